This is an optimization exercise on Yosys and OpenROAD, whose aim is small area, a short achievable clock period and few clock cycles per item, not a production implementation. Only simulation tests tie the RTL to the original design; equivalence was not proved. Runs are listed by start time; runs that overlapped did not see each other's results, and the first one shown may already differ from the original design. Some runs may be left out. An edit can pass the tests and still lose a function that they never use.

==> design/flow/design.v <==
module flk_digest (
    input  wire          clk,
    input  wire          rst,
    input  wire          start,
    input  wire [63:0]   sec,
    input  wire [15:0]   tick_k,
    input  wire [15:0]   gen,
    input  wire [63:0]   ltc,
    input  wire [95:0]   dout,
    input  wire [63:0]   trip,
    input  wire [63:0]   bf_trip,
    input  wire [63:0]   wsum,
    input  wire [63:0]   wcnt,
    output wire          busy,
    output reg           done,
    output reg  [127:0]  digest
);
    wire [511:0] rec = {wcnt, wsum, bf_trip, trip, dout, ltc, gen, tick_k, sec};
    localparam [255:0] IV = {32'h6a09e667, 32'hbb67ae85, 32'h3c6ef372, 32'ha54ff53a,
                             32'h510e527f, 32'h9b05688c, 32'h1f83d9ab, 32'h5be0cd19};
    localparam [511:0] PAD = {32'h80000000, {14{32'h00000000}}, 32'h00000200};
    reg         running;
    reg         blk;            
    reg  [5:0]  rnd;
    reg  [255:0] hs;            
    reg  [31:0] a, b, c, d, e, f, g, h;
    reg  [511:0] w;             
    assign busy = running;
    reg [31:0] kt;
    localparam [2047:0] KTAB = {   
        32'hc67178f2, 32'hbef9a3f7, 32'ha4506ceb, 32'h90befffa,
        32'h8cc70208, 32'h84c87814, 32'h78a5636f, 32'h748f82ee,
        32'h682e6ff3, 32'h5b9cca4f, 32'h4ed8aa4a, 32'h391c0cb3,
        32'h34b0bcb5, 32'h2748774c, 32'h1e376c08, 32'h19a4c116,
        32'h106aa070, 32'hf40e3585, 32'hd6990624, 32'hd192e819,
        32'hc76c51a3, 32'hc24b8b70, 32'ha81a664b, 32'ha2bfe8a1,
        32'h92722c85, 32'h81c2c92e, 32'h766a0abb, 32'h650a7354,
        32'h53380d13, 32'h4d2c6dfc, 32'h2e1b2138, 32'h27b70a85,
        32'h14292967, 32'h06ca6351, 32'hd5a79147, 32'hc6e00bf3,
        32'hbf597fc7, 32'hb00327c8, 32'ha831c66d, 32'h983e5152,
        32'h76f988da, 32'h5cb0a9dc, 32'h4a7484aa, 32'h2de92c6f,
        32'h240ca1cc, 32'h0fc19dc6, 32'hefbe4786, 32'he49b69c1,
        32'hc19bf174, 32'h9bdc06a7, 32'h80deb1fe, 32'h72be5d74,
        32'h550c7dc3, 32'h243185be, 32'h12835b01, 32'hd807aa98,
        32'hab1c5ed5, 32'h923f82a4, 32'h59f111f1, 32'h3956c25b,
        32'he9b5dba5, 32'hb5c0fbcf, 32'h71374491, 32'h428a2f98};
    always @(*) kt = KTAB[32*rnd +: 32];
    reg [511:0] rec_words;
    integer i;
    always @(*) begin
        for (i = 0; i < 64; i = i + 1)
            rec_words[511 - 8*i -: 8] = rec[8*i +: 8];
    end
    wire [31:0] w0  = w[511:480];
    wire [31:0] w1  = w[479:448];
    wire [31:0] w9  = w[223:192];
    wire [31:0] w14 = w[63:32];
    wire [31:0] s0w = {w1[6:0], w1[31:7]} ^ {w1[17:0], w1[31:18]} ^ (w1 >> 3);
    wire [31:0] s1w = {w14[16:0], w14[31:17]} ^ {w14[18:0], w14[31:19]} ^ (w14 >> 10);
    wire [31:0] wnew = s1w + w9 + s0w + w0;
    wire [31:0] S1  = {e[5:0], e[31:6]} ^ {e[10:0], e[31:11]} ^ {e[24:0], e[31:25]};
    wire [31:0] ch  = (e & f) ^ (~e & g);
    wire [31:0] t1  = h + S1 + ch + kt + w0;
    wire [31:0] S0  = {a[1:0], a[31:2]} ^ {a[12:0], a[31:13]} ^ {a[21:0], a[31:22]};
    wire [31:0] maj = (a & b) ^ (a & c) ^ (b & c);
    wire [31:0] t2  = S0 + maj;
    wire [31:0] n0 = hs[255:224] + (t1 + t2);
    wire [31:0] n1 = hs[223:192] + a;
    wire [31:0] n2 = hs[191:160] + b;
    wire [31:0] n3 = hs[159:128] + c;
    wire [31:0] n4 = hs[127:96]  + (d + t1);
    wire [31:0] n5 = hs[95:64]   + e;
    wire [31:0] n6 = hs[63:32]   + f;
    wire [31:0] n7 = hs[31:0]    + g;
    always @(posedge clk) begin
        if (rst) begin
            running <= 1'b0;
            done    <= 1'b0;
            blk     <= 1'b0;
            rnd     <= 6'd0;
            digest  <= 128'd0;
        end else begin
            done <= 1'b0;
            if (!running) begin
                if (start) begin
                    running <= 1'b1;
                    blk     <= 1'b0;
                    rnd     <= 6'd0;
                    hs      <= IV;
                    {a, b, c, d, e, f, g, h} <= IV;
                    w       <= rec_words;
                end
            end else begin
                h <= g;
                g <= f;
                f <= e;
                e <= d + t1;
                d <= c;
                c <= b;
                b <= a;
                a <= t1 + t2;
                w <= {w[479:0], wnew};
                rnd <= rnd + 6'd1;
                if (rnd == 6'd63) begin
                    hs <= {n0, n1, n2, n3, n4, n5, n6, n7};
                    if (!blk) begin
                        blk <= 1'b1;
                        {a, b, c, d, e, f, g, h} <= {n0, n1, n2, n3, n4, n5, n6, n7};
                        w <= PAD;
                    end else begin
                        running <= 1'b0;
                        done    <= 1'b1;
                        digest  <= {n0, n1, n2, n3};
                    end
                end
            end
        end
    end
endmodule
==> design/flow/run.sh <==
#!/bin/bash
# synth_recipe.tcl (not shown) runs the flow's synth.tcl, then flattens the netlist and writes it again
# the make line also repeats each setting of config.mk as NAME=value (left out here)
make -C /OpenROAD-flow-scripts/flow DESIGN_CONFIG=/design/flow/config.mk WORK_HOME=/design/flow/orfs CLKGATE_MAP_FILE= SYNTH_SCRIPT=/design/flow/synth_recipe.tcl finish
==> design/flow/config.mk <==
export PLATFORM = sky130hd
export DESIGN_NAME = flk_digest
export DESIGN_NICKNAME = flk_digest
export VERILOG_FILES = /design/flow/design.v
export SDC_FILE = /design/flow/constraint.sdc
export NUM_CORES = 4
export LEC_CHECK = 0
export CAP_MARGIN = 20
export CORE_MARGIN = 2
export CORE_UTILIZATION = 40
export SLEW_MARGIN = 20
==> design/flow/constraint.sdc <==
create_clock -name core_clock -period 10.0 [get_ports {clk}]
set_input_delay 2.0000 -clock core_clock [delete_from_list [all_inputs] [get_ports {clk}]]
set_output_delay 2.0000 -clock core_clock [all_outputs]
set_load 0.01 [all_outputs]
==> flow_metrics.env, run 1 <==
export IMPL_status="finished clean"
export IMPL_dpl_cell_area_um2=86700
export IMPL_globalplace_congestion=0.960
export IMPL_reg2reg_slack_ns=0.33
export IMPL_synth_warnings=1
export IMPL_clk_path_buf_depth=3
export IMPL_cts_root_buf="clkbuf_16"
export IMPL_core_rowCount=159
export IMPL_routed_wl_um=293000
export IMPL_port_buffers=644
export IMPL_grt_pass1_vias=59373
export IMPL_tightest_slew_ns=1.18
export IMPL_synth_distinct_cells=98
export IMPL_synthCells=7461
export IMPL_ys_seq_area_share_pct=44.6
export IMPL_slew_limit_headroom_pct=21.6
export IMPL_utilization_pct=48.9
export IMPL_die_w_um=437
export IMPL_dieArea_um2=191000
export IMPL_area_growth_syn_to_layout_pct=21.7
export IMPL_cap_violations=0
export IMPL_grt_overflow=0
export IMPL_final_common_cell="nand2_1"
export IMPL_cp_slowest_cell="fa_1"
export IMPL_period_needed_ns=9.67
export IMPL_max_stage_delay_ns=0.54
export IMPL_drc=0
export IMPL_drtAntennaViolNets=0
export IMPL_avgSynthCellArea_um2=10.1
export IMPL_grt_util_met2_pct=44.9
export IMPL_wire_per_inst_um=26.9
export IMPL_synth_edff_count=1024
export IMPL_hpwl_um=222000
export IMPL_grt_max_degree=219
export IMPL_ys_flop_type="edfxtp_1"
export IMPL_period_share_pct=96.7
export IMPL_pre_cts_ws_ns=0.0583
export IMPL_grtUsageMet3_pct=5.62
export IMPL_busiest_layer="met2"
export IMPL_synthesis_area_um2=75200
export IMPL_min_path_type="reg -> reg"
export IMPL_final_cell_mix="nand2_1, edfxtp_1, clkdlybuf4s50_1"
export IMPL_cts_tree="done"
export IMPL_grt_pass1_wl_um=418000
export IMPL_start_util_pct=40.1
export IMPL_htree_levels=4
export IMPL_ios=645
export IMPL_slew_viol_final=0
export IMPL_cp_arrival_ns=10.24
export IMPL_clock_latency_ns=0.83
export IMPL_cts_buffers=136
export IMPL_drive_gt1_share_pct=9.52
export IMPL_antenna_found_initial=61
export IMPL_grt_usage_pct=29.7
export IMPL_max_freq_mhz=103
export IMPL_ys_seq_elements=1161
export IMPL_required_ns=10.57
export IMPL_vias=62738
export IMPL_r2r_start="rnd[0]$_SDFFE_PP0N_"
export IMPL_vias_per_cell=5.76
export IMPL_setup_viol=0
export IMPL_syn_nets=8567
export IMPL_holdPathEnd="digest[104]$_SDFFE_PP0P_"
export IMPL_path_clk_slew_ns=0.07
export IMPL_synthArstFlopShare_pct=0
export IMPL_die_h_um=437
export IMPL_dr_pass1_iters=6
export IMPL_timing_final_hold_violations=0
export IMPL_final_nets=9354
export IMPL_rr_worst_depth=49
export IMPL_tns_ns=0
export IMPL_startpoint_type="flop"
export IMPL_skew_ns=0.0458
export IMPL_worst_r2r_endpoint="a[30]$_SDFFCE_PN1P_"
export IMPL_end_kind="flop"
export IMPL_cp_max_fo=5
export IMPL_crit_type="reg -> reg"
export IMPL_holdPathStages=2
export IMPL_final_area_um2=91500
export IMPL_core_area_um2=187000
export IMPL_drt_iter0_markers=7065
export IMPL_clock_sinks=1161
export IMPL_setup_slack_ns=0.331
export IMPL_hp_start="digest[104]$_SDFFE_PP0P_"
export IMPL_gr_usage_met1_pct=42.3
## layer usage
| layer | vias to the layer above | routed length, µm |
|---|---|---|
| met3 | 470 | 24300 |
| met5 | - | 257 |
| met4 | 36 | 11100 |
| met2 | 2722 | 131000 |
| li1 | 28443 | - |
| met1 | 31067 | 127000 |
## how the worst max path moves through the flow
stage,slack [ns],from,end,cells past startpoint
2_1_floorplan,-4.14,rst,a[0]$_SDFFCE_PN1P_,4
3_3_place_gp,0.07,rnd[1]$_SDFFE_PP0N_,a[30]$_SDFFCE_PN1P_,48
3_5_place_dp,0.06,rnd[1]$_SDFFE_PP0N_,a[30]$_SDFFCE_PN1P_,47
4_1_cts,0.0009,rnd[1]$_SDFFE_PP0N_,a[30]$_SDFFCE_PN1P_,44
5_1_grt,-0.04,rnd[1]$_SDFFE_PP0N_,a[30]$_SDFFCE_PN1P_,45
6_report,0.33,rnd[0]$_SDFFE_PP0N_,a[30]$_SDFFCE_PN1P_,49
## registers in the layout, summed over array words and instances (netlist names), 6 cells and up
| signal | count |
|---|---|
| h | 32 |
| e | 32 |
| g | 32 |
| f | 32 |
| a | 32 |
| b | 32 |
| d | 32 |
| rnd | 6 |
| hs | 256 |
| digest | 128 |
| w | 512 |
| c | 32 |
## area by class of cell
class	count	area (µm²)
antenna	45	113
clock buffer	176	3700
clock inverter	74	593
fill	17365	95700
inverter	426	1610
multi-input combinational	5424	38700
sequential	1161	33500
tap	2495	3120
timing repair buffer	1099	10100
## Yosys cell counts (all sizes together), types with 10 or more instances
cell	n	area [µm²]
nand3	89	445
inv	424	1590
fa	195	3900
a21boi	13	97.6
a211oi	55	428
a21o	224	1680
a22o	51	447
mux2	15	169
o31ai	27	203
nor3	93	470
clkbuf	423	1590
nor2b	50	313
o21a	60	452
ha	396	4950
nand3b	13	97.6
or3	17	106
nand4	33	206
o41ai	10	95.1
nand2b	58	363
a21oi	540	2710
o211ai	92	691
and3	27	169
dfxtp	137	2740
edfxtp	1024	30700
o21ai	296	1480
a2111oi	14	154
a31oi	48	300
nand2	1132	4250
or2	14	87.6
and2	83	519
xnor2	363	3180
xor2	221	1940
o2bb2ai	486	4260
buf	27	110
nor3b	21	158
a211o	17	150
nor2	432	1620
o22a	38	333
o21bai	44	330
mux2i	28	280
## worst max-delay path: cells and delay by family (launching register included)
| kind | cells | cell delay [ns] |
|---|---|---|
| flops | 1 | 0.35 |
| xor+xnor | 3 | 0.40 |
| simple gates | 5 | 0.53 |
| compound gates | 22 | 3.87 |
| fa+ha+maj | 7 | 2.58 |
| buf+inv | 11 | 1.23 |
| mux | 1 | 0.45 |
## kinds of logic after synthesis
logic type / share of synthesized area [%]
buffers and inverters: 4.39
and+or+nand+nor: 12.0
AOI/OAI and AO/OA: 19.4
xor gates and xnor gates: 6.87
muxes: 0.867
adders and majority gates: 11.9
DFF: 44.6
## per-stage QoR
| step | hold WS [ns] | instances |
|---|---|---|
| 2_1_floorplan | 0.463 | 7461 |
| 5_1_grt | 0.474 | 10881 |
| 3_3_place_gp | 0.444 | 10596 |
| 3_5_place_dp | 0.446 | 10596 |
| 6_report | 0.452 | 10900 |
| 4_1_cts | 0.454 | 10848 |
## repair_timing
item,4_1_cts,5_1_grt
hold endpoints to repair,0,0
endpoints found under the setup margin,3,41
gates resized for setup,2,85
pin swaps,1,24
hold buffers,0,0
setup buffers,2,7
gates cloned,0,0
Testbench counts, summed over its fixed seeds: cycles 154,800, items 1,200.
Power of run 1 is not shown: default switching activity piles up to over one toggle a cycle in this logic, so the estimate is an artifact.
==> run 2: changes to the inputs <==
==> design/flow/design.v (replaced) <==
module flk_digest (
    input  wire          clk,
    input  wire          rst,
    input  wire          start,
    input  wire [63:0]   sec,
    input  wire [15:0]   tick_k,
    input  wire [15:0]   gen,
    input  wire [63:0]   ltc,
    input  wire [95:0]   dout,
    input  wire [63:0]   trip,
    input  wire [63:0]   bf_trip,
    input  wire [63:0]   wsum,
    input  wire [63:0]   wcnt,
    output wire          busy,
    output reg           done,
    output wire [127:0]  digest
);
    wire [511:0] rec = {wcnt, wsum, bf_trip, trip, dout, ltc, gen, tick_k, sec};
    reg [511:0] rec_words;
    integer i;
    always @(*) begin
        for (i = 0; i < 64; i = i + 1)
            rec_words[511 - 8*i -: 8] = rec[8*i +: 8];
    end
    function [63:0] csa;   
        input [31:0] x, y, z;
        begin
            csa[31:0]  = x ^ y ^ z;
            csa[63:32] = {((x[30:0] & y[30:0]) | (x[30:0] & z[30:0]) | (y[30:0] & z[30:0])), 1'b0};
        end
    endfunction
    reg          running;
    reg  [6:0]   cnt;           
    reg  [31:0]  a, b, c, e, f, g;
    reg  [31:0]  p, q;          
    reg  [511:0] w;             
    assign busy = running;
    wire [31:0] w0  = w[511:480];
    wire [31:0] w1  = w[479:448];
    wire [31:0] w2  = w[447:416];
    wire [31:0] w4  = w[383:352];
    wire [31:0] w9  = w[223:192];
    wire [31:0] w14 = w[63:32];
    reg [31:0] kp, kqx;
    always @(*) begin
        case (cnt)
            7'd0: kp = 32'h71374491;
            7'd1: kp = 32'hb5c0fbcf;
            7'd2: kp = 32'he9b5dba5;
            7'd3: kp = 32'h3956c25b;
            7'd4: kp = 32'h59f111f1;
            7'd5: kp = 32'h923f82a4;
            7'd6: kp = 32'hab1c5ed5;
            7'd7: kp = 32'hd807aa98;
            7'd8: kp = 32'h12835b01;
            7'd9: kp = 32'h243185be;
            7'd10: kp = 32'h550c7dc3;
            7'd11: kp = 32'h72be5d74;
            7'd12: kp = 32'h80deb1fe;
            7'd13: kp = 32'h9bdc06a7;
            7'd14: kp = 32'hc19bf174;
            7'd15: kp = 32'he49b69c1;
            7'd16: kp = 32'hefbe4786;
            7'd17: kp = 32'h0fc19dc6;
            7'd18: kp = 32'h240ca1cc;
            7'd19: kp = 32'h2de92c6f;
            7'd20: kp = 32'h4a7484aa;
            7'd21: kp = 32'h5cb0a9dc;
            7'd22: kp = 32'h76f988da;
            7'd23: kp = 32'h983e5152;
            7'd24: kp = 32'ha831c66d;
            7'd25: kp = 32'hb00327c8;
            7'd26: kp = 32'hbf597fc7;
            7'd27: kp = 32'hc6e00bf3;
            7'd28: kp = 32'hd5a79147;
            7'd29: kp = 32'h06ca6351;
            7'd30: kp = 32'h14292967;
            7'd31: kp = 32'h27b70a85;
            7'd32: kp = 32'h2e1b2138;
            7'd33: kp = 32'h4d2c6dfc;
            7'd34: kp = 32'h53380d13;
            7'd35: kp = 32'h650a7354;
            7'd36: kp = 32'h766a0abb;
            7'd37: kp = 32'h81c2c92e;
            7'd38: kp = 32'h92722c85;
            7'd39: kp = 32'ha2bfe8a1;
            7'd40: kp = 32'ha81a664b;
            7'd41: kp = 32'hc24b8b70;
            7'd42: kp = 32'hc76c51a3;
            7'd43: kp = 32'hd192e819;
            7'd44: kp = 32'hd6990624;
            7'd45: kp = 32'hf40e3585;
            7'd46: kp = 32'h106aa070;
            7'd47: kp = 32'h19a4c116;
            7'd48: kp = 32'h1e376c08;
            7'd49: kp = 32'h2748774c;
            7'd50: kp = 32'h34b0bcb5;
            7'd51: kp = 32'h391c0cb3;
            7'd52: kp = 32'h4ed8aa4a;
            7'd53: kp = 32'h5b9cca4f;
            7'd54: kp = 32'h682e6ff3;
            7'd55: kp = 32'h748f82ee;
            7'd56: kp = 32'h78a5636f;
            7'd57: kp = 32'h84c87814;
            7'd58: kp = 32'h8cc70208;
            7'd59: kp = 32'h90befffa;
            7'd60: kp = 32'ha4506ceb;
            7'd61: kp = 32'hbef9a3f7;
            7'd62: kp = 32'h307b5f59;
            7'd63: kp = 32'h1e6afcb1;
            7'd64: kp = 32'h71374491;
            7'd65: kp = 32'hb5c0fbcf;
            7'd66: kp = 32'he9b5dba5;
            7'd67: kp = 32'h3956c25b;
            7'd68: kp = 32'h59f111f1;
            7'd69: kp = 32'h923f82a4;
            7'd70: kp = 32'hab1c5ed5;
            7'd71: kp = 32'hd807aa98;
            7'd72: kp = 32'h12835b01;
            7'd73: kp = 32'h243185be;
            7'd74: kp = 32'h550c7dc3;
            7'd75: kp = 32'h72be5d74;
            7'd76: kp = 32'h80deb1fe;
            7'd77: kp = 32'h9bdc06a7;
            7'd78: kp = 32'hc19bf374;
            7'd79: kp = 32'h649b69c1;
            7'd80: kp = 32'hf0fe4786;
            7'd81: kp = 32'h0fe1edc6;
            7'd82: kp = 32'h240cf254;
            7'd83: kp = 32'h4fe9346f;
            7'd84: kp = 32'h6cc984be;
            7'd85: kp = 32'h61b9411e;
            7'd86: kp = 32'h16f988fa;
            7'd87: kp = 32'hf2c65152;
            7'd88: kp = 32'ha88e5a6d;
            7'd89: kp = 32'hb019fc65;
            7'd90: kp = 32'hb9d99ec7;
            7'd91: kp = 32'h9a1231c3;
            7'd92: kp = 32'he70eeaa0;
            7'd93: kp = 32'hfdb1232b;
            7'd94: kp = 32'hc7353eb0;
            7'd95: kp = 32'h3069bad5;
            7'd96: kp = 32'hcb976d5f;
            7'd97: kp = 32'h5a0f118f;
            7'd98: kp = 32'hdc1eeefd;
            7'd99: kp = 32'h0a35b689;
            7'd100: kp = 32'hde0b7a04;
            7'd101: kp = 32'h58f4ca9d;
            7'd102: kp = 32'he15d5b16;
            7'd103: kp = 32'h007f3e86;
            7'd104: kp = 32'h37088980;
            7'd105: kp = 32'ha507ea32;
            7'd106: kp = 32'h6fab9537;
            7'd107: kp = 32'h17406110;
            7'd108: kp = 32'h0d8cd6f1;
            7'd109: kp = 32'hcdaa3b6d;
            7'd110: kp = 32'hc0bbbe37;
            7'd111: kp = 32'h83613bda;
            7'd112: kp = 32'hdb48a363;
            7'd113: kp = 32'h0b02e931;
            7'd114: kp = 32'h6fd15ca7;
            7'd115: kp = 32'h521afaca;
            7'd116: kp = 32'h31338431;
            7'd117: kp = 32'h6ed41a95;
            7'd118: kp = 32'h6d437890;
            7'd119: kp = 32'hc39c91f2;
            7'd120: kp = 32'h9eccabbd;
            7'd121: kp = 32'hb5c9a0e6;
            7'd122: kp = 32'h532fb63c;
            7'd123: kp = 32'hd2c741c6;
            7'd124: kp = 32'h07237ea3;
            7'd125: kp = 32'ha4954b68;
            7'd126: kp = 32'h4c191d76;
            7'd127: kp = 32'ha54ff53a;
            default: kp = 32'h0;
        endcase
    end
    always @(*) begin
        case (cnt)
            7'd62: kqx = 32'h27049428;
            7'd63: kqx = 32'hddd00d5a;
            default: kqx = 32'h0;
        endcase
    end
    wire [31:0] kq = kp ^ kqx;
    wire first_ff = (cnt == 7'd63);                  
    wire last     = (cnt == 7'd127);                 
    wire inj      = (cnt >= 7'd63) && (cnt <= 7'd66);
    wire rot      = (cnt >= 7'd67);
    wire [31:0] wop = ({32{(cnt != 7'd0) && (cnt <= 7'd62)}} & w2) |
                      ({32{cnt == 7'd126}} & w4) |
                      ({32{last}} & w0);
    wire [31:0] S1  = {e[5:0], e[31:6]} ^ {e[10:0], e[31:11]} ^ {e[24:0], e[31:25]};
    wire [31:0] ch  = (e & f) ^ (~e & g);
    wire [31:0] S0  = {a[1:0], a[31:2]} ^ {a[12:0], a[31:13]} ^ {a[21:0], a[31:22]};
    wire [31:0] maj = (a & b) | (a & c) | (b & c);
    wire [63:0] ca1 = csa(S1, ch, S0);
    wire [63:0] ca2 = csa(ca1[31:0], ca1[63:32], maj);
    wire [63:0] ca3 = csa(ca2[31:0], ca2[63:32], p);
    wire [31:0] a_n = ca3[31:0] + ca3[63:32];
    wire [63:0] ce1 = csa(S1, ch, q);
    wire [31:0] e_n = ce1[31:0] + ce1[63:32];
    wire [63:0] cp1 = csa(g, kp, wop);
    wire [31:0] p_n = cp1[31:0] + cp1[63:32];
    wire [63:0] cq1 = csa(g & {32{~last}}, kq, wop);
    wire [63:0] cq2 = csa(cq1[31:0], cq1[63:32], c);
    wire [31:0] q_n = cq2[31:0] + cq2[63:32];
    wire [31:0] s0w = {w1[6:0], w1[31:7]} ^ {w1[17:0], w1[31:18]} ^ (w1 >> 3);
    wire [31:0] s1w = {w14[16:0], w14[31:17]} ^ {w14[18:0], w14[31:19]} ^ (w14 >> 10);
    wire [63:0] cw1 = csa(s1w, s0w, w9);
    wire [63:0] cw2 = csa(cw1[31:0], cw1[63:32], w0);
    wire [31:0] wnew = cw2[31:0] + cw2[63:32];
    wire [31:0] w15_n = inj ? c : rot ? w0 : wnew;
    wire [31:0] rw0 = rec_words[511:480];
    wire [31:0] rw1 = rec_words[479:448];
    wire [31:0] a_0 = 32'hfc08884d + rw0;
    wire [31:0] e_0 = 32'h98c7e2a2 + rw0;
    wire [31:0] p_1 = 32'h90bb1e3c + rw1;
    wire [31:0] q_1 = 32'hcd2a11ae + rw1;
    wire go = start && !running;
    always @(posedge clk) begin
        if (rst) begin
            running <= 1'b0;
            done    <= 1'b0;
            cnt     <= 7'd0;
        end else begin
            done <= running && last;
            if (go) begin
                running <= 1'b1;
                cnt     <= 7'd1;
            end else if (running) begin
                cnt <= cnt + 7'd1;
                if (last)
                    running <= 1'b0;
            end
        end
    end
    always @(posedge clk) begin
        if (go) begin
            a <= a_0;
            b <= 32'h6a09e667;
            c <= 32'hbb67ae85;
            e <= e_0;
            f <= 32'h510e527f;
            g <= 32'h9b05688c;
            p <= p_1;
            q <= q_1;
            w <= rec_words;
        end else begin
            a <= a_n;
            e <= e_n;
            p <= p_n;
            q <= q_n;
            if (first_ff) begin
                b <= a + 32'hbb67ae85;
                c <= b + 32'h3c6ef372;
                f <= e + 32'h9b05688c;
                g <= f + 32'h1f83d9ab;
            end else begin
                b <= a;
                c <= b;
                f <= e;
                g <= f;
            end
            w <= {w[479:0], w15_n};
        end
    end
    assign digest = {a, b + w1, c + w0, q};
endmodule
==> run 2 against run 1 <==
- still clean on timing, DRC and antenna
- critical path depth shrank 25
- area after synthesis shrank 26%
- cell area shrank 27%
- setup slack gained 1.6 ns
- core utilization shrank 0.21 points
- clock skew grew 0.024 ns
- via count shrank 10%
- sequential share of layout area shrank 13 points
- sequential cell count shrank 384
- critical endpoint is now q[31]$_DFF_P_
==> flow_metrics.env, run 2 <==
export IMPL_status="finished clean"
export IMPL_slew_viol_final=0
export IMPL_path_common_cell="a21oi_1"
export IMPL_final_area_um2=66900
export IMPL_clk_path_buf_depth=3
export IMPL_period_needed_ns=8.08
export IMPL_path_clk_slew_ns=0.06
export IMPL_synth_xor_area_share_pct=10.1
export IMPL_synth_commonest_cells="nand2_1, dfxtp_1, xnor2_1, inv_1, a21oi_1"
export IMPL_final_nets=8747
export IMPL_worstPathCellList="clkinv_1 -> ha_1 -> and2_0 -> nor2_1 -> nor2_1 -> a21oi_1 -> o21ai_0 -> a21oi_1 -> a21oi_1 -> buf_4 -> xnor2_1 -> fa_1 -> inv_1 -> fa_1 -> inv_1 -> ha_1 -> or4_1 -> o21ai_1 -> a21oi_1 -> o31ai_1 -> o21ai_0 -> a21o_1 -> nor4_1 -> nor3_2"
export IMPL_max_freq_mhz=124
export IMPL_cts_buffers=91
export IMPL_antenna_found_initial=29
export IMPL_regMostFlops="w"
export IMPL_required_ns=10.60
export IMPL_setup_slack_ns=1.92
export IMPL_grt_pass1_vias=52749
export IMPL_period_share_pct=80.8
export IMPL_cp_max_fo=19
export IMPL_clock_latency_ns=0.74
export IMPL_ios=645
export IMPL_routed_wl_um=298000
export IMPL_tns_ns=0
export IMPL_timing_final_hold_violations=0
export IMPL_tightest_slew_ns=1.24
export IMPL_startpoint_type="flop"
export IMPL_synth_area_leaders="dfxtp_1, nand2_1, fa_1"
export IMPL_setup_viol=0
export IMPL_largest_reg_flops=512
export IMPL_cp_slowest_cell="ha_1"
export IMPL_synthesis_area_um2=55400
export IMPL_core_rowCount=136
export IMPL_slew_limit_headroom_pct=16.6
export IMPL_wire_per_inst_um=31.1
export IMPL_synth_simple_area_share_pct=21.7
export IMPL_holdWs_ns=0.415
export IMPL_synth_warnings=1
export IMPL_rr_worst_depth=24
export IMPL_drtAntennaViolNets=0
export IMPL_yosys_mux_area_fraction_pct=0.815
export IMPL_crit_buf_inv=4
export IMPL_pre_cts_ws_ns=2.25
export IMPL_ys_seq_elements=777
export IMPL_worst_r2r_endpoint="q[31]$_DFF_P_"
export IMPL_synth_top_area_share_pct=28.1
export IMPL_final_cell_mix="nand2_1, dfxtp_1, clkdlybuf4s50_1"
export IMPL_hold_buffers=0
export IMPL_crit_type="reg -> reg"
export IMPL_globalplace_congestion=1.07
export IMPL_dpl_cell_area_um2=63700
export IMPL_start_util_pct=40.3
export IMPL_synth_compound_area_share_pct=17.5
export IMPL_die_h_um=376
export IMPL_reg2reg_slack_ns=1.92
export IMPL_max_stage_delay_ns=0.94
export IMPL_grt_pass1_wl_um=407000
export IMPL_area_growth_syn_to_layout_pct=20.8
export IMPL_skew_ns=0.0703
export IMPL_ys_flop_type="dfxtp_1"
export IMPL_avgSynthCellArea_um2=7.65
export IMPL_clock_sinks=777
export IMPL_synth_distinct_cells=102
export IMPL_holdPathStages=2
export IMPL_drc=0
export IMPL_synth_comb_area_leader="simple AND/OR/NAND/NOR gates"
export IMPL_min_path_type="reg -> reg"
export IMPL_grt_overflow=0
export IMPL_cts_post_setup_buffers_inserted=0
export IMPL_port_buffers=644
export IMPL_ys_seq_area_share_pct=28.1
export IMPL_cts_tree="done"
export IMPL_cpLargestDelayFamily="compound AO/OA/AOI/OAI gates"
export IMPL_vias=56227
export IMPL_end_kind="flop"
export IMPL_syn_nets=8286
export IMPL_dieArea_um2=141000
export IMPL_cts_root_buf="clkbuf_16"
export IMPL_synthMostInstantiatedCell="nand2_1"
export IMPL_grt_max_degree=161
export IMPL_hpwl_um=236000
export IMPL_holdPathEnd="w[436]$_DFF_P_"
export IMPL_rsz0062_at_grt="false"
export IMPL_htree_levels=3
export IMPL_synthAdderAreaFrac_pct=15.8
export IMPL_r2r_start="cnt[1]$_SDFFE_PP0P_"
export IMPL_drt_iter0_markers=7336
export IMPL_synth_edff_count=0
export IMPL_dr_pass1_iters=9
export IMPL_grt_usage_pct=40.8
export IMPL_drive_gt1_share_pct=4.86
export IMPL_cap_violations=0
export IMPL_synthArstFlopShare_pct=0
export IMPL_vias_per_cell=5.87
export IMPL_core_area_um2=137000
export IMPL_cp_arrival_ns=8.68
export IMPL_yosysTopAreaCell="dfxtp_1"
export IMPL_hp_start="w[404]$_DFF_P_"
export IMPL_cts_resized=0
export IMPL_synthCells=7238
export IMPL_die_w_um=376
export IMPL_final_common_cell="nand2_1"
## run 2: cell count changes in the layout (fill, tap and decap cells not counted), moves of 108 or more
cell	delta
o2bb2ai_1	-482
buf_4	-301
nand2_1	+760
a21oi_1	-108
o21ai_0	+128
edfxtp_1	-1024
dfxtp_1	+642
ha_1	-129
## run 2: per-layer routing
metal	vias up	track usage [%]	part of all wire, %
met2	3414	60.5	42
li1	25046	-	-
met3	797	12.0	11
met5	-	0	0.090
met4	22	26.8	8.0
met1	26948	51.3	39
## run 2: how the worst max path moves through the flow
stage / end / slack, ns / start / cells past startpoint
floorplan: q[31]$_DFF_P_ / 3.99 / cnt[2]$_SDFFE_PP0P_ / 25
detailed placement: q[31]$_DFF_P_ / 2.25 / cnt[1]$_SDFFE_PP0P_ / 24
global placement: q[31]$_DFF_P_ / 2.16 / cnt[1]$_SDFFE_PP0P_ / 24
global route: q[31]$_DFF_P_ / 1.76 / cnt[1]$_SDFFE_PP0P_ / 24
finish: q[31]$_DFF_P_ / 1.92 / cnt[1]$_SDFFE_PP0P_ / 24
CTS: q[31]$_DFF_P_ / 2.22 / cnt[1]$_SDFFE_PP0P_ / 24
## run 2: final cells by class
| class | instances | area (µm²) |
|---|---|---|
| Antenna cell | 19 | 47.5 |
| Clock buffer | 126 | 2620 |
| Clock inverter | 40 | 564 |
| Fill cell | 13747 | 70600 |
| Inverter | 437 | 1640 |
| Multi-Input combinational cell | 5610 | 36600 |
| Sequential cell | 777 | 15600 |
| Tap cell | 1794 | 2240 |
| Timing Repair Buffer | 782 | 7570 |
## run 2: through the flow
stage                     instances  util [%]
after floorplan                7238         -
after global placement         9400      46.3
after detailed placement       9400      46.3
after CTS                      9566      48.6
after global routing           9576      48.6
final                          9585      48.7
## run 2: cells by family (layout without fill, tap and decap cells)
group	Yosys count	count (layout)
AO/OA/AOI/OAI	1531	1531
XOR/XNOR	638	638
adder cells (fa/ha/maj)	535	535
buffers and inverters	851	1385
flip-flops	777	777
multiplexers	40	40
other	0	19
AND/OR/NAND/NOR	2866	2866
## run 2: worst reg2reg max path, stage by stage (launching register included)
cell,delay (ns)
dfxtp_1,0.84
clkinv_1,0.22
ha_1,0.94
and2_0,0.58
nor2_1,0.10
nor2_1,0.13
a21oi_1,0.05
o21ai_0,0.17
a21oi_1,0.08
a21oi_1,0.45
buf_4,0.26
xnor2_1,0.11
fa_1,0.54
inv_1,0.06
fa_1,0.47
inv_1,0.04
ha_1,0.22
or4_1,0.54
o21ai_1,0.34
a21oi_1,0.27
o31ai_1,0.69
o21ai_0,0.28
a21o_1,0.24
nor4_1,0.28
nor3_2,0.08
Testbench counts for the RTL of run 2, summed over its fixed seeds: cycles 153,600, items 1,200.
Power of run 2 is left out for the same reason.
==> run 3: changes to the inputs <==
==> design/flow/design.v (replaced) <==
module flk_digest (
    input  wire          clk,
    input  wire          rst,
    input  wire          start,
    input  wire [63:0]   sec,
    input  wire [15:0]   tick_k,
    input  wire [15:0]   gen,
    input  wire [63:0]   ltc,
    input  wire [95:0]   dout,
    input  wire [63:0]   trip,
    input  wire [63:0]   bf_trip,
    input  wire [63:0]   wsum,
    input  wire [63:0]   wcnt,
    output wire          busy,
    output reg           done,
    output wire [127:0]  digest
);
    wire [511:0] rec = {wcnt, wsum, bf_trip, trip, dout, ltc, gen, tick_k, sec};
    reg [511:0] rec_words;
    integer i;
    always @(*) begin
        for (i = 0; i < 64; i = i + 1)
            rec_words[511 - 8*i -: 8] = rec[8*i +: 8];
    end
    function [63:0] csa;   
        input [31:0] x, y, z;
        begin
            csa[31:0]  = x ^ y ^ z;
            csa[63:32] = {((x[30:0] & y[30:0]) | (x[30:0] & z[30:0]) | (y[30:0] & z[30:0])), 1'b0};
        end
    endfunction
    reg          running;
    reg  [7:0]   n;
    reg  [31:0]  a, b, c, e, f, g;
    reg  [31:0]  p, q;          
    reg  [511:0] w;             
    reg  [31:0]  kp;            
    reg s_setup, s_w1, s_w4, s_w0, s_ff, s_f63, s_inj, s_rot, s_tail, s_gq, s_fin;
    assign busy = running;
    wire [31:0] w0  = w[511:480];
    wire [31:0] w1  = w[479:448];
    wire [31:0] w4  = w[383:352];
    wire [31:0] w9  = w[223:192];
    wire [31:0] w14 = w[63:32];
    wire [31:0] w15 = w[31:0];
    reg [31:0] kp_lo;
    always @(*) begin
        case (n[6:0])
            7'd0: kp_lo = 32'h71374491;
            7'd1: kp_lo = 32'hb5c0fbcf;
            7'd2: kp_lo = 32'he9b5dba5;
            7'd3: kp_lo = 32'h3956c25b;
            7'd4: kp_lo = 32'h59f111f1;
            7'd5: kp_lo = 32'h923f82a4;
            7'd6: kp_lo = 32'hab1c5ed5;
            7'd7: kp_lo = 32'hd807aa98;
            7'd8: kp_lo = 32'h12835b01;
            7'd9: kp_lo = 32'h243185be;
            7'd10: kp_lo = 32'h550c7dc3;
            7'd11: kp_lo = 32'h72be5d74;
            7'd12: kp_lo = 32'h80deb1fe;
            7'd13: kp_lo = 32'h9bdc06a7;
            7'd14: kp_lo = 32'hc19bf174;
            7'd15: kp_lo = 32'he49b69c1;
            7'd16: kp_lo = 32'hefbe4786;
            7'd17: kp_lo = 32'h0fc19dc6;
            7'd18: kp_lo = 32'h240ca1cc;
            7'd19: kp_lo = 32'h2de92c6f;
            7'd20: kp_lo = 32'h4a7484aa;
            7'd21: kp_lo = 32'h5cb0a9dc;
            7'd22: kp_lo = 32'h76f988da;
            7'd23: kp_lo = 32'h983e5152;
            7'd24: kp_lo = 32'ha831c66d;
            7'd25: kp_lo = 32'hb00327c8;
            7'd26: kp_lo = 32'hbf597fc7;
            7'd27: kp_lo = 32'hc6e00bf3;
            7'd28: kp_lo = 32'hd5a79147;
            7'd29: kp_lo = 32'h06ca6351;
            7'd30: kp_lo = 32'h14292967;
            7'd31: kp_lo = 32'h27b70a85;
            7'd32: kp_lo = 32'h2e1b2138;
            7'd33: kp_lo = 32'h4d2c6dfc;
            7'd34: kp_lo = 32'h53380d13;
            7'd35: kp_lo = 32'h650a7354;
            7'd36: kp_lo = 32'h766a0abb;
            7'd37: kp_lo = 32'h81c2c92e;
            7'd38: kp_lo = 32'h92722c85;
            7'd39: kp_lo = 32'ha2bfe8a1;
            7'd40: kp_lo = 32'ha81a664b;
            7'd41: kp_lo = 32'hc24b8b70;
            7'd42: kp_lo = 32'hc76c51a3;
            7'd43: kp_lo = 32'hd192e819;
            7'd44: kp_lo = 32'hd6990624;
            7'd45: kp_lo = 32'hf40e3585;
            7'd46: kp_lo = 32'h106aa070;
            7'd47: kp_lo = 32'h19a4c116;
            7'd48: kp_lo = 32'h1e376c08;
            7'd49: kp_lo = 32'h2748774c;
            7'd50: kp_lo = 32'h34b0bcb5;
            7'd51: kp_lo = 32'h391c0cb3;
            7'd52: kp_lo = 32'h4ed8aa4a;
            7'd53: kp_lo = 32'h5b9cca4f;
            7'd54: kp_lo = 32'h682e6ff3;
            7'd55: kp_lo = 32'h748f82ee;
            7'd56: kp_lo = 32'h78a5636f;
            7'd57: kp_lo = 32'h84c87814;
            7'd58: kp_lo = 32'h8cc70208;
            7'd59: kp_lo = 32'h90befffa;
            7'd60: kp_lo = 32'ha4506ceb;
            7'd61: kp_lo = 32'hbef9a3f7;
            7'd62: kp_lo = 32'h307b5f59;
            7'd63: kp_lo = 32'h1e6afcb1;
            7'd64: kp_lo = 32'h71374491;
            7'd65: kp_lo = 32'hb5c0fbcf;
            7'd66: kp_lo = 32'he9b5dba5;
            7'd67: kp_lo = 32'h3956c25b;
            7'd68: kp_lo = 32'h59f111f1;
            7'd69: kp_lo = 32'h923f82a4;
            7'd70: kp_lo = 32'hab1c5ed5;
            7'd71: kp_lo = 32'hd807aa98;
            7'd72: kp_lo = 32'h12835b01;
            7'd73: kp_lo = 32'h243185be;
            7'd74: kp_lo = 32'h550c7dc3;
            7'd75: kp_lo = 32'h72be5d74;
            7'd76: kp_lo = 32'h80deb1fe;
            7'd77: kp_lo = 32'h9bdc06a7;
            7'd78: kp_lo = 32'hc19bf374;
            7'd79: kp_lo = 32'h649b69c1;
            7'd80: kp_lo = 32'hf0fe4786;
            7'd81: kp_lo = 32'h0fe1edc6;
            7'd82: kp_lo = 32'h240cf254;
            7'd83: kp_lo = 32'h4fe9346f;
            7'd84: kp_lo = 32'h6cc984be;
            7'd85: kp_lo = 32'h61b9411e;
            7'd86: kp_lo = 32'h16f988fa;
            7'd87: kp_lo = 32'hf2c65152;
            7'd88: kp_lo = 32'ha88e5a6d;
            7'd89: kp_lo = 32'hb019fc65;
            7'd90: kp_lo = 32'hb9d99ec7;
            7'd91: kp_lo = 32'h9a1231c3;
            7'd92: kp_lo = 32'he70eeaa0;
            7'd93: kp_lo = 32'hfdb1232b;
            7'd94: kp_lo = 32'hc7353eb0;
            7'd95: kp_lo = 32'h3069bad5;
            7'd96: kp_lo = 32'hcb976d5f;
            7'd97: kp_lo = 32'h5a0f118f;
            7'd98: kp_lo = 32'hdc1eeefd;
            7'd99: kp_lo = 32'h0a35b689;
            7'd100: kp_lo = 32'hde0b7a04;
            7'd101: kp_lo = 32'h58f4ca9d;
            7'd102: kp_lo = 32'he15d5b16;
            7'd103: kp_lo = 32'h007f3e86;
            7'd104: kp_lo = 32'h37088980;
            7'd105: kp_lo = 32'ha507ea32;
            7'd106: kp_lo = 32'h6fab9537;
            7'd107: kp_lo = 32'h17406110;
            7'd108: kp_lo = 32'h0d8cd6f1;
            7'd109: kp_lo = 32'hcdaa3b6d;
            7'd110: kp_lo = 32'hc0bbbe37;
            7'd111: kp_lo = 32'h83613bda;
            7'd112: kp_lo = 32'hdb48a363;
            7'd113: kp_lo = 32'h0b02e931;
            7'd114: kp_lo = 32'h6fd15ca7;
            7'd115: kp_lo = 32'h521afaca;
            7'd116: kp_lo = 32'h31338431;
            7'd117: kp_lo = 32'h6ed41a95;
            7'd118: kp_lo = 32'h6d437890;
            7'd119: kp_lo = 32'hc39c91f2;
            7'd120: kp_lo = 32'h9eccabbd;
            7'd121: kp_lo = 32'hb5c9a0e6;
            7'd122: kp_lo = 32'h532fb63c;
            7'd123: kp_lo = 32'hd2c741c6;
            7'd124: kp_lo = 32'h07237ea3;
            7'd125: kp_lo = 32'ha4954b68;
            7'd126: kp_lo = 32'h4c191d76;
            7'd127: kp_lo = 32'ha54ff53a;
        endcase
    end
    wire [31:0] kp_next = n[7] ? 32'h0 : kp_lo;    
    wire [31:0] kq = kp ^ ({32{s_f63}} & 32'h27049428) ^ ({32{s_ff}} & 32'hddd00d5a);
    wire [31:0] wop = ({32{s_w1}} & w1) | ({32{s_w4}} & w4) | ({32{s_w0}} & w0);
    wire [31:0] S1  = {e[5:0], e[31:6]} ^ {e[10:0], e[31:11]} ^ {e[24:0], e[31:25]};
    wire [31:0] ch  = (e & f) ^ (~e & g);
    wire [31:0] S0  = {a[1:0], a[31:2]} ^ {a[12:0], a[31:13]} ^ {a[21:0], a[31:22]};
    wire [31:0] maj = (a & b) | (a & c) | (b & c);
    wire [63:0] ca1 = csa(S1, ch, S0);
    wire [63:0] ca2 = csa(ca1[31:0], ca1[63:32], maj);
    wire [63:0] ca3 = csa(ca2[31:0], ca2[63:32], p);
    wire [31:0] a_n = ca3[31:0] + ca3[63:32];
    wire [63:0] ce1 = csa(S1, ch, q);
    wire [31:0] e_n = ce1[31:0] + ce1[63:32];
    wire [63:0] cp1 = csa(g, wop, kp);
    wire [31:0] p_n = cp1[31:0] + cp1[63:32];
    wire [63:0] cq1 = csa(c, g & {32{~s_gq}}, wop);
    wire [63:0] cq2 = csa(cq1[31:0], cq1[63:32], kq);
    wire [31:0] q_n = cq2[31:0] + cq2[63:32];
    wire [31:0] s0w = {w1[6:0], w1[31:7]} ^ {w1[17:0], w1[31:18]} ^ (w1 >> 3);
    wire [31:0] s1w = {w14[16:0], w14[31:17]} ^ {w14[18:0], w14[31:19]} ^ (w14 >> 10);
    wire [63:0] cw1 = csa(s1w, s0w, w9);
    wire [63:0] cw2 = csa(cw1[31:0], cw1[63:32], w0);
    wire [31:0] wnew = cw2[31:0] + cw2[63:32];
    wire [31:0] w15_n = s_inj ? c : s_rot ? w0 : s_tail ? q : wnew;
    wire go = start && !running;
    wire [7:0] n1 = go ? 8'd0 : n + 8'd1;    
    always @(posedge clk) begin
        if (rst) begin
            running <= 1'b0;
            done    <= 1'b0;
        end else begin
            done <= running && s_fin;
            if (go)
                running <= 1'b1;
            else if (s_fin)
                running <= 1'b0;
        end
    end
    always @(posedge clk) begin
        if (go || running) begin
            n       <= n1;
            s_setup <= (n1 == 8'd0);
            s_w1    <= (n1 <= 8'd63);
            s_f63   <= (n1 == 8'd63);
            s_ff    <= (n1 == 8'd64);
            s_inj   <= (n1 >= 8'd64) && (n1 <= 8'd67);
            s_rot   <= (n1 == 8'd0) || ((n1 >= 8'd68) && (n1 <= 8'd128));
            s_w4    <= (n1 == 8'd127);
            s_w0    <= (n1 >= 8'd128);
            s_gq    <= (n1 >= 8'd128);
            s_tail  <= (n1 >= 8'd129);
            s_fin   <= (n1 == 8'd130);
        end
    end
    always @(posedge clk) begin
        kp <= go ? 32'h9e6afcb1 : kp_next;
        p  <= p_n;
        q  <= q_n;
        if (go) begin
            a <= 32'hbb67ae85;
            b <= 32'h3c6ef372;
            c <= 32'ha54ff53a;
            e <= 32'h9b05688c;
            f <= 32'h1f83d9ab;
            g <= 32'h0;
            w <= {rec_words[31:0], rec_words[511:32]};
        end else begin
            a <= s_setup ? 32'h6a09e667 : a_n;
            e <= s_setup ? 32'h510e527f : e_n;
            if (s_ff) begin
                b <= a + 32'hbb67ae85;
                c <= b + 32'h3c6ef372;
                f <= e + 32'h9b05688c;
                g <= f + 32'h1f83d9ab;
            end else begin
                b <= a;
                c <= b;
                f <= e;
                g <= f;
            end
            w <= {w[479:0], w15_n};
        end
    end
    assign digest = {c, q, w15, w[63:32]};
endmodule
==> run 3 against run 2 <==
- sequential share of layout area rose by 4.1 points
- register-to-register slack better by 2.2 ns
- core utilization fell by 0.12 points
- cell area is 5.8% lower
- non-clock buffer count shrank 70
- critical path type unchanged
- cell count is 7.3% lower
- clock skew decreased by 0.041 ns
- global-route usage down 6.0 points
- critical path depth fell by 9
- synthesized cell count decreased by 7.2%
==> flow_metrics.env, run 3 <==
export IMPL_required_ns=10.68
export IMPL_yosys_mux_area_fraction_pct=0.497
export IMPL_final_nets=7989
export IMPL_rsz0062_at_grt="false"
export IMPL_skew_ns=0.0296
export IMPL_die_w_um=366
export IMPL_drc=0
export IMPL_synthAdderAreaFrac_pct=13.7
export IMPL_routed_wl_um=241000
export IMPL_ys_seq_elements=852
export IMPL_grt_util_met2_pct=53.9
export IMPL_ios=645
export IMPL_slew_viol_final=0
export IMPL_grt_usage_pct=34.7
export IMPL_synth_top_area_share_pct=31.9
export IMPL_grt_pass1_wl_um=338000
export IMPL_hold_buffers=0
export IMPL_synth_area_leaders="dfxtp_1, nand2_1, fa_1"
export IMPL_hp_start="w[224]$_DFF_P_"
export IMPL_synth_comb_area_leader="simple AND/OR/NAND/NOR gates"
export IMPL_grt_pass1_vias=46049
export IMPL_yosysTopAreaCell="dfxtp_1"
export IMPL_cts_tree="done"
export IMPL_min_path_type="reg -> reg"
export IMPL_final_common_cell="nand2_1"
export IMPL_grt_max_degree=165
export IMPL_crit_type="reg -> reg"
export IMPL_port_buffers=644
export IMPL_die_h_um=366
export IMPL_hpwl_um=188000
export IMPL_rr_worst_depth=15
export IMPL_r2r_start="w[50]$_DFF_P_"
export IMPL_cts_resized=0
export IMPL_htree_levels=3
export IMPL_regMostFlops="w"
export IMPL_ys_flop_type="dfxtp_1"
export IMPL_timing_final_hold_violations=0
export IMPL_cts_root_buf="clkbuf_16"
export IMPL_setup_viol=0
export IMPL_startpoint_type="flop"
export IMPL_grt_overflow=0
export IMPL_final_cell_mix="nand2_1, dfxtp_1, clkdlybuf4s50_1"
export IMPL_busiest_layer="met2"
export IMPL_dieArea_um2=134000
export IMPL_synth_compound_area_share_pct=15.8
export IMPL_clock_sinks=852
export IMPL_worst_r2r_endpoint="w[17]$_DFF_P_"
export IMPL_max_freq_mhz=171
export IMPL_place_inst=8699
export IMPL_tightest_slew_ns=1.32
export IMPL_holdPathStages=2
export IMPL_cp_arrival_ns=6.54
export IMPL_holdWs_ns=0.421
export IMPL_synthCells=6714
export IMPL_n_fill_cell=12860
export IMPL_start_util_pct=40.4
export IMPL_cp_max_fo=5
export IMPL_ys_seq_area_share_pct=32.9
export IMPL_synthArstFlopShare_pct=0
export IMPL_globalplace_congestion=0.992
export IMPL_core_rowCount=132
export IMPL_dr_pass1_iters=12
export IMPL_synth_distinct_cells=90
export IMPL_tns_ns=0
export IMPL_cts_buffers=96
export IMPL_cap_violations=0
export IMPL_synth_xor_area_share_pct=8.94
export IMPL_synth_simple_area_share_pct=20.6
export IMPL_synthMostInstantiatedCell="nand2_1"
export IMPL_antenna_found_initial=25
export IMPL_synth_warnings=1
export IMPL_vias_per_cell=5.55
export IMPL_clk_path_buf_depth=3
export IMPL_fin_cells=8888
export IMPL_cts_post_setup_buffers_inserted=0
export IMPL_grtUsageMet3_pct=7.97
export IMPL_gr_usage_met1_pct=46.6
export IMPL_largest_reg_flops=512
export IMPL_wire_per_inst_um=27.1
export IMPL_reg2reg_slack_ns=4.14
export IMPL_vias=49368
export IMPL_core_area_um2=130000
export IMPL_area_growth_syn_to_layout_pct=20.3
export IMPL_path_clk_slew_ns=0.06
export IMPL_end_kind="flop"
export IMPL_period_needed_ns=5.86
export IMPL_syn_nets=7647
export IMPL_status="finished clean"
export IMPL_slew_limit_headroom_pct=12.2
export IMPL_holdPathEnd="w[256]$_DFF_P_"
export IMPL_drt_iter0_markers=5720
export IMPL_utilization_pct=48.5
export IMPL_avgSynthCellArea_um2=7.80
export IMPL_synth_commonest_cells="nand2_1, dfxtp_1, inv_1, nor2_1, xnor2_1"
export IMPL_drive_gt1_share_pct=3.87
export IMPL_synth_edff_count=18
export IMPL_drtAntennaViolNets=0
export IMPL_synthesis_area_um2=52400
export IMPL_clock_latency_ns=0.74
export IMPL_period_share_pct=58.6
-- run 3: cell count changes after synthesis, sizes merged, moves of 71 or more --
cell   change
ha        -78
inv       +71
xnor2     -90
a21oi    -109
nand2     -99
-- run 3: worst max-delay path by stage --
stage / from / endpoint / cells after the start
after floorplan: start / kp_lo[14]$_DFF_P_ / 13
after global placement: start / kp_lo[11]$_DFF_P_ / 13
after detailed placement: start / kp_lo[11]$_DFF_P_ / 13
after CTS: w[50]$_DFF_P_ / w[17]$_DFF_P_ / 15
after global routing: s_w1$_DFFE_PN_ / q[31]$_DFF_P_ / 17
final: w[50]$_DFF_P_ / w[17]$_DFF_P_ / 15
-- run 3: cells by family after synthesis --
| logic type | Yosys count |
|---|---|
| flip-flops | 852 |
| AND/OR/NAND/NOR | 2605 |
| XOR/XNOR | 534 |
| adder cells (fa/ha/maj) | 436 |
| buffers and inverters | 976 |
| multiplexers | 26 |
| AO/OA/AOI/OAI | 1285 |
-- run 3: through the flow --
stage | cell area [µm²] | worst slack (ns)
after global routing | 63000 | 4.18
final | 63000 | 4.14
after floorplan | 52400 | 5.41
after CTS | 63000 | 4.45
after detailed placement | 59600 | 3.90
after global placement | 59600 | 3.87
-- run 3: worst max-delay path: stages (launching register included) --
cell and delay, ns:
dfxtp_1 0.55, xnor2_1 0.15, xnor2_1 0.73, fa_1 0.59
fa_1 0.47, ha_1 0.28, fa_1 0.48, a21o_1 0.20
a21oi_1 0.30, o21ai_1 0.17, and3_1 0.25, o21ba_1 0.21
o21ai_0 0.18, a31oi_1 0.11, o311ai_1 0.91, o21a_1 0.21
-- run 3: area by class of cell --
class	count	area (µm²)	area share, %
Antenna cell	14	35.0	0.0556
Clock buffer	129	2730	4.33
Clock inverter	45	656	1.04
Inverter	508	1910	3.03
Multi-Input combinational cell	4886	31300	49.6
Sequential cell	852	17200	27.4
Tap cell	1742	2180	3.46
Timing Repair Buffer	712	7010	11.1
-- run 3: per-layer routing --
layer	vias up	wire length, µm
met2	2367	107000
met3	410	23200
li1	22645	-
met4	14	10400
met5	-	90
met1	23932	100000
Testbench counts for the RTL of run 3, summed over its fixed seeds: cycles 158,400, items 1,200.
Power of run 3 is left out for the same reason.
==> run 4: changes to the inputs <==
==> design/flow/flow/run.sh (new file) <==
#!/bin/bash
# The standard layout, with the smallest buffer (buf_1) as the port buffer
# that global placement puts on every input and output.
set -euo pipefail
export BUFFER_PORTS_ARGS="-buffer_cell sky130_fd_sc_hd__buf_1"
bash standard.sh > standard_flow.log 2>&1
==> design/flow/standard.sh (new file) <==
#!/bin/bash
# synth_recipe.tcl (not shown) runs the flow's synth.tcl, then flattens the netlist and writes it again
# the make line also repeats each setting of config.mk as NAME=value (left out here)
make -C /OpenROAD-flow-scripts/flow DESIGN_CONFIG=/design/flow/config.mk WORK_HOME=/design/flow/orfs CLKGATE_MAP_FILE= SYNTH_SCRIPT=/design/flow/synth_recipe.tcl "${@:-finish}"
--- a/design/flow/config.mk
+++ b/design/flow/config.mk
@@ -9,3 +9,5 @@
 export CORE_MARGIN = 2
-export CORE_UTILIZATION = 40
+export CORE_UTILIZATION = 55
+export CTS_BUF_LIST = sky130_fd_sc_hd__clkbuf_8
+export SETUP_SLACK_MARGIN = 5
 export SLEW_MARGIN = 20
removed: design/flow/run.sh
==> run 4 against run 3 <==
- clock-buffer cell count is 42 higher
- cell count is 4.0% lower
- maximum frequency is 17% higher
- highest routed layer unchanged
- hold slack worse by 0.0057 ns
- first-iteration DRC count is 36% higher
- setup slack better by 0.87 ns
- register-to-register slack better by 0.87 ns
- cell area is 7.4% lower
==> flow_metrics.env, run 4 <==
export IMPL_status="finished clean"
export IMPL_drc=0
export IMPL_startpoint_type="flop"
export IMPL_ys_flop_type="dfxtp_1"
export IMPL_largest_reg_flops=512
export IMPL_die_w_um=313
export IMPL_cts_buffers=146
export IMPL_cts_root_buf="clkbuf_8"
export IMPL_synthesis_area_um2=52400
export IMPL_slew_limit_headroom_pct=14.8
export IMPL_final_cell_mix="nand2_1, dfxtp_1, buf_1"
export IMPL_synth_area_leaders="dfxtp_1, nand2_1, fa_1"
export IMPL_cpLargestDelayFamily="compound AO/OA/AOI/OAI gates"
export IMPL_globalplace_congestion=1.09
export IMPL_htree_levels=4
export IMPL_clk_path_buf_depth=3
export IMPL_max_stage_delay_ns=0.74
export IMPL_dieArea_um2=97700
export IMPL_grt_max_degree=201
export IMPL_synth_top_area_share_pct=31.9
export IMPL_hpwl_um=171000
export IMPL_cap_violations=0
export IMPL_antenna_found_initial=29
export IMPL_period_share_pct=50.0
export IMPL_start_util_pct=55.3
export IMPL_avgSynthCellArea_um2=7.80
export IMPL_synth_distinct_cells=90
export IMPL_dr_pass1_iters=11
export IMPL_setup_viol=0
export IMPL_regMostFlops="w"
export IMPL_timing_final_hold_violations=0
export IMPL_core_rowCount=113
export IMPL_period_needed_ns=5.00
export IMPL_yosysTopAreaCell="dfxtp_1"
export IMPL_cp_slowest_cell="a222oi_1"
export IMPL_final_area_um2=58400
export IMPL_cp_arrival_ns=5.78
export IMPL_drive_gt1_share_pct=5.69
export IMPL_drtAntennaViolNets=0
export IMPL_cp_max_fo=32
export IMPL_wire_per_inst_um=25.9
export IMPL_grt_pass1_wl_um=312000
export IMPL_clock_latency_ns=0.87
export IMPL_end_kind="flop"
export IMPL_synth_warnings=1
export IMPL_clock_sinks=852
export IMPL_dpl_cell_area_um2=54900
export IMPL_synthMostInstantiatedCell="nand2_1"
export IMPL_synth_commonest_cells="nand2_1, dfxtp_1, inv_1, nor2_1, xnor2_1"
export IMPL_worstPathCellList="buf_4 -> a222oi_1 -> fa_1 -> inv_1 -> fa_1 -> ha_1 -> nand2_1 -> o21ai_0 -> o21ai_0 -> and4b_1 -> o211ai_1 -> nand3_1 -> o21ai_0 -> xor2_1"
export IMPL_vias_per_cell=5.97
export IMPL_n_fill_cell=8851
export IMPL_utilization_pct=61.6
export IMPL_max_freq_mhz=200
export IMPL_routed_wl_um=221000
export IMPL_final_common_cell="nand2_1"
export IMPL_core_area_um2=94700
export IMPL_rsz0062_at_grt="true"
export IMPL_grt_pass1_vias=46750
export IMPL_ios=645
export IMPL_drt_iter0_markers=7787
export IMPL_area_growth_syn_to_layout_pct=11.4
export IMPL_crit_type="reg -> reg"
export IMPL_tns_ns=0
export IMPL_path_clk_slew_ns=0.07
export IMPL_crit_buf_inv=2
export IMPL_tightest_slew_ns=1.28
export IMPL_holdWs_ns=0.415
export IMPL_synthArstFlopShare_pct=0
export IMPL_synthCells=6714
export IMPL_syn_nets=7647
export IMPL_ys_seq_elements=852
export IMPL_skew_ns=0.0390
export IMPL_synth_edff_count=18
export IMPL_path_common_cell="o21ai_0"
export IMPL_cts_tree="done"
export IMPL_grt_usage_pct=43.7
export IMPL_die_h_um=313
export IMPL_min_path_type="reg -> reg"
export IMPL_grt_overflow=0
export IMPL_port_buffers=644
export IMPL_final_nets=8069
export IMPL_required_ns=10.79
export IMPL_slew_viol_final=0
export IMPL_ys_seq_area_share_pct=32.9
export IMPL_vias=50928
[run 4: cell types whose count changed in the layout (fill, tap and decap cells not counted), moves of 28 or more]
| cell | before | now |
|---|---|---|
| clkbuf_8 | 20 | 171 |
| buf_1 | 0 | 644 |
| dfxtp_1 | 834 | 799 |
| buf_4 | 63 | 91 |
| clkdlybuf4s50_1 | 644 | 0 |
| clkbuf_16 | 96 | 0 |
| dfxtp_2 | 0 | 34 |
| inv_1 | 503 | 556 |
[run 4: cells by family after synthesis]
kind of cell / after synthesis / share of synthesized area, %
muxes: 26 / 0.497
buffers and inverters: 976 / 7.58
xor gates and xnor gates: 534 / 8.94
and+or+nand+nor: 2605 / 20.6
DFF: 852 / 32.9
adders and majority gates: 436 / 13.7
AOI/OAI and AO/OA: 1285 / 15.8
[run 4: worst reg2reg max path: stages (launching register included)]
cell	delay (ns)
edfxtp_1	0.38
buf_4	0.26
a222oi_1	0.76
fa_1	0.54
inv_1	0.08
fa_1	0.42
ha_1	0.41
nand2_1	0.12
o21ai_0	0.41
o21ai_0	0.22
and4b_1	0.31
o211ai_1	0.39
nand3_1	0.17
o21ai_0	0.27
xor2_1	0.16
[run 4: cell type report]
| type | count | area (µm²) | area share [%] |
|---|---|---|---|
| clock inverter | 84 | 559 | 0.958 |
| inverter | 508 | 1910 | 3.27 |
| antenna | 21 | 52.6 | 0.0900 |
| timing repair buffer | 742 | 3190 | 5.46 |
| multi-input combinational | 4886 | 31400 | 53.9 |
| tap | 1265 | 1580 | 2.71 |
| clock buffer | 171 | 2350 | 4.03 |
| sequential | 852 | 17300 | 29.6 |
[run 4: per-layer routing]
| layer | GRT usage (%) | part of all wire [%] | vias to the layer above |
|---|---|---|---|
| li1 | - | - | 22842 |
| met1 | 57.2 | 38 | 24077 |
| met2 | 63.6 | 42 | 3326 |
| met3 | 13.0 | 13 | 669 |
| met4 | 26.2 | 6.9 | 14 |
| met5 | 0 | 0.047 | - |
[run 4: through the flow]
step	cells	setup slack (ns)
CTS	8481	5.02
global route	8528	4.89
finish	8529	5.00
floorplan	6714	5.41
detailed placement	8223	4.55
global placement	8219	4.58
[run 4: what timing repair did]
| action | in CTS | in global routing |
|---|---|---|
| hold endpoints to repair | 0 | 0 |
| setup buffers | 3 | 27 |
| endpoints found under the setup margin | 27 | 39 |
| cloned | 0 | 0 |
| pin swaps | 2 | 21 |
| hold buffers | 0 | 0 |
| resized for setup | 15 | 59 |
[run 4: path summary, 6_finish.rpt]
kind / startpoint / end / slack (ns) / depth (start not counted)
hold / removal: w[393]$_DFF_P_ / w[425]$_DFF_P_ / 0.41 / 2
setup / recovery: s_w4$_DFFE_PN_ / q[30]$_DFF_P_ / 5.00 / 14
setup reg to reg: s_w4$_DFFE_PN_ / q[30]$_DFF_P_ / 5.00 / 14
hold reg to reg: w[393]$_DFF_P_ / w[425]$_DFF_P_ / 0.41 / 2
Power of run 4 is left out for the same reason.
==> run 5: changes to the inputs <==
--- a/design/flow/design.v
+++ b/design/flow/design.v
@@ -33,6 +33,7 @@
     reg  [7:0]   n;
-    reg  [31:0]  a, b, c, e, f, g;
-    reg  [31:0]  p, q;          
+    reg  [31:0]  a, b, c, d, e, f, g;
+    reg  [31:0]  p;             
     reg  [511:0] w;             
     reg  [31:0]  kp;            
+    reg  [31:0]  ws;            
     reg s_setup, s_w1, s_w4, s_w0, s_ff, s_f63, s_inj, s_rot, s_tail, s_gq, s_fin;
@@ -41,4 +42,5 @@
     wire [31:0] w1  = w[479:448];
+    wire [31:0] w2  = w[447:416];
     wire [31:0] w4  = w[383:352];
-    wire [31:0] w9  = w[223:192];
+    wire [31:0] w10 = w[191:160];
     wire [31:0] w14 = w[63:32];
@@ -179,3 +181,2 @@
     wire [31:0] kp_next = n[7] ? 32'h0 : kp_lo;    
-    wire [31:0] kq = kp ^ ({32{s_f63}} & 32'h27049428) ^ ({32{s_ff}} & 32'hddd00d5a);
     wire [31:0] wop = ({32{s_w1}} & w1) | ({32{s_w4}} & w4) | ({32{s_w0}} & w0);
@@ -185,19 +186,17 @@
     wire [31:0] maj = (a & b) | (a & c) | (b & c);
-    wire [63:0] ca1 = csa(S1, ch, S0);
-    wire [63:0] ca2 = csa(ca1[31:0], ca1[63:32], maj);
-    wire [63:0] ca3 = csa(ca2[31:0], ca2[63:32], p);
+    wire [63:0] cx  = csa(p, S1, ch);                   
+    wire [63:0] ca2 = csa(cx[31:0], cx[63:32], S0);
+    wire [63:0] ca3 = csa(ca2[31:0], ca2[63:32], maj);
     wire [31:0] a_n = ca3[31:0] + ca3[63:32];
-    wire [63:0] ce1 = csa(S1, ch, q);
-    wire [31:0] e_n = ce1[31:0] + ce1[63:32];
-    wire [63:0] cp1 = csa(g, wop, kp);
+    wire [63:0] ce2 = csa(cx[31:0], cx[63:32], d);
+    wire [31:0] e_n = ce2[31:0] + ce2[63:32];
+    wire [63:0] cp1 = csa(s_gq ? c : g, wop, kp);
     wire [31:0] p_n = cp1[31:0] + cp1[63:32];
-    wire [63:0] cq1 = csa(c, g & {32{~s_gq}}, wop);
-    wire [63:0] cq2 = csa(cq1[31:0], cq1[63:32], kq);
-    wire [31:0] q_n = cq2[31:0] + cq2[63:32];
-    wire [31:0] s0w = {w1[6:0], w1[31:7]} ^ {w1[17:0], w1[31:18]} ^ (w1 >> 3);
+    wire [31:0] d_n = c + (({32{s_f63}} & 32'he7046c18) | ({32{s_ff}} & 32'ha54ff53a));
+    wire [31:0] s0w = {w2[6:0], w2[31:7]} ^ {w2[17:0], w2[31:18]} ^ (w2 >> 3);
     wire [31:0] s1w = {w14[16:0], w14[31:17]} ^ {w14[18:0], w14[31:19]} ^ (w14 >> 10);
-    wire [63:0] cw1 = csa(s1w, s0w, w9);
-    wire [63:0] cw2 = csa(cw1[31:0], cw1[63:32], w0);
-    wire [31:0] wnew = cw2[31:0] + cw2[63:32];
-    wire [31:0] w15_n = s_inj ? c : s_rot ? w0 : s_tail ? q : wnew;
+    wire [63:0] cw1 = csa(w10, s0w, w1);
+    wire [31:0] ws_n = cw1[31:0] + cw1[63:32];
+    wire [31:0] wnew = s1w + ws;
+    wire [31:0] w15_n = s_inj ? c : s_rot ? w0 : s_tail ? p : wnew;
     wire go = start && !running;
@@ -235,3 +234,4 @@
         p  <= p_n;
-        q  <= q_n;
+        ws <= ws_n;
+        d  <= d_n;
         if (go) begin
@@ -261,3 +261,3 @@
     end
-    assign digest = {c, q, w15, w[63:32]};
+    assign digest = {c, p, w15, w[63:32]};
 endmodule
==> design/flow/flow/run.sh (replaced) <==
#!/bin/bash
# The standard layout, with the smallest buffer (buf_1) as the port buffer
# that global placement puts on every input and output, and the timing
# repair aiming 6 ns below the clock period.
set -euo pipefail
export BUFFER_PORTS_ARGS="-buffer_cell sky130_fd_sc_hd__buf_1"
export SETUP_SLACK_MARGIN=6
bash standard.sh > standard_flow.log 2>&1
--- a/design/flow/config.mk
+++ b/design/flow/config.mk
@@ -9,5 +9,4 @@
 export CORE_MARGIN = 2
-export CORE_UTILIZATION = 55
+export CORE_UTILIZATION = 50
 export CTS_BUF_LIST = sky130_fd_sc_hd__clkbuf_8
-export SETUP_SLACK_MARGIN = 5
 export SLEW_MARGIN = 20
==> run 5 against run 4 <==
- setup slack improved by 0.16 ns
- cell area increased by 4.8%
- first-iteration DRC count decreased by 20%
- critical path depth increased by 3
- register-to-register slack improved by 0.16 ns
- sequential share of layout area decreased by 0.20 points
- via count increased by 0.67%
- critical path type unchanged
- critical endpoint is now a[27]$_SDFF_PP1_
- largest cell class unchanged
==> flow_metrics.env, run 5 <==
export IMPL_path_clk_slew_ns=0.07
export IMPL_tightest_slew_ns=1.13
export IMPL_cap_violations=0
export IMPL_rsz0062_at_grt="true"
export IMPL_synth_area_leaders="dfxtp_1, nand2_1, fa_1"
export IMPL_yosysTopAreaCell="dfxtp_1"
export IMPL_hpwl_um=175000
export IMPL_n_fill_cell=9625
export IMPL_period_needed_ns=4.84
export IMPL_cp_arrival_ns=5.62
export IMPL_core_area_um2=103000
export IMPL_yosys_mux_area_fraction_pct=1.66
export IMPL_startpoint_type="flop"
export IMPL_final_cell_mix="nand2_1, dfxtp_1, buf_1"
export IMPL_die_w_um=326
export IMPL_vias_per_cell=5.98
export IMPL_cts_root_buf="clkbuf_8"
export IMPL_min_path_type="reg -> reg"
export IMPL_multi_input_area_um2=32400
export IMPL_synth_warnings=1
export IMPL_max_freq_mhz=207
export IMPL_status="finished clean"
export IMPL_ys_flop_type="dfxtp_1"
export IMPL_required_ns=10.78
export IMPL_final_nets=7935
export IMPL_cp_max_fo=4
export IMPL_end_kind="flop"
export IMPL_core_rowCount=118
export IMPL_final_area_um2=61100
export IMPL_period_share_pct=48.4
export IMPL_final_common_cell="nand2_1"
export IMPL_avgSynthCellArea_um2=7.94
export IMPL_timing_final_hold_violations=0
export IMPL_cts_buffers=155
export IMPL_synthMostInstantiatedCell="nand2_1"
export IMPL_ff_latch_area_um2=18000
export IMPL_synth_compound_area_share_pct=16.7
export IMPL_clk_path_buf_depth=3
export IMPL_skew_ns=0.0487
export IMPL_dieArea_um2=106000
export IMPL_ys_seq_elements=884
export IMPL_area_growth_syn_to_layout_pct=18.0
export IMPL_ys_seq_area_share_pct=34.5
export IMPL_routed_wl_um=234000
export IMPL_tns_ns=0
export IMPL_ios=645
export IMPL_synth_simple_area_share_pct=19.8
export IMPL_slew_viol_final=0
export IMPL_largest_reg_flops=512
export IMPL_synth_xor_area_share_pct=8.82
export IMPL_synth_commonest_cells="nand2_1, dfxtp_1, inv_1, o21ai_0, xnor2_1"
export IMPL_synthCells=6530
export IMPL_cts_tree="done"
export IMPL_synth_distinct_cells=88
export IMPL_htree_levels=4
export IMPL_grt_pass1_wl_um=327000
export IMPL_crit_type="reg -> reg"
export IMPL_globalplace_congestion=1.04
export IMPL_hold_buffers=0
export IMPL_clock_latency_ns=0.90
export IMPL_grt_overflow=0
export IMPL_synth_edff_count=18
export IMPL_syn_nets=7413
export IMPL_synth_top_area_share_pct=33.5
export IMPL_start_util_pct=50.2
export IMPL_die_h_um=326
export IMPL_synthArstFlopShare_pct=0
export IMPL_synthAdderAreaFrac_pct=12.0
export IMPL_grt_pass1_vias=47229
export IMPL_drt_iter0_markers=6267
export IMPL_port_buffers=644
export IMPL_setup_viol=0
export IMPL_synthesis_area_um2=51800
export IMPL_slew_limit_headroom_pct=24.6
export IMPL_synth_comb_area_leader="simple AND/OR/NAND/NOR gates"
export IMPL_drc=0
export IMPL_regMostFlops="w"
export IMPL_vias=51267
export IMPL_grt_max_degree=238
export IMPL_dr_pass1_iters=9
export IMPL_drive_gt1_share_pct=11.4
export IMPL_clock_sinks=884
export IMPL_grt_usage_pct=42.2
export IMPL_wire_per_inst_um=27.3
export IMPL_utilization_pct=59.3
export IMPL_antenna_found_initial=22
export IMPL_dpl_cell_area_um2=54900
export IMPL_drtAntennaViolNets=0
-- run 5: kinds of logic after synthesis --
logic type,Yosys count
and+or+nand+nor,2469
adders and majority gates,408
buffers and inverters,829
DFF,884
xor gates and xnor gates,522
AOI/OAI and AO/OA,1335
muxes,83
-- run 5: critical path, cell delays in order (launching register included) --
cell and delay, ns:
dfxtp_4 0.36, xor2_2 0.18, xnor2_2 0.28, fa_2 0.52, xor2_2 0.17, xnor2_1 0.25, fa_1 0.51, ha_4 0.25
nor2b_2 0.16, o21a_1 0.18, o21a_1 0.23, o31ai_4 0.28, buf_12 0.16, a21oi_4 0.09, o2111a_1 0.28, o31a_1 0.29
or4_1 0.38, and2_1 0.16
-- run 5: worst paths after layout --
check / start / cells past startpoint / endpoint / slack (ns)
min reg2reg: w[302]$_DFF_P_ / 2 / w[334]$_DFF_P_ / 0.40
max reg2reg: e[14]$_SDFF_PP1_ / 17 / a[27]$_SDFF_PP1_ / 5.16
max: e[14]$_SDFF_PP1_ / 17 / a[27]$_SDFF_PP1_ / 5.16
min: w[302]$_DFF_P_ / 2 / w[334]$_DFF_P_ / 0.40
-- run 5: final cells by class --
type                       count  area share [%]
timing repair buffer         824            6.83
inverter                     368            2.30
sequential                   884            29.4
tap                         1380            2.82
clock buffer                 206            4.64
antenna                       13          0.0532
clock inverter                80            1.00
multi-input combinational   4819            52.9
-- run 5: per-stage QoR --
stage               worst slack, ns  hold slack (ns)  cells
finish                         5.16            0.400   8574
global route                   5.04            0.428   8568
CTS                            5.27            0.407   8527
detailed placement             4.23            0.403   8168
global placement               4.24            0.402   8168
floorplan                      5.55            0.376   6530
-- run 5: repair_timing --
action,4_1_cts,5_1_grt
endpoints found under the setup margin,275,200
hold endpoints to repair,0,0
gates resized for setup,281,169
cloned,6,1
setup buffers,67,33
pin swaps,104,102
-- run 5: routing by layer --
metal	vias up	share of wire, %	global-route usage (%)
li1	22880	-	-
met1	24524	40	56.2
met2	3199	43	63.1
met3	646	11	10.1
met4	18	6.3	22.7
met5	-	0.050	0
Testbench counts for the RTL of run 5, summed over its fixed seeds: cycles 158,400, items 1,200.
Power of run 5 is left out for the same reason.
==> run 6: changes to the inputs <==
--- a/design/flow/design.v
+++ b/design/flow/design.v
@@ -37,3 +37,2 @@
     reg  [31:0]  kp;            
-    reg  [31:0]  ws;            
     reg s_setup, s_w1, s_w4, s_w0, s_ff, s_f63, s_inj, s_rot, s_tail, s_gq, s_fin;
@@ -42,5 +41,4 @@
     wire [31:0] w1  = w[479:448];
-    wire [31:0] w2  = w[447:416];
     wire [31:0] w4  = w[383:352];
-    wire [31:0] w10 = w[191:160];
+    wire [31:0] w9  = w[223:192];
     wire [31:0] w14 = w[63:32];
@@ -195,7 +193,7 @@
     wire [31:0] d_n = c + (({32{s_f63}} & 32'he7046c18) | ({32{s_ff}} & 32'ha54ff53a));
-    wire [31:0] s0w = {w2[6:0], w2[31:7]} ^ {w2[17:0], w2[31:18]} ^ (w2 >> 3);
+    wire [31:0] s0w = {w1[6:0], w1[31:7]} ^ {w1[17:0], w1[31:18]} ^ (w1 >> 3);
     wire [31:0] s1w = {w14[16:0], w14[31:17]} ^ {w14[18:0], w14[31:19]} ^ (w14 >> 10);
-    wire [63:0] cw1 = csa(w10, s0w, w1);
-    wire [31:0] ws_n = cw1[31:0] + cw1[63:32];
-    wire [31:0] wnew = s1w + ws;
+    wire [63:0] cw1 = csa(s1w, s0w, w9);
+    wire [63:0] cw2 = csa(cw1[31:0], cw1[63:32], w0);
+    wire [31:0] wnew = cw2[31:0] + cw2[63:32];
     wire [31:0] w15_n = s_inj ? c : s_rot ? w0 : s_tail ? p : wnew;
@@ -234,3 +232,2 @@
         p  <= p_n;
-        ws <= ws_n;
         d  <= d_n;
==> run 6 against run 5 <==
- maximum frequency increased by 9.3%
- setup slack gained 0.41 ns
- clock-buffer cell count decreased by 29
- critical path depth is 2 higher
- global-route usage fell by 0.43 points
- via count is 4.7% lower
- clock skew down 0.0071 ns
- critical path type unchanged
- largest cell class unchanged
- highest routed layer unchanged
==> flow_metrics.env, run 6 <==
export IMPL_synthArstFlopShare_pct=0
export IMPL_path_common_cell="xnor2_2"
export IMPL_cts_buffers=150
export IMPL_required_ns=10.65
export IMPL_vias=48880
export IMPL_die_w_um=320
export IMPL_startpoint_type="flop"
export IMPL_drt_iter0_markers=6611
export IMPL_grt_pass1_vias=45253
export IMPL_clock_latency_ns=0.86
export IMPL_ys_seq_area_share_pct=34.5
export IMPL_cts_tree="done"
export IMPL_rsz0062_at_grt="true"
export IMPL_tns_ns=0
export IMPL_core_rowCount=115
export IMPL_regMostFlops="w"
export IMPL_final_nets=7699
export IMPL_synthesis_area_um2=50000
export IMPL_timing_final_hold_violations=0
export IMPL_place_inst=7771
export IMPL_final_area_um2=60600
export IMPL_period_needed_ns=4.42
export IMPL_avgSynthCellArea_um2=7.98
export IMPL_htree_levels=4
export IMPL_multi_input_area_um2=32500
export IMPL_drive_gt1_share_pct=15.0
export IMPL_n_fill_cell=8915
export IMPL_path_depth=19
export IMPL_start_util_pct=50.6
export IMPL_ys_seq_elements=852
export IMPL_synth_top_area_share_pct=33.4
export IMPL_synth_warnings=1
export IMPL_fin_cells=8238
export IMPL_grt_pass1_wl_um=311000
export IMPL_end_kind="flop"
export IMPL_grt_overflow=0
export IMPL_clock_sinks=852
export IMPL_largest_reg_flops=512
export IMPL_status="finished clean"
export IMPL_area_growth_syn_to_layout_pct=21.2
export IMPL_setup_viol=0
export IMPL_ios=645
export IMPL_cap_violations=0
export IMPL_syn_nets=7148
export IMPL_dieArea_um2=103000
export IMPL_synthCells=6266
export IMPL_grt_usage_pct=41.7
export IMPL_synthMostInstantiatedCell="nand2_1"
export IMPL_synth_edff_count=18
export IMPL_final_common_cell="nand2_1"
export IMPL_slew_limit_headroom_pct=21.5
export IMPL_port_buffers=644
export IMPL_slew_viol_final=0
export IMPL_crit_type="reg -> reg"
export IMPL_dr_pass1_iters=13
export IMPL_globalplace_congestion=1.05
export IMPL_synth_commonest_cells="nand2_1, dfxtp_1, clkbuf_1, inv_1, a21oi_1"
export IMPL_holdPathStages=2
export IMPL_hold_buffers=0
export IMPL_core_area_um2=98700
export IMPL_grt_max_degree=216
export IMPL_holdWs_ns=0.415
export IMPL_path_clk_slew_ns=0.06
export IMPL_tightest_slew_ns=1.18
export IMPL_rr_worst_depth=19
export IMPL_ff_latch_area_um2=17500
export IMPL_min_path_type="reg -> reg"
export IMPL_synth_distinct_cells=94
export IMPL_synth_area_leaders="dfxtp_1, nand2_1, fa_1"
export IMPL_worstPathCellList="xnor2_2 -> xnor2_2 -> fa_2 -> xnor2_2 -> xnor2_2 -> fa_1 -> inv_2 -> ha_4 -> inv_2 -> fa_2 -> nor2b_4 -> o221ai_2 -> a32oi_2 -> a32o_2 -> a21oi_4 -> o21a_4 -> o211ai_1 -> and3_1 -> o21ai_1"
export IMPL_ys_flop_type="dfxtp_1"
export IMPL_max_stage_delay_ns=0.53
export IMPL_clk_path_buf_depth=3
export IMPL_antenna_found_initial=27
export IMPL_wire_per_inst_um=27.4
export IMPL_drtAntennaViolNets=0
export IMPL_final_cell_mix="nand2_1, dfxtp_1, buf_1"
export IMPL_skew_ns=0.0415
export IMPL_cts_root_buf="clkbuf_8"
export IMPL_cp_arrival_ns=5.08
export IMPL_hpwl_um=165000
export IMPL_dpl_cell_area_um2=52600
export IMPL_cpLargestDelayFamily="adder cells"
export IMPL_period_share_pct=44.2
export IMPL_yosysTopAreaCell="dfxtp_1"
export IMPL_drc=0
export IMPL_max_freq_mhz=226
export IMPL_vias_per_cell=5.93
export IMPL_die_h_um=320
export IMPL_crit_buf_inv=2
export IMPL_cp_slowest_cell="fa_2"
export IMPL_cp_max_fo=3
export IMPL_routed_wl_um=226000
run 6: cell type report:
cell class / count / share of cell area [%]
repair buffers: 874 / 7.60
well taps: 1287 / 2.66
clock inverters: 85 / 0.965
inverters: 334 / 2.09
flip-flops and latches: 852 / 28.9
diodes: 24 / 0.0992
multi-input cells: 4605 / 53.7
clock buffers: 177 / 4.02
run 6: timing repair:
item                                   in CTS  in global routing
endpoints found under the hold margin       0                  0
gates resized for setup                   414                364
setup buffers                              89                 84
cloned                                      3                  5
setup endpoints to repair                 137                123
pin swaps                                 148                190
run 6: path summary, 6_finish.rpt:
| check | from | to | slack (ns) |
|---|---|---|---|
| setup / recovery | e[26]$_SDFF_PP0_ | a[29]$_SDFF_PP1_ | 5.58 |
| hold / removal | w[315]$_DFF_P_ | w[347]$_DFF_P_ | 0.41 |
| setup reg to reg | e[26]$_SDFF_PP0_ | a[29]$_SDFF_PP1_ | 5.58 |
| hold reg to reg | w[315]$_DFF_P_ | w[347]$_DFF_P_ | 0.41 |
run 6: worst register-to-register path, cell delays in order (launching register included):
cell      delay, ns
dfxtp_4        0.37
xnor2_2        0.15
xnor2_2        0.21
fa_2           0.53
xnor2_2        0.22
xnor2_2        0.15
fa_1           0.45
inv_2          0.08
ha_4           0.13
inv_2          0.04
fa_2           0.37
nor2b_4        0.14
o221ai_2       0.12
a32oi_2        0.22
a32o_2         0.28
a21oi_4        0.10
o21a_4         0.23
o211ai_1       0.19
and3_1         0.18
o21ai_1        0.05
run 6: through the flow:
stage / utilization, % / worst slack [ns]
final: 61.4 / 5.58
after global routing: 61.3 / 5.46
after CTS: 58.8 / 5.60
after detailed placement: 53.3 / 4.46
after global placement: 53.3 / 4.49
after floorplan: - / 5.69
run 6: logic make-up after synthesis:
family / synth area share [%]
AND/OR/NAND/NOR: 19.6
AO/OA/AOI/OAI: 15.5
flip-flops: 34.5
buffers and inverters: 6.68
XOR/XNOR: 9.14
adder cells (fa/ha/maj): 12.9
multiplexers: 1.64
run 6: per-layer routing:
metal	global-route usage (%)	vias to the layer above	wire length, µm
met5	0	-	191
met4	17.9	12	11200
met3	12.2	617	28100
met2	62.6	3088	97500
met1	55.9	23348	88700
li1	-	21815	-
Testbench counts for the RTL of run 6, summed over its fixed seeds: cycles 158,400, items 1,200.
Power of run 6 is left out for the same reason.
==> run 7: changes to the inputs <==
--- a/design/flow/design.v
+++ b/design/flow/design.v
@@ -29,2 +29,24 @@
             csa[63:32] = {((x[30:0] & y[30:0]) | (x[30:0] & z[30:0]) | (y[30:0] & z[30:0])), 1'b0};
+        end
+    endfunction
+    function [31:0] add_sk;   
+        input [31:0] x, y;
+        reg [31:0] gg, pp, ng, np;
+        integer l, j, k;
+        begin
+            gg = x & y;
+            pp = x ^ y;
+            for (l = 0; l < 5; l = l + 1) begin
+                ng = gg;
+                np = pp;
+                for (j = 0; j < 32; j = j + 1)
+                    if ((j >> l) & 1) begin
+                        k = ((j >> l) << l) - 1;
+                        ng[j] = gg[j] | (pp[j] & gg[k]);
+                        np[j] = pp[j] & pp[k];
+                    end
+                gg = ng;
+                pp = np;
+            end
+            add_sk = (x ^ y) ^ {gg[30:0], 1'b0};
         end
@@ -187,7 +209,7 @@
     wire [63:0] ca3 = csa(ca2[31:0], ca2[63:32], maj);
-    wire [31:0] a_n = ca3[31:0] + ca3[63:32];
+    wire [31:0] a_n = add_sk(ca3[31:0], ca3[63:32]);
     wire [63:0] ce2 = csa(cx[31:0], cx[63:32], d);
-    wire [31:0] e_n = ce2[31:0] + ce2[63:32];
+    wire [31:0] e_n = add_sk(ce2[31:0], ce2[63:32]);
     wire [63:0] cp1 = csa(s_gq ? c : g, wop, kp);
-    wire [31:0] p_n = cp1[31:0] + cp1[63:32];
+    wire [31:0] p_n = add_sk(cp1[31:0], cp1[63:32]);
     wire [31:0] d_n = c + (({32{s_f63}} & 32'he7046c18) | ({32{s_ff}} & 32'ha54ff53a));
@@ -197,3 +219,3 @@
     wire [63:0] cw2 = csa(cw1[31:0], cw1[63:32], w0);
-    wire [31:0] wnew = cw2[31:0] + cw2[63:32];
+    wire [31:0] wnew = add_sk(cw2[31:0], cw2[63:32]);
     wire [31:0] w15_n = s_inj ? c : s_rot ? w0 : s_tail ? p : wnew;
--- a/design/flow/config.mk
+++ b/design/flow/config.mk
@@ -11,2 +11,4 @@
 export CTS_BUF_LIST = sky130_fd_sc_hd__clkbuf_8
+export CTS_CLUSTER_DIAMETER = 60
+export CTS_CLUSTER_SIZE = 16
 export SLEW_MARGIN = 20
==> run 7 against run 6 <==
- highest routed layer unchanged
- critical endpoint is now a[16]$_SDFF_PP1_
- routed wire length shrank 7.6%
- cell area decreased by 4.9%
- synthesized cell count down 3.5%
- critical path type unchanged
==> flow_metrics.env, run 7 <==
export IMPL_synth_edff_count=18
export IMPL_final_common_cell="nand2_1"
export IMPL_avgSynthCellArea_um2=8.06
export IMPL_grt_max_degree=215
export IMPL_dr_pass1_iters=10
export IMPL_rsz0062_at_grt="true"
export IMPL_globalplace_congestion=1.02
export IMPL_synthMostInstantiatedCell="nand2_1"
export IMPL_synthCells=6044
export IMPL_path_clk_slew_ns=0.10
export IMPL_period_needed_ns=4.74
export IMPL_final_nets=7435
export IMPL_die_h_um=316
export IMPL_clk_path_buf_depth=3
export IMPL_drc=0
export IMPL_period_share_pct=47.4
export IMPL_syn_nets=6948
export IMPL_cp_slowest_cell="fa_1"
export IMPL_drt_iter0_markers=5767
export IMPL_yosysTopAreaCell="dfxtp_1"
export IMPL_fin_cells=7901
export IMPL_antenna_found_initial=32
export IMPL_drive_gt1_share_pct=12.9
export IMPL_grt_overflow=0
export IMPL_clock_latency_ns=0.83
export IMPL_start_util_pct=50.4
export IMPL_setup_viol=0
export IMPL_skew_ns=0.0700
export IMPL_final_cell_mix="nand2_1, dfxtp_1, buf_1"
export IMPL_timing_final_hold_violations=0
export IMPL_synth_distinct_cells=85
export IMPL_holdPathStages=2
export IMPL_worstPathCellList="buf_4 -> xor2_2 -> xnor2_2 -> fa_1 -> inv_1 -> fa_1 -> fa_1 -> ha_4 -> a21oi_1 -> o21ai_1 -> a21oi_1 -> a211oi_4 -> buf_6 -> o22a_4 -> fa_2 -> or3_1"
export IMPL_cap_violations=0
export IMPL_cp_arrival_ns=5.40
export IMPL_synthesis_area_um2=48700
export IMPL_max_stage_delay_ns=0.49
export IMPL_min_path_type="reg -> reg"
export IMPL_drtAntennaViolNets=0
export IMPL_cts_tree="done"
export IMPL_path_common_cell="fa_1"
export IMPL_reg2reg_slack_ns=5.26
export IMPL_die_w_um=316
export IMPL_tns_ns=0
export IMPL_synth_commonest_cells="nand2_1, dfxtp_1, xnor2_1, clkbuf_1, nor2_1"
export IMPL_grt_pass1_wl_um=288000
export IMPL_vias_per_cell=5.77
export IMPL_core_rowCount=114
export IMPL_wire_per_inst_um=26.4
export IMPL_ys_seq_elements=852
export IMPL_rr_worst_depth=16
export IMPL_synthArstFlopShare_pct=0
export IMPL_regMostFlops="w"
export IMPL_largest_reg_flops=512
export IMPL_synth_area_leaders="dfxtp_1, nand2_1, fa_1"
export IMPL_synth_warnings=1
export IMPL_n_fill_cell=8962
export IMPL_clock_sinks=852
export IMPL_crit_type="reg -> reg"
export IMPL_grt_pass1_vias=42168
export IMPL_max_freq_mhz=211
export IMPL_tightest_slew_ns=1.16
export IMPL_ys_seq_area_share_pct=35.4
export IMPL_place_inst=7566
export IMPL_synth_top_area_share_pct=34.3
export IMPL_htree_levels=3
export IMPL_ios=645
export IMPL_core_area_um2=96600
export IMPL_port_buffers=644
export IMPL_required_ns=10.67
export IMPL_hpwl_um=154000
export IMPL_status="finished clean"
export IMPL_slew_viol_final=0
export IMPL_cp_max_fo=4
export IMPL_end_kind="flop"
export IMPL_slew_limit_headroom_pct=22.5
export IMPL_dieArea_um2=99900
export IMPL_hold_buffers=0
export IMPL_area_growth_syn_to_layout_pct=18.3
export IMPL_routed_wl_um=209000
export IMPL_vias=45588
export IMPL_startpoint_type="flop"
export IMPL_cts_buffers=88
export IMPL_grt_usage_pct=39.8
export IMPL_ys_flop_type="dfxtp_1"
export IMPL_cts_root_buf="clkbuf_8"
run 7: worst paths after layout:
kind               startpoint          endpoint
max reg2reg  e[15]$_SDFF_PP0_  a[16]$_SDFF_PP1_
min reg2reg    w[391]$_DFF_P_    w[423]$_DFF_P_
max          e[15]$_SDFF_PP0_  a[16]$_SDFF_PP1_
min            w[391]$_DFF_P_    w[423]$_DFF_P_
run 7: final cells by class:
class	count	area, µm²	area share [%]
timing repair buffer	854	4490	7.79
clock buffer	95	1310	2.27
inverter	307	1160	2.02
sequential	852	17500	30.4
clock inverter	63	698	1.21
antenna	26	65.1	0.113
tap	1276	1600	2.77
multi-input combinational	4428	30800	53.5
run 7: cells by family after synthesis:
family	count (synthesis)	share of synthesized area, %
buffers and inverters	766	6.48
XOR/XNOR	501	9.01
multiplexers	80	1.69
flip-flops	852	35.4
AO/OA/AOI/OAI	1008	13.1
AND/OR/NAND/NOR	2415	20.3
adder cells (fa/ha/maj)	422	14.0
run 7: routing by layer:
layer / GRT usage (%) / routed length, µm / vias to the layer above
li1: - / - / 20743
met1: 53.1 / 82400 / 22001
met2: 61.2 / 92900 / 2351
met3: 10.0 / 22800 / 483
met4: 17.3 / 10500 / 10
met5: 0 / 57 / -
run 7: metrics by stage:
step	utilization [%]	setup WS [ns]	hold WS (ns)	area, µm²
floorplan	-	5.62	0.374	48900
finish	59.6	5.26	0.388	57600
CTS	57.8	5.26	0.386	55800
global placement	53.2	4.00	0.401	51300
detailed placement	53.2	3.93	0.405	51300
global route	59.6	5.17	0.417	57600
run 7: what timing repair did:
action,4_1_cts,5_1_grt
setup buffers,89,56
pin swaps,152,163
endpoints found under the setup margin,151,134
hold endpoints to repair,0,0
cloned,3,3
resized for setup,435,265
run 7: critical path, delay by kind of cell (launching register included):
family	cells	cell delay, ns
adders and majority gates	5	2.16
AOI/OAI and AO/OA	5	0.88
buffers and inverters	3	0.44
xor gates and xnor gates	2	0.38
DFF	1	0.37
and+or+nand+nor	1	0.35
Testbench counts for the RTL of run 7, summed over its fixed seeds: cycles 158,400, items 1,200.
Power of run 7 is left out for the same reason.
==> run 8: changes to the inputs <==
--- a/design/flow/design.v
+++ b/design/flow/design.v
@@ -29,24 +29,2 @@
             csa[63:32] = {((x[30:0] & y[30:0]) | (x[30:0] & z[30:0]) | (y[30:0] & z[30:0])), 1'b0};
-        end
-    endfunction
-    function [31:0] add_sk;   
-        input [31:0] x, y;
-        reg [31:0] gg, pp, ng, np;
-        integer l, j, k;
-        begin
-            gg = x & y;
-            pp = x ^ y;
-            for (l = 0; l < 5; l = l + 1) begin
-                ng = gg;
-                np = pp;
-                for (j = 0; j < 32; j = j + 1)
-                    if ((j >> l) & 1) begin
-                        k = ((j >> l) << l) - 1;
-                        ng[j] = gg[j] | (pp[j] & gg[k]);
-                        np[j] = pp[j] & pp[k];
-                    end
-                gg = ng;
-                pp = np;
-            end
-            add_sk = (x ^ y) ^ {gg[30:0], 1'b0};
         end
@@ -209,7 +187,7 @@
     wire [63:0] ca3 = csa(ca2[31:0], ca2[63:32], maj);
-    wire [31:0] a_n = add_sk(ca3[31:0], ca3[63:32]);
+    wire [31:0] a_n = ca3[31:0] + ca3[63:32];
     wire [63:0] ce2 = csa(cx[31:0], cx[63:32], d);
-    wire [31:0] e_n = add_sk(ce2[31:0], ce2[63:32]);
+    wire [31:0] e_n = ce2[31:0] + ce2[63:32];
     wire [63:0] cp1 = csa(s_gq ? c : g, wop, kp);
-    wire [31:0] p_n = add_sk(cp1[31:0], cp1[63:32]);
+    wire [31:0] p_n = cp1[31:0] + cp1[63:32];
     wire [31:0] d_n = c + (({32{s_f63}} & 32'he7046c18) | ({32{s_ff}} & 32'ha54ff53a));
@@ -219,3 +197,3 @@
     wire [63:0] cw2 = csa(cw1[31:0], cw1[63:32], w0);
-    wire [31:0] wnew = add_sk(cw2[31:0], cw2[63:32]);
+    wire [31:0] wnew = cw2[31:0] + cw2[63:32];
     wire [31:0] w15_n = s_inj ? c : s_rot ? w0 : s_tail ? p : wnew;
==> run 8 against run 7 <==
- die area is 2.6% higher
- area after synthesis is 2.7% higher
- cell area is 3.5% higher
- setup slack better by 0.17 ns
- via count is 6.3% higher
- cell count is 3.0% higher
- register-to-register slack better by 0.17 ns
- routed wire length is 7.5% higher
- clock skew is 0.030 ns lower
- core utilization is 0.72 points higher
- synthesized cell count is 3.7% higher
- critical path type unchanged
==> flow_metrics.env, run 8 <==
export IMPL_cp_slowest_cell="fa_2"
export IMPL_synth_commonest_cells="nand2_1, dfxtp_1, clkbuf_1, inv_1, a21oi_1"
export IMPL_ios=645
export IMPL_crit_buf_inv=5
export IMPL_worstPathCellList="xor2_2 -> xnor2_2 -> fa_2 -> inv_2 -> ha_1 -> inv_1 -> fa_1 -> inv_2 -> ha_4 -> inv_2 -> fa_2 -> nor2b_4 -> o221ai_2 -> a32oi_2 -> a32o_2 -> a21oi_4 -> o21a_2 -> buf_4 -> o21ai_2 -> xnor2_1 -> nand2_1"
export IMPL_tns_ns=0
export IMPL_globalplace_congestion=1.05
export IMPL_end_kind="flop"
export IMPL_grt_overflow=0
export IMPL_hpwl_um=165000
export IMPL_grt_max_degree=216
export IMPL_port_buffers=644
export IMPL_ys_seq_area_share_pct=34.5
export IMPL_multi_input_area_um2=32500
export IMPL_drc=0
export IMPL_grt_usage_pct=41.5
export IMPL_ff_latch_area_um2=17500
export IMPL_routed_wl_um=224000
export IMPL_status="finished clean"
export IMPL_path_common_cell="inv_2"
export IMPL_clock_latency_ns=0.81
export IMPL_drt_iter0_markers=6303
export IMPL_clk_path_buf_depth=3
export IMPL_yosysTopAreaCell="dfxtp_1"
export IMPL_path_clk_slew_ns=0.10
export IMPL_rr_worst_depth=21
export IMPL_syn_nets=7148
export IMPL_synth_distinct_cells=94
export IMPL_startpoint_type="flop"
export IMPL_slew_viol_final=0
export IMPL_cpLargestDelayFamily="adder cells"
export IMPL_ys_flop_type="dfxtp_1"
export IMPL_cts_root_buf="clkbuf_8"
export IMPL_htree_levels=3
export IMPL_drive_gt1_share_pct=14.3
export IMPL_synth_edff_count=18
export IMPL_cts_buffers=93
export IMPL_synthMostInstantiatedCell="nand2_1"
export IMPL_cts_tree="done"
export IMPL_timing_final_hold_violations=0
export IMPL_synth_area_leaders="dfxtp_1, nand2_1, fa_1"
export IMPL_required_ns=10.63
export IMPL_setup_viol=0
export IMPL_slew_limit_headroom_pct=17.1
export IMPL_final_cell_mix="nand2_1, dfxtp_1, buf_1"
export IMPL_n_fill_cell=9015
export IMPL_holdPathStages=2
export IMPL_final_nets=7642
export IMPL_period_needed_ns=4.56
export IMPL_grt_pass1_vias=44874
export IMPL_area_growth_syn_to_layout_pct=19.2
export IMPL_antenna_found_initial=27
export IMPL_die_w_um=320
export IMPL_grt_pass1_wl_um=310000
export IMPL_final_area_um2=59600
export IMPL_cp_max_fo=6
export IMPL_core_area_um2=98700
export IMPL_skew_ns=0.0399
export IMPL_final_common_cell="nand2_1"
export IMPL_vias=48438
export IMPL_cp_arrival_ns=5.19
export IMPL_start_util_pct=50.6
export IMPL_max_freq_mhz=219
export IMPL_avgSynthCellArea_um2=7.98
export IMPL_ys_seq_elements=852
export IMPL_cap_violations=0
export IMPL_dr_pass1_iters=10
export IMPL_max_stage_delay_ns=0.58
export IMPL_vias_per_cell=5.95
export IMPL_core_rowCount=115
export IMPL_die_h_um=320
export IMPL_dieArea_um2=103000
export IMPL_synth_warnings=1
export IMPL_tightest_slew_ns=1.23
export IMPL_synth_top_area_share_pct=33.4
export IMPL_path_depth=21
export IMPL_dpl_cell_area_um2=52600
export IMPL_rsz0062_at_grt="true"
export IMPL_clock_sinks=852
export IMPL_largest_reg_flops=512
export IMPL_synthCells=6266
export IMPL_min_path_type="reg -> reg"
export IMPL_period_share_pct=45.6
export IMPL_synthArstFlopShare_pct=0
export IMPL_drtAntennaViolNets=0
export IMPL_synthesis_area_um2=50000
export IMPL_wire_per_inst_um=27.6
export IMPL_crit_type="reg -> reg"
export IMPL_regMostFlops="w"
run 8: stage by stage:
stage	hold WS [ns]	utilization, %	setup slack (ns)	instances
after global placement	0.402	53.3	4.49	7771
final	0.407	60.4	5.44	8136
after CTS	0.415	58.3	5.60	8044
after detailed placement	0.405	53.3	4.46	7771
after global routing	0.434	60.3	5.37	8128
after floorplan	0.376	-	5.69	6266
run 8: layer usage:
layer | share of wire, % | GRT usage, % | vias up
li1 | - | - | 21699
met1 | 39 | 55.2 | 23158
met2 | 43 | 62.0 | 2922
met3 | 12 | 13.0 | 643
met4 | 5.3 | 17.8 | 16
met5 | 0.066 | 0 | -
run 8: worst paths after layout:
| check | startpoint | endpoint | slack (ns) |
|---|---|---|---|
| min reg2reg | w[289]$_DFF_P_ | w[321]$_DFF_P_ | 0.41 |
| max | e[25]$_SDFF_PP1_ | a[27]$_SDFF_PP1_ | 5.44 |
| max reg2reg | e[25]$_SDFF_PP1_ | a[27]$_SDFF_PP1_ | 5.44 |
| min | w[289]$_DFF_P_ | w[321]$_DFF_P_ | 0.41 |
run 8: layout make-up:
class | instances | share of cell area (%)
clock inverter | 63 | 1.22
sequential | 852 | 29.3
tap | 1287 | 2.70
clock buffer | 98 | 2.26
timing repair buffer | 875 | 7.77
multi-input combinational | 4604 | 54.5
antenna | 23 | 0.0966
inverter | 334 | 2.14
run 8: cells by family after synthesis:
| kind of cell | share of synthesized area (%) |
|---|---|
| AND/OR/NAND/NOR | 19.6 |
| AO/OA/AOI/OAI | 15.5 |
| flip-flops | 34.5 |
| buffers and inverters | 6.68 |
| XOR/XNOR | 9.14 |
| adder cells (fa/ha/maj) | 12.9 |
| multiplexers | 1.64 |
run 8: repair_timing:
item	CTS	global route
hold buffers	0	0
setup buffers	109	66
gates resized for setup	484	289
pin swaps	167	189
gates cloned	3	3
endpoints found under the setup margin	135	121
run 8: worst reg2reg max path, delay by kind of cell (launching register included):
kind / cells / cell delay (ns)
fa+ha+maj: 5 / 1.73
compound gates: 6 / 1.15
xor+xnor: 3 / 0.51
flops: 1 / 0.41
buf+inv: 5 / 0.39
simple gates: 2 / 0.21
Testbench counts for the RTL of run 8, summed over its fixed seeds: cycles 158,400, items 1,200.
Power of run 8 is left out for the same reason.
==> run 9: changes to the inputs <==
--- a/design/flow/config.mk
+++ b/design/flow/config.mk
@@ -9,3 +9,3 @@
 export CORE_MARGIN = 2
-export CORE_UTILIZATION = 50
+export CORE_UTILIZATION = 55
 export CTS_BUF_LIST = sky130_fd_sc_hd__clkbuf_8
@@ -13,2 +13,3 @@
 export CTS_CLUSTER_SIZE = 16
+export PLACE_DENSITY = 0.7
 export SLEW_MARGIN = 20
==> run 9 against run 8 <==
- critical path depth shrank 2
- area after synthesis is the same
- maximum frequency shrank 1.4%
==> flow_metrics.env, run 9 <==
export IMPL_drive_gt1_share_pct=13.9
export IMPL_synthMostInstantiatedCell="nand2_1"
export IMPL_core_area_um2=90000
export IMPL_dr_pass1_iters=9
export IMPL_clock_latency_ns=0.80
export IMPL_final_cell_mix="nand2_1, dfxtp_1, buf_1"
export IMPL_synth_distinct_cells=94
export IMPL_drtAntennaViolNets=0
export IMPL_vias_per_cell=6.14
export IMPL_reg2reg_slack_ns=5.37
export IMPL_grt_pass1_wl_um=301000
export IMPL_largest_reg_flops=512
export IMPL_path_common_cell="xnor2_4"
export IMPL_start_util_pct=55.5
export IMPL_drc=0
export IMPL_crit_type="reg -> reg"
export IMPL_grt_max_degree=243
export IMPL_clock_sinks=852
export IMPL_multi_input_area_um2=32500
export IMPL_avgSynthCellArea_um2=7.98
export IMPL_regMostFlops="w"
export IMPL_path_clk_slew_ns=0.10
export IMPL_ios=645
export IMPL_synth_commonest_cells="nand2_1, dfxtp_1, clkbuf_1, inv_1, a21oi_1"
export IMPL_hold_buffers=0
export IMPL_synth_area_leaders="dfxtp_1, nand2_1, fa_1"
export IMPL_port_buffers=644
export IMPL_die_w_um=305
export IMPL_r2r_start="e[26]$_SDFF_PP0_"
export IMPL_routed_wl_um=220000
export IMPL_htree_levels=3
export IMPL_globalplace_congestion=1.03
export IMPL_rsz0062_at_grt="true"
export IMPL_end_kind="flop"
export IMPL_antenna_found_initial=23
export IMPL_required_ns=10.60
export IMPL_final_nets=7636
export IMPL_skew_ns=0.0535
export IMPL_cts_buffers=83
export IMPL_grt_overflow=0
export IMPL_hp_start="kp_lo[1]$_DFF_P_"
export IMPL_setup_viol=0
export IMPL_cts_tree="done"
export IMPL_clk_path_buf_depth=3
export IMPL_n_fill_cell=7642
export IMPL_max_stage_delay_ns=0.66
export IMPL_vias=49136
export IMPL_die_h_um=305
export IMPL_syn_nets=7148
export IMPL_status="finished clean"
export IMPL_cp_max_fo=3
export IMPL_timing_final_hold_violations=0
export IMPL_grt_usage_pct=44.2
export IMPL_area_growth_syn_to_layout_pct=18.5
export IMPL_wire_per_inst_um=27.6
export IMPL_synthCells=6266
export IMPL_tns_ns=0
export IMPL_synth_top_area_share_pct=33.4
export IMPL_worstPathCellList="xnor2_4 -> xnor2_4 -> fa_2 -> xnor2_4 -> xnor2_2 -> fa_1 -> inv_2 -> ha_4 -> inv_2 -> fa_2 -> nor2b_4 -> o221ai_4 -> a32oi_2 -> a32o_2 -> a21oi_4 -> o21a_4 -> o211ai_1 -> and3_1 -> o21ai_1"
export IMPL_synth_edff_count=18
export IMPL_period_share_pct=46.3
export IMPL_grt_pass1_vias=44385
export IMPL_slew_limit_headroom_pct=23.5
export IMPL_min_path_type="reg -> reg"
export IMPL_synth_warnings=1
export IMPL_period_needed_ns=4.63
export IMPL_final_common_cell="nand2_1"
export IMPL_crit_start="e[26]$_SDFF_PP0_"
export IMPL_drt_iter0_markers=7220
export IMPL_ff_latch_area_um2=17500
export IMPL_cp_arrival_ns=5.23
export IMPL_dieArea_um2=93300
export IMPL_synthesis_area_um2=50000
export IMPL_ys_seq_elements=852
export IMPL_ys_flop_type="dfxtp_1"
export IMPL_yosysTopAreaCell="dfxtp_1"
export IMPL_slew_viol_final=0
export IMPL_synthArstFlopShare_pct=0
export IMPL_ys_seq_area_share_pct=34.5
export IMPL_max_freq_mhz=216
export IMPL_hpwl_um=159000
export IMPL_core_rowCount=110
export IMPL_cts_root_buf="clkbuf_8"
export IMPL_cp_slowest_cell="fa_2"
export IMPL_cap_violations=0
export IMPL_startpoint_type="flop"
export IMPL_tightest_slew_ns=1.15
[run 9: cell types whose count changed in the layout (fill, tap and decap cells not counted), sizes merged]
cell and delta:
clkbuf -9, bufbuf +3, a22o -1, buf +1
inv -6, a21o +1, clkinv -6, bufinv +3
diode -7, clkinvlp -7
[run 9: final timing paths]
check | depth (start not counted) | endpoint
setup reg to reg | 19 | a[29]$_SDFF_PP1_
setup / recovery | 19 | a[29]$_SDFF_PP1_
hold / removal | 1 | kp[1]$_SDFF_PP0_
hold reg to reg | 1 | kp[1]$_SDFF_PP0_
[run 9: per-layer routing]
metal / up-vias / GRT usage, % / share of wire, %
met3: 708 / 16.5 / 14
li1: 21647 / - / -
met5: - / 0.672 / 0.054
met1: 23257 / 57.8 / 38
met4: 8 / 22.5 / 6.1
met2: 3516 / 63.7 / 42
[run 9: layout make-up]
cell class / instances / share of cell area (%)
inverter: 334 / 2.16
tap: 1176 / 2.48
clock buffer: 89 / 2.07
timing repair buffer: 879 / 7.96
sequential: 852 / 29.5
clock inverter: 47 / 0.889
multi-input combinational: 4604 / 54.8
antenna: 16 / 0.0676
[run 9: timing repair]
item | 4_1_cts | 5_1_grt
resized for setup | 463 | 306
setup buffers | 91 | 83
pin swaps | 155 | 216
endpoints found under the setup margin | 186 | 206
hold endpoints to repair | 0 | 0
gates cloned | 5 | 4
[run 9: logic make-up after synthesis]
logic type | synth area share [%]
AOI/OAI and AO/OA | 15.5
xor gates and xnor gates | 9.14
adders and majority gates | 12.9
buffers and inverters | 6.68
DFF | 34.5
muxes | 1.64
and+or+nand+nor | 19.6
[run 9: critical path: cells and delay by family (launching register included)]
family	cells	cell delay, ns
compound gates	7	1.32
flops	1	0.39
simple gates	2	0.35
xor+xnor	4	0.64
buf+inv	2	0.12
fa+ha+maj	4	1.62
[run 9: through the flow]
stage / setup slack (ns) / instance area [µm²] / hold WS [ns] / util [%] / instances
floorplan: 5.69 / 50400 / 0.376 / - / 6266
global placement: 4.08 / 52500 / 0.402 / 58.3 / 7662
detailed placement: 4.09 / 52500 / 0.405 / 58.3 / 7662
CTS: 5.52 / 56900 / 0.403 / 63.2 / 7894
global route: 5.31 / 59200 / 0.413 / 65.8 / 7991
finish: 5.37 / 59200 / 0.410 / 65.8 / 7997
Power of run 9 is left out for the same reason.
==> run 10: changes to the inputs <==
--- a/design/flow/design.v
+++ b/design/flow/design.v
@@ -29,2 +29,24 @@
             csa[63:32] = {((x[30:0] & y[30:0]) | (x[30:0] & z[30:0]) | (y[30:0] & z[30:0])), 1'b0};
+        end
+    endfunction
+    function [31:0] add_sk;   
+        input [31:0] x, y;
+        reg [31:0] gg, pp, ng, np;
+        integer l, j, k;
+        begin
+            gg = x & y;
+            pp = x ^ y;
+            for (l = 0; l < 5; l = l + 1) begin
+                ng = gg;
+                np = pp;
+                for (j = 0; j < 32; j = j + 1)
+                    if ((j >> l) & 1) begin
+                        k = ((j >> l) << l) - 1;
+                        ng[j] = gg[j] | (pp[j] & gg[k]);
+                        np[j] = pp[j] & pp[k];
+                    end
+                gg = ng;
+                pp = np;
+            end
+            add_sk = (x ^ y) ^ {gg[30:0], 1'b0};
         end
@@ -187,7 +209,7 @@
     wire [63:0] ca3 = csa(ca2[31:0], ca2[63:32], maj);
-    wire [31:0] a_n = ca3[31:0] + ca3[63:32];
+    wire [31:0] a_n = add_sk(ca3[31:0], ca3[63:32]);
     wire [63:0] ce2 = csa(cx[31:0], cx[63:32], d);
-    wire [31:0] e_n = ce2[31:0] + ce2[63:32];
+    wire [31:0] e_n = add_sk(ce2[31:0], ce2[63:32]);
     wire [63:0] cp1 = csa(s_gq ? c : g, wop, kp);
-    wire [31:0] p_n = cp1[31:0] + cp1[63:32];
+    wire [31:0] p_n = add_sk(cp1[31:0], cp1[63:32]);
     wire [31:0] d_n = c + (({32{s_f63}} & 32'he7046c18) | ({32{s_ff}} & 32'ha54ff53a));
@@ -197,3 +219,3 @@
     wire [63:0] cw2 = csa(cw1[31:0], cw1[63:32], w0);
-    wire [31:0] wnew = cw2[31:0] + cw2[63:32];
+    wire [31:0] wnew = add_sk(cw2[31:0], cw2[63:32]);
     wire [31:0] w15_n = s_inj ? c : s_rot ? w0 : s_tail ? p : wnew;
==> run 10 against run 9 <==
- non-clock buffer count is 58 lower
- cell area is 3.8% lower
- synthesized cell count is 3.5% lower
- largest cell class unchanged
- maximum frequency is 4.2% lower
- sequential share of layout area is 1.2 points higher
- highest routed layer unchanged
- first-iteration DRC count is 11% lower
- core utilization is 1.2 points lower
==> flow_metrics.env, run 10 <==
export IMPL_core_area_um2=88100
export IMPL_regMostFlops="w"
export IMPL_dieArea_um2=90900
export IMPL_grt_usage_pct=42.9
export IMPL_avgSynthCellArea_um2=8.06
export IMPL_synth_top_area_share_pct=34.3
export IMPL_cp_max_fo=4
export IMPL_wire_per_inst_um=26.4
export IMPL_synth_warnings=1
export IMPL_synthesis_area_um2=48700
export IMPL_slew_limit_headroom_pct=19.0
export IMPL_rr_worst_depth=15
export IMPL_ios=645
export IMPL_grt_pass1_vias=42156
export IMPL_cts_tree="done"
export IMPL_final_common_cell="nand2_1"
export IMPL_ys_flop_type="dfxtp_1"
export IMPL_clock_sinks=852
export IMPL_synth_edff_count=18
export IMPL_synthCells=6044
export IMPL_required_ns=10.71
export IMPL_rsz0062_at_grt="true"
export IMPL_reg2reg_slack_ns=5.17
export IMPL_holdPathEnd="w[417]$_DFF_P_"
export IMPL_final_nets=7396
export IMPL_cp_arrival_ns=5.54
export IMPL_syn_nets=6948
export IMPL_cts_root_buf="clkbuf_8"
export IMPL_core_rowCount=109
export IMPL_antenna_found_initial=23
export IMPL_vias_per_cell=5.95
export IMPL_routed_wl_um=204000
export IMPL_worst_r2r_endpoint="a[16]$_SDFF_PP1_"
export IMPL_max_freq_mhz=207
export IMPL_crit_type="reg -> reg"
export IMPL_grt_pass1_wl_um=283000
export IMPL_grt_overflow=0
export IMPL_synth_commonest_cells="nand2_1, dfxtp_1, xnor2_1, clkbuf_1, nor2_1"
export IMPL_synth_distinct_cells=85
export IMPL_skew_ns=0.0314
export IMPL_synthArstFlopShare_pct=0
export IMPL_timing_final_hold_violations=0
export IMPL_area_growth_syn_to_layout_pct=17.0
export IMPL_grt_max_degree=265
export IMPL_cts_buffers=82
export IMPL_drc=0
export IMPL_clock_latency_ns=0.83
export IMPL_period_needed_ns=4.83
export IMPL_hpwl_um=151000
export IMPL_path_clk_slew_ns=0.10
export IMPL_dr_pass1_iters=11
export IMPL_ys_seq_area_share_pct=35.4
export IMPL_cap_violations=0
export IMPL_yosysTopAreaCell="dfxtp_1"
export IMPL_clk_path_buf_depth=3
export IMPL_drt_iter0_markers=6449
export IMPL_end_kind="flop"
export IMPL_worstPathCellList="buf_4 -> xor2_1 -> xnor2_1 -> fa_1 -> inv_1 -> fa_1 -> fa_1 -> ha_1 -> a21oi_1 -> o21ai_1 -> a21oi_1 -> a211oi_4 -> o22a_1 -> fa_1 -> or3_1"
export IMPL_r2r_start="e[15]$_SDFF_PP0_"
export IMPL_synth_area_leaders="dfxtp_1, nand2_1, fa_1"
export IMPL_slew_viol_final=0
export IMPL_hold_buffers=0
export IMPL_tns_ns=0
export IMPL_start_util_pct=55.3
export IMPL_largest_reg_flops=512
export IMPL_period_share_pct=48.3
export IMPL_tightest_slew_ns=1.22
export IMPL_status="finished clean"
export IMPL_vias=45997
export IMPL_ys_seq_elements=852
export IMPL_setup_viol=0
export IMPL_max_stage_delay_ns=0.49
export IMPL_cp_slowest_cell="fa_1"
export IMPL_die_w_um=302
export IMPL_globalplace_congestion=1.07
export IMPL_min_path_type="reg -> reg"
export IMPL_htree_levels=3
export IMPL_drive_gt1_share_pct=12.6
export IMPL_dpl_cell_area_um2=51100
export IMPL_crit_start="e[15]$_SDFF_PP0_"
export IMPL_path_common_cell="fa_1"
export IMPL_final_cell_mix="nand2_1, dfxtp_1, buf_1"
export IMPL_synthMostInstantiatedCell="nand2_1"
export IMPL_port_buffers=644
export IMPL_holdPathStages=2
export IMPL_startpoint_type="flop"
export IMPL_die_h_um=302
export IMPL_hp_start="w[385]$_DFF_P_"
export IMPL_final_area_um2=56900
export IMPL_drtAntennaViolNets=0
-- run 10: changes by cell type in the layout (fill, tap and decap cells not counted), moves of 26 or more --
cell and change:
buf_4 -46, inv_1 -26, nor2_1 +26, a21oi_1 -29, o21ai_1 -50, nand2_1 +53
-- run 10: cell families after synthesis --
family | after synthesis | share of synthesized area, %
AND/OR/NAND/NOR | 2415 | 20.3
AO/OA/AOI/OAI | 1008 | 13.1
flip-flops | 852 | 35.4
buffers and inverters | 766 | 6.48
XOR/XNOR | 501 | 9.01
adder cells (fa/ha/maj) | 422 | 14.0
multiplexers | 80 | 1.69
-- run 10: routing by layer --
metal / wire [µm] / share of wire, % / vias to the layer above / track usage (%)
met3: 26800 / 13 / 619 / 14.9
met2: 87800 / 43 / 2969 / 63.2
met5: 107 / 0.052 / - / 0
li1: - / - / 20637 / -
met4: 12100 / 5.9 / 16 / 21.7
met1: 77400 / 38 / 21756 / 55.7
-- run 10: how the worst max path moves through the flow --
stage | end | slack (ns)
after floorplan | a[16]$_SDFF_PP1_ | 5.62
after global placement | kp_lo[19]$_DFF_P_ | 3.89
after detailed placement | kp_lo[19]$_DFF_P_ | 3.91
after CTS | a[16]$_SDFF_PP1_ | 5.19
after global routing | a[16]$_SDFF_PP1_ | 5.05
final | a[16]$_SDFF_PP1_ | 5.17
-- run 10: layout make-up --
| type | count | area (µm²) |
|---|---|---|
| repair buffers | 821 | 4170 |
| well taps | 1165 | 1460 |
| multi-input cells | 4428 | 30900 |
| clock inverters | 46 | 465 |
| clock buffers | 88 | 1210 |
| fillers | 7705 | 31200 |
| diodes | 21 | 52.6 |
| inverters | 307 | 1170 |
| flip-flops and latches | 852 | 17500 |
-- run 10: critical path: cells and delay by family, from the launching register on --
kind | cells | cell delay (ns)
adder cells (fa/ha/maj) | 5 | 2.21
XOR/XNOR | 2 | 0.42
flip-flops | 1 | 0.39
AND/OR/NAND/NOR | 1 | 0.35
buffers and inverters | 2 | 0.29
AO/OA/AOI/OAI | 5 | 1.06
-- run 10: per-stage QoR --
stage | hold WS (ns) | instances | setup slack [ns] | util, %
global placement | 0.402 | 7443 | 3.89 | 58.0
global route | 0.427 | 7716 | 5.05 | 64.6
floorplan | 0.374 | 6044 | 5.62 | -
detailed placement | 0.403 | 7443 | 3.91 | 58.0
finish | 0.397 | 7728 | 5.17 | 64.6
CTS | 0.411 | 7655 | 5.19 | 62.7
-- run 10: repair_timing --
item,in CTS,in global routing
gates resized for setup,430,267
cloned,5,2
setup buffers,73,50
pin swaps,131,164
endpoints found under the setup margin,191,124
Testbench counts for the RTL of run 10, summed over its fixed seeds: cycles 158,400, items 1,200.
Power of run 10 is left out for the same reason.
==> run 11: changes to the inputs <==
--- a/design/flow/config.mk
+++ b/design/flow/config.mk
@@ -9,7 +9,4 @@
 export CORE_MARGIN = 2
-export CORE_UTILIZATION = 55
+export CORE_UTILIZATION = 50
 export CTS_BUF_LIST = sky130_fd_sc_hd__clkbuf_8
-export CTS_CLUSTER_DIAMETER = 60
-export CTS_CLUSTER_SIZE = 16
-export PLACE_DENSITY = 0.7
 export SLEW_MARGIN = 20
==> run 11 against run 10 <==
- still clean
- synthesized cell count unchanged
- core utilization fell by 3.6 points
- non-clock buffer count up 42
- first-iteration DRC count down 9.8%
- setup slack gained 0.10 ns
- cell area rose by 3.6%
- sequential share of layout area is 1.0 points lower
- maximum frequency rose by 2.1%
- hold slack improved by 0.010 ns
- critical path type unchanged
- critical endpoint is now a[19]$_SDFF_PP0_
- largest cell class unchanged
- highest routed layer unchanged
==> flow_metrics.env, run 11 <==
export IMPL_required_ns=10.69
export IMPL_synth_top_area_share_pct=34.3
export IMPL_setup_viol=0
export IMPL_routed_wl_um=210000
export IMPL_end_kind="flop"
export IMPL_ys_flop_type="dfxtp_1"
export IMPL_slew_limit_headroom_pct=22.3
export IMPL_wire_per_inst_um=26.1
export IMPL_period_share_pct=47.3
export IMPL_drive_gt1_share_pct=13.9
export IMPL_area_growth_syn_to_layout_pct=21.1
export IMPL_dr_pass1_iters=9
export IMPL_dpl_cell_area_um2=51300
export IMPL_synthMostInstantiatedCell="nand2_1"
export IMPL_vias_per_cell=5.76
export IMPL_dieArea_um2=99900
export IMPL_clk_path_buf_depth=3
export IMPL_hold_buffers=0
export IMPL_cp_max_fo=4
export IMPL_drt_iter0_markers=5819
export IMPL_grt_pass1_vias=42888
export IMPL_die_w_um=316
export IMPL_regMostFlops="w"
export IMPL_rr_worst_depth=19
export IMPL_setup_slack_ns=5.27
export IMPL_cap_violations=0
export IMPL_htree_levels=4
export IMPL_max_freq_mhz=211
export IMPL_cts_buffers=154
export IMPL_crit_type="reg -> reg"
export IMPL_port_buffers=644
export IMPL_holdPathStages=2
export IMPL_synth_commonest_cells="nand2_1, dfxtp_1, xnor2_1, clkbuf_1, nor2_1"
export IMPL_max_stage_delay_ns=0.56
export IMPL_synth_area_leaders="dfxtp_1, nand2_1, fa_1"
export IMPL_grt_pass1_wl_um=289000
export IMPL_hp_start="w[128]$_DFF_P_"
export IMPL_cp_slowest_cell="fa_2"
export IMPL_holdPathEnd="w[160]$_DFF_P_"
export IMPL_final_nets=7510
export IMPL_clock_latency_ns=0.87
export IMPL_grt_overflow=0
export IMPL_synth_edff_count=18
export IMPL_final_common_cell="nand2_1"
export IMPL_grt_util_met2_pct=61.4
export IMPL_ys_seq_area_share_pct=35.4
export IMPL_synth_distinct_cells=85
export IMPL_hpwl_um=154000
export IMPL_min_path_type="reg -> reg"
export IMPL_skew_ns=0.0502
export IMPL_synthArstFlopShare_pct=0
export IMPL_busiest_layer="met2"
export IMPL_cts_root_buf="clkbuf_8"
export IMPL_path_common_cell="a21o_1"
export IMPL_ios=645
export IMPL_tightest_slew_ns=1.16
export IMPL_die_h_um=316
export IMPL_cp_arrival_ns=5.42
export IMPL_synthCells=6044
export IMPL_synthesis_area_um2=48700
export IMPL_worst_r2r_endpoint="a[19]$_SDFF_PP0_"
export IMPL_synth_warnings=1
export IMPL_syn_nets=6948
export IMPL_n_fill_cell=8838
export IMPL_period_needed_ns=4.73
export IMPL_pre_cts_ws_ns=3.93
export IMPL_grtUsageMet3_pct=11.9
export IMPL_timing_final_hold_violations=0
export IMPL_antenna_found_initial=30
export IMPL_cts_tree="done"
export IMPL_final_cell_mix="nand2_1, dfxtp_1, buf_1"
export IMPL_clock_sinks=852
export IMPL_cpLargestDelayFamily="adder cells"
export IMPL_path_clk_slew_ns=0.07
export IMPL_ys_seq_elements=852
export IMPL_r2r_start="e[8]$_SDFF_PP0_"
export IMPL_largest_reg_flops=512
export IMPL_avgSynthCellArea_um2=8.06
export IMPL_globalplace_congestion=1.02
export IMPL_fin_cells=8022
export IMPL_grt_usage_pct=40.1
export IMPL_rsz0062_at_grt="true"
export IMPL_start_util_pct=50.4
export IMPL_gr_usage_met1_pct=52.3
export IMPL_worstPathCellList="xor2_2 -> xnor2_2 -> fa_2 -> xnor2_4 -> xor2_2 -> fa_1 -> ha_1 -> a21o_1 -> a221o_1 -> nand4_1 -> a211oi_4 -> buf_6 -> o22a_1 -> buf_6 -> a21o_1 -> a21o_1 -> a21oi_2 -> xor2_1 -> a21oi_1"
export IMPL_vias=46189
export IMPL_crit_buf_inv=2
export IMPL_slew_viol_final=0
export IMPL_yosysTopAreaCell="dfxtp_1"
export IMPL_drtAntennaViolNets=0
export IMPL_core_rowCount=114
export IMPL_ff_latch_area_um2=17500
export IMPL_tns_ns=0
export IMPL_final_area_um2=59000
export IMPL_place_inst=7566
export IMPL_core_area_um2=96600
export IMPL_drc=0
export IMPL_status="finished clean"
export IMPL_multi_input_area_um2=30900
export IMPL_reg2reg_slack_ns=5.27
export IMPL_grt_max_degree=215
export IMPL_startpoint_type="flop"
## run 11: cell count changes in the layout (fill, tap and decap cells not counted), moves of 8 or more
cell / delta
buf_4: +30
buf_6: +8
clkbuf_8: +107
clkinv_2: +9
inv_1: +43
inv_6: -10
## run 11: kinds of logic after synthesis
group,synth area share (%)
multiplexers,1.69
AND/OR/NAND/NOR,20.3
XOR/XNOR,9.01
flip-flops,35.4
adder cells (fa/ha/maj),14.0
buffers and inverters,6.48
AO/OA/AOI/OAI,13.1
## run 11: final cells by class
cell class                      count  area share [%]
Timing Repair Buffer              863            7.62
Antenna cell                       23          0.0976
Inverter                          307            1.97
Clock inverter                     78           0.948
Sequential cell                   852            29.7
Clock buffer                      195            4.55
Tap cell                         1276            2.71
Multi-Input combinational cell   4428            52.4
## run 11: worst max path at each step
stage	startpoint	end	slack [ns]	cells after the start
floorplan	e[15]$_SDFF_PP0_	a[16]$_SDFF_PP1_	5.62	17
global placement	start	kp_lo[30]$_DFF_P_	4.00	12
detailed placement	start	kp_lo[30]$_DFF_P_	3.93	12
CTS	e[10]$_SDFF_PP0_	a[19]$_SDFF_PP0_	5.28	21
global route	e[8]$_SDFF_PP0_	a[19]$_SDFF_PP0_	5.13	19
finish	e[8]$_SDFF_PP0_	a[19]$_SDFF_PP0_	5.27	19
## run 11: metrics by stage
stage / hold slack (ns) / utilization (%)
global placement: 0.401 / 53.2
floorplan: 0.374 / -
detailed placement: 0.405 / 53.2
finish: 0.407 / 61.1
global route: 0.431 / 61.1
CTS: 0.405 / 59.1
## run 11: worst register-to-register path: cells and delay by family (launching register included)
family,cells,cell delay [ns]
and+or+nand+nor,1,0.18
buffers and inverters,2,0.27
adders and majority gates,3,1.40
AOI/OAI and AO/OA,8,1.38
xor gates and xnor gates,5,1.01
DFF,1,0.36
## run 11: metal layers
layer  routed length (µm)  part of all wire [%]  up-vias
met1                81700                    39    22034
met5                  125                 0.060        -
met3                24100                    11      553
li1                     -                     -    20937
met4                10500                   5.0       20
met2                93200                    44     2645
## run 11: timing repair
item	in CTS	in global routing
setup endpoints to repair	146	140
setup buffers	92	62
cloned	2	4
resized for setup	445	272
pin swaps	170	162
Power of run 11 is left out for the same reason.

## port drivers added, routing unchanged
No port has a modelled driver above. Below, the same layouts with a new extraction and two added sets of constraints.
Step 1 sets driving cells, clkbuf_16 on the clock port and buf_2 on the other inputs (assumed; they add their load-dependent delay and slew).
Step 2 moves the port delays by t, midway between the first and last clock arrival at a register: inputs arrive t later, outputs are due t later. That takes back most of the time a late clock gives input paths.
a / b / c = ideal / step 1 / step 2; a / b = the first two.
| run | t, ns | slack for setup (ns) | latest minus earliest clock arrival (ns) | worst data-port slew with drivers (ns) | cell pins on the clock port's net |
|---|---|---|---|---|---|
| run 1 | 0.898 | 0.331 / 0.331 / 0.331 | 0.045 / 0.046 | 0.23 | 1 |
| run 2 | 0.782 | 1.916 / 1.916 / 1.916 | 0.074 / 0.073 | 0.25 | 1 |
| run 3 | 0.793 | 4.136 / 4.136 / 3.704 | 0.033 / 0.032 | 0.15 | 1 |
| run 4 | 0.913 | 5.004 / 5.004 / 4.312 | 0.045 / 0.045 | 0.14 | 1 |
| run 5 | 0.947 | 5.162 / 5.162 / 5.080 | 0.051 / 0.051 | 0.16 | 1 |
| run 6 | 0.905 | 5.575 / 5.575 / 5.078 | 0.052 / 0.052 | 0.15 | 1 |
| run 7 | 0.864 | 5.264 / 5.264 / 5.134 | 0.070 / 0.070 | 0.14 | 1 |
| run 8 | 0.855 | 5.436 / 5.436 / 5.170 | 0.049 / 0.048 | 0.16 | 1 |
| run 9 | 0.831 | 5.370 / 5.370 / 5.157 | 0.054 / 0.053 | 0.17 | 1 |
| run 10 | 0.887 | 5.167 / 5.167 / 5.133 | 0.040 / 0.040 | 0.17 | 1 |
| run 11 | 0.913 | 5.269 / 5.269 / 5.054 | 0.051 / 0.051 | 0.15 | 1 |
After both steps setup and hold are still met in every run listed. The setup slack of run 4, which loses most, moves by 0.000 ns with the drivers and by -0.692 ns with both steps.
